What follows belongs to an exercise in optimizing a design on an open flow for small area, a short achievable clock period and few clock cycles per item; a production flow would make more cautious choices.
Where RTL was checked, it was by simulation tests only, not by an equivalence proof against the original.
Order is by start time. A run may have started before the one above it ended, and the first run may already hold edits.
Some runs may be left out. An edit can pass the tests and still lose a function that they never use.
Function not checked in runs 2 to 4: the RTL went through the layout flow alone.

File: flow/design.v
module qdr_mix64 (
    input  wire [63:0] z_in,
    output wire [63:0] z_out
);
    wire [63:0] a = z_in ^ (z_in >> 31);
    wire [63:0] b = a * 64'h8C3A5E17B46D92F5;
    wire [63:0] c = b ^ (b >> 29);
    wire [63:0] d = c * 64'hE7C13B59A2064D8B;
    assign z_out = d ^ (d >> 32);
endmodule
module quadrille (
    input  wire        clk,
    input  wire        rst,
    input  wire        cfg_valid,
    output wire        cfg_ready,
    input  wire [63:0] cfg_seed_lo,
    input  wire [63:0] cfg_seed_hi,
    input  wire [15:0] cfg_dataset_id,
    input  wire [23:0] cfg_epoch,
    input  wire [48:0] cfg_n,
    input  wire        req_valid,
    output wire        req_ready,
    input  wire [47:0] req_pos,
    input  wire        req_inv,
    input  wire [7:0]  req_tag,
    output reg         rsp_valid,
    input  wire        rsp_ready,
    output reg  [7:0]  rsp_tag,
    output reg  [47:0] rsp_index
);
    reg         keys_valid;
    reg         kgen;           
    reg  [3:0]  kcnt;           
    reg         busy;           
    reg  [2:0]  rnd;            
    reg         inv;
    reg  [7:0]  tag;
    reg  [23:0] left_q, right_q;
    reg  [63:0] s_lo, s_hi, t_word, k_tmp;
    reg  [63:0] keys [0:7];
    reg  [48:0] n_q;
    reg  [4:0]  h_q;            
    reg  [23:0] mask_q;
    wire [47:0] n_m1 = cfg_n[47:0] - 48'd1;    
    reg  [5:0]  nbits;
    integer     i;
    always @* begin
        nbits = 6'd0;
        for (i = 0; i < 48; i = i + 1)
            if (n_m1[i]) nbits = i[5:0] + 6'd1;
    end
    wire [4:0]  h_new = (nbits <= 6'd2) ? 5'd1 : nbits[5:1] + {4'd0, nbits[0]};
    reg [63:0] rc;
    always @* begin
        case (kcnt)
            4'd0:  rc = 64'h9E3779B97F4A7C15;
            4'd1:  rc = 64'h3C6EF372FE94F82A;
            4'd2:  rc = 64'hDAA66D2C7DDF743F;
            4'd3:  rc = 64'h78DDE6E5FD29F054;
            4'd4:  rc = 64'h1715609F7C746C69;
            4'd5:  rc = 64'hB54CDA58FBBEE87E;
            4'd6:  rc = 64'h538454127B096493;
            4'd7:  rc = 64'hF1BBCDCBFA53E0A8;
            4'd8:  rc = 64'h8FF34785799E5CBD;
            4'd9:  rc = 64'h2E2AC13EF8E8D8D2;
            4'd10: rc = 64'hCC623AF8783354E7;
            4'd11: rc = 64'h6A99B4B1F77DD0FC;
            4'd12: rc = 64'h08D12E6B76C84D11;
            4'd13: rc = 64'hA708A824F612C926;
            4'd14: rc = 64'h454021DE755D453B;
            default: rc = 64'hE3779B97F4A7C150;
        endcase
    end
    wire [2:0]  kidx   = inv ? (3'd7 - rnd) : rnd;
    wire [23:0] f_half = inv ? left_q : right_q;
    wire [63:0] mix_in = kgen ? (kcnt[0] ? (s_hi ^ t_word ^ rc) : (s_lo ^ rc))
                              : ({40'd0, f_half} ^ keys[kidx]);
    wire [63:0] mix_out;
    qdr_mix64 u_mix (.z_in(mix_in), .z_out(mix_out));
    wire [23:0] f      = mix_out[23:0] & mask_q;
    wire [23:0] left_n  = inv ? (right_q ^ f) : right_q;
    wire [23:0] right_n = inv ? left_q : (left_q ^ f);
    wire [47:0] y      = ({24'd0, left_n} << h_q) | {24'd0, right_n};
    wire        y_in   = ({1'b0, y} < n_q);
    wire        last   = (rnd == 3'd7);
    wire        out_free = !rsp_valid || rsp_ready;
    assign cfg_ready = !kgen && !busy && !rsp_valid;
    assign req_ready = keys_valid && !kgen && !busy;
    wire cfg_fire = cfg_valid && cfg_ready;
    wire req_fire = req_valid && req_ready;
    wire [23:0] pos_mask = (24'd1 << h_q) - 24'd1;
    integer k;
    always @(posedge clk) begin
        if (rst) begin
            keys_valid <= 1'b0;
            kgen       <= 1'b0;
            kcnt       <= 4'd0;
            busy       <= 1'b0;
            rnd        <= 3'd0;
            rsp_valid  <= 1'b0;
        end else begin
            if (rsp_valid && rsp_ready)
                rsp_valid <= 1'b0;
            if (cfg_fire) begin
                s_lo       <= cfg_seed_lo;
                s_hi       <= cfg_seed_hi;
                t_word     <= {8'h51, 16'h0000, cfg_dataset_id, cfg_epoch};
                n_q        <= cfg_n;
                h_q        <= h_new;
                mask_q     <= (24'd1 << h_new) - 24'd1;
                keys_valid <= 1'b0;
                kgen       <= 1'b1;
                kcnt       <= 4'd0;
            end else if (kgen) begin
                if (!kcnt[0])
                    k_tmp <= mix_out;
                else
                    keys[kcnt[3:1]] <= k_tmp ^ mix_out;
                kcnt <= kcnt + 4'd1;
                if (kcnt == 4'd15) begin
                    kgen       <= 1'b0;
                    keys_valid <= 1'b1;
                end
            end
            if (req_fire) begin
                busy    <= 1'b1;
                rnd     <= 3'd0;
                inv     <= req_inv;
                tag     <= req_tag;
                left_q  <= req_pos[47:0] >> h_q;
                right_q <= req_pos[23:0] & pos_mask;
            end else if (busy) begin
                if (!last) begin
                    left_q  <= left_n;
                    right_q <= right_n;
                    rnd     <= rnd + 3'd1;
                end else if (!y_in) begin
                    left_q  <= left_n;
                    right_q <= right_n;
                    rnd     <= 3'd0;
                end else if (out_free) begin
                    busy      <= 1'b0;
                    rsp_valid <= 1'b1;
                    rsp_tag   <= tag;
                    rsp_index <= y;
                end
            end
        end
    end
endmodule
File: flow/run.sh
#!/bin/bash
# synth_recipe.tcl (not shown) runs the flow's synth.tcl, then flattens the netlist and writes it again
# the make line also repeats each setting of config.mk as NAME=value (left out here)
make -C /OpenROAD-flow-scripts/flow DESIGN_CONFIG=/design/flow/config.mk WORK_HOME=/design/flow/orfs CLKGATE_MAP_FILE= SYNTH_SCRIPT=/design/flow/synth_recipe.tcl finish
File: flow/config.mk
export PLATFORM = sky130hd
export DESIGN_NAME = quadrille
export DESIGN_NICKNAME = quadrille
export VERILOG_FILES = /design/flow/design.v
export SDC_FILE = /design/flow/constraint.sdc
export NUM_CORES = 4
export LEC_CHECK = 0
export CAP_MARGIN = 20
export CORE_MARGIN = 2
export CORE_UTILIZATION = 40
export SLEW_MARGIN = 20
File: flow/constraint.sdc
create_clock -name core_clock -period 28.0 [get_ports {clk}]
set_input_delay 5.6000 -clock core_clock [delete_from_list [all_inputs] [get_ports {clk}]]
set_output_delay 5.6000 -clock core_clock [all_outputs]
set_load 0.01 [all_outputs]
==> run_results.csv, run 1 <==
group,metric,value,unit
sta,fmax,37.4,MHz
place,hpwlAfterDp,366000,microns
synth,netlist_area,0.113,sq mm
synth,ys_ff_latch,992,
critical_path,cp-end-kind,"flip-flop",
synth,synth-main-ff-cell,"edfxtp_1",
sta,hold_viol,0,
floorplanning,start_util,0.401,
clock_network,clockBufferDepth,3,
synth,postSynthAreaPerCell,11.3,sq um
synth,yosysSeqAreaShare,0.259,
floorplanning,die_area,0.287,sq mm
floorplanning,die_y,535,microns
layout,area_growth,11.2,%
worst_hold_path,hold_start,"tag[7]$_DFFE_PP_",
worst_hold_path,holdPathStages,0,
grt,antenna_found_initial,16,
sta,period_minus_slack,26.75,ns
critical_path,rr_worst_depth,74,
layout,seq_area,0.0292,sq mm
sta,worst_pin_slew,1.21,ns
synth,synth_nets,13100,
sta,skew,0.0450,ns
clock_network,htree_levels,3,
critical_path,worst_ep_arrival_time,27.14,ns
critical_path,criticalPathCategory,"flip-flop to flip-flop",
critical_path,crit_required,28.39,ns
floorplanning,rows,195,
critical_path,cp-start-kind,"flip-flop",
critical_path,crit_path_frequent_cell,"fa_1",
clock_network,cts_tree,"done",
outcome,status,"finished clean",
synth,synth_edf_count,935,
layout,drive_above_1_share,0.0675,
sta,slew_violations,0,
routing,drt_wl_total,429000,microns
sta,max_slew_margin,0.188,
floorplanning,io_pins,338,
layout,multiInputGateArea,0.0734,sq mm
critical_path,reg2reg_to,"left_q[15]$_DFFE_PP_",
grt,grt_pass1_wl,610000,microns
clock_network,clk_pin_slew,0.06,ns
layout,final_nets,13500,
critical_path,cp_num_buf_inv,14,
routing,routed_via_density,5.41,
sta,timing.final.crit_share,0.956,
floorplanning,coreArea,0.282,sq mm
critical_path,cp_max_fo,53,
critical_path,rrSetupSlack,1.25,ns
grt,grt_pass1_vias,82500,
synth,async_flop_share,0,
job,max_cap_viol_count,0,
grt,grtUsageTotal,0.302,
routing,ant_nets,0,
grt,grt_remaining_overflow,0,
routing,first_iter_violations,6276,
routing,dr.pass1.iters,8,
grt,grt_max_degree,87,
synth,synth_warnings,1,
worst_hold_path,hold_class,"flip-flop to flip-flop",
synth,synthCells,9959,
critical_path,max_stage_delay,0.85,ns
synth,ys_types,113,
critical_path,r2r_start,"inv$_DFFE_PP_",
clock_network,cts_buffers,104,
worst_hold_path,holdPathEnd,"rsp_tag[7]$_DFFE_PP_",
place,portBuffers,337,
clock_network,clock_latency,0.72,ns
sta,rsz0062_at_grt,"false",
critical_path,cp_slowest_cell,"xor2_1",
place,place_congestion,1.07,
floorplanning,die_x,535,microns
routing,wl_per_cell,30.1,microns
clock_network,cts.sinks,992,
routing,num_vias,77100,
layout,fillers,26400,
routing,drc,0,
sta,setup_viol,0,
critical_path,path_delay_family,"adder cells",
clock_network,root_buffer,"clkbuf_16",
sta,fin_tns_setup,0,ns
[through the flow]
| stage | util | setup WS (ns) | cell area (sq um) | instances | hold slack, ns |
|---|---|---|---|---|---|
| 2_1_floorplan | - | 2.63 | 113000 | 9959 | 0.400 |
| 3_5_place_dp | 0.434 | 1.26 | 122000 | 14100 | 0.405 |
| 5_1_grt | 0.446 | 0.185 | 126000 | 14200 | 0.424 |
| 6_report | 0.446 | 1.25 | 126000 | 14200 | 0.419 |
| 4_1_cts | 0.446 | 1.22 | 126000 | 14200 | 0.419 |
| 3_3_place_gp | 0.434 | 1.32 | 122000 | 14000 | 0.400 |
[cell usage after synthesis (24+ instances only)]
cell type | count | area (sq um)
nand3_1 | 72 | 360
nand2_1 | 323 | 1210
o31ai_1 | 28 | 210
xnor2_1 | 451 | 3950
o21a_1 | 28 | 210
edfxtp_1 | 935 | 28100
buf_1 | 32 | 120
a21oi_1 | 314 | 1570
o21bai_1 | 27 | 203
ha_1 | 1225 | 15300
a31oi_1 | 40 | 250
and3_1 | 51 | 319
nor2_1 | 331 | 1240
clkbuf_1 | 151 | 567
xor2_1 | 244 | 2140
nor3_1 | 83 | 415
inv_1 | 2569 | 9640
fa_1 | 1608 | 32200
o21ai_0 | 197 | 986
nand2b_1 | 34 | 213
dfxtp_1 | 57 | 1140
nor2b_1 | 39 | 244
a211oi_1 | 63 | 473
a21o_1 | 115 | 863
or2_2 | 24 | 150
o211ai_1 | 30 | 225
mux4_2 | 167 | 3760
mux2i_1 | 173 | 1730
and2_1 | 51 | 319
nand4_1 | 38 | 238
[what timing repair did]
action / CTS / global route
hold buffers: 0 / 0
resized for setup: 0 / 1
setup buffers: 0 / 0
setup endpoints to repair: 0 / 40
[layout make-up]
type,instances,area share
Clock inverter,70,0.00534
Sequential cell,992,0.233
Inverter,2575,0.0770
Antenna cell,3,0.0000598
Tap cell,3743,0.0373
Timing Repair Buffer,570,0.0415
Multi-Input combinational cell,6173,0.584
Clock buffer,121,0.0216
[registers in the layout (all words and copies together), names as in the netlist, 24 cells and up]
register	flops
mask_q	24
n_q	49
right_q	24
rsp_index	48
s_lo	64
left_q	24
t_word	40
k_tmp	64
s_hi	64
rc	46
keys	512
[kinds of logic after synthesis]
family | after synthesis | synth area share
AOI/OAI and AO/OA | 1078 | 0.0625
xor gates and xnor gates | 726 | 0.0597
adders and majority gates | 2833 | 0.421
buffers and inverters | 2794 | 0.0941
DFF | 992 | 0.259
muxes | 375 | 0.0541
and+or+nand+nor | 1161 | 0.0498
[layout by cell type (no fill, tap or decap), drive strengths merged, types with 40 or more instances in the layout]
| cell | count |
|---|---|
| a211oi | 68 |
| a21o | 116 |
| a21oi | 317 |
| a31oi | 40 |
| and2 | 51 |
| and3 | 51 |
| buf | 233 |
| clkbuf | 121 |
| clkdlybuf4s50 | 337 |
| clkinv | 52 |
| dfxtp | 57 |
| edfxtp | 935 |
| fa | 1608 |
| ha | 1225 |
| inv | 2577 |
| mux2i | 175 |
| mux4 | 181 |
| nand2 | 323 |
| nand3 | 73 |
| nor2 | 331 |
| nor3 | 86 |
| o21ai | 218 |
| xnor2 | 465 |
| xor2 | 245 |
[how the worst max path moves through the flow]
stage                  start              endpoint  slack (ns)  cells past startpoint
2_1_floorplan  inv$_DFFE_PP_   left_q[0]$_DFFE_PP_        2.63                     79
3_3_place_gp   inv$_DFFE_PP_  left_q[18]$_DFFE_PP_        1.32                     78
3_5_place_dp   inv$_DFFE_PP_  left_q[18]$_DFFE_PP_        1.26                     77
4_1_cts        inv$_DFFE_PP_  left_q[18]$_DFFE_PP_        1.22                     77
5_1_grt        inv$_DFFE_PP_  left_q[15]$_DFFE_PP_        0.18                     77
6_report       inv$_DFFE_PP_  left_q[15]$_DFFE_PP_        1.25                     74
[metal layers]
layer / up-vias / routed length (microns) / GRT usage / share of wire
met5: - / 69 / 0 / 0.00016
met1: 40000 / 169000 / 0.386 / 0.39
li1: 33200 / - / - / -
met2: 3134 / 202000 / 0.493 / 0.47
met3: 768 / 30000 / 0.0520 / 0.070
met4: 10 / 27700 / 0.155 / 0.064
Testbench counts, summed over its fixed seeds: cycles 58,120, items 3,072.
Power of run 1 is left out: the tool's default activity adds up to more than one toggle a clock period on the data nets, which glitch-free logic cannot reach.
==> inputs of run 2 (changes only) <==
==> flow/design.v (replaced) <==
module qdr_mul1 (
    input  wire [39:0] q,
    input  wire [23:0] u,
    output wire [63:0] b
);
    localparam [63:0] C1 = 64'h8C3A5E17B46D92F5;
    function [127:0] csd;            
        input [63:0] c;
        reg   [65:0] x;
        reg   [63:0] p, n;
        integer i;
        begin
            x = {2'b00, c}; p = 64'd0; n = 64'd0;
            for (i = 0; i < 64; i = i + 1) begin
                if (x[0]) begin
                    if (x[1]) begin n[i] = 1'b1; x = x + 66'd1; end
                    else      begin p[i] = 1'b1; x = x - 66'd1; end
                end
                x = x >> 1;
            end
            csd = {n, p};
        end
    endfunction
    localparam [127:0] D1 = csd(C1);
    reg [63:0] acc;
    integer j;
    always @* begin
        acc = {q, 24'd0};
        for (j = 0; j < 64; j = j + 1) begin
            if (D1[j])      acc = acc + ({40'd0, u} << j);
            if (D1[64 + j]) acc = acc - ({40'd0, u} << j);
        end
    end
    assign b = acc;
endmodule
module qdr_tail (
    input  wire [63:0] b,
    output wire [63:0] m
);
    localparam [63:0] C2 = 64'hE7C13B59A2064D8B;
    function [127:0] csd;
        input [63:0] c;
        reg   [65:0] x;
        reg   [63:0] p, n;
        integer i;
        begin
            x = {2'b00, c}; p = 64'd0; n = 64'd0;
            for (i = 0; i < 64; i = i + 1) begin
                if (x[0]) begin
                    if (x[1]) begin n[i] = 1'b1; x = x + 66'd1; end
                    else      begin p[i] = 1'b1; x = x - 66'd1; end
                end
                x = x >> 1;
            end
            csd = {n, p};
        end
    endfunction
    localparam [127:0] D2 = csd(C2);
    wire [63:0] c = b ^ (b >> 29);
    reg  [63:0] d;
    integer j;
    always @* begin
        d = 64'd0;
        for (j = 0; j < 64; j = j + 1) begin
            if (D2[j])      d = d + (c << j);
            if (D2[64 + j]) d = d - (c << j);
        end
    end
    assign m = d ^ (d >> 32);
endmodule
module quadrille (
    input  wire        clk,
    input  wire        rst,
    input  wire        cfg_valid,
    output wire        cfg_ready,
    input  wire [63:0] cfg_seed_lo,
    input  wire [63:0] cfg_seed_hi,
    input  wire [15:0] cfg_dataset_id,
    input  wire [23:0] cfg_epoch,
    input  wire [48:0] cfg_n,
    input  wire        req_valid,
    output wire        req_ready,
    input  wire [47:0] req_pos,
    input  wire        req_inv,
    input  wire [7:0]  req_tag,
    output reg         rsp_valid,
    input  wire        rsp_ready,
    output reg  [7:0]  rsp_tag,
    output reg  [47:0] rsp_index
);
    reg [63:0] p_alo;      
    reg [63:0] p_ahi;      
    reg [47:0] p_pos;
    reg        p_inv;
    reg        p_ok;       
    wire [63:0] x_in = cfg_seed_hi ^ {8'h51, 16'h0000, cfg_dataset_id, cfg_epoch};
    always @(posedge clk) begin
        p_alo <= cfg_seed_lo ^ (cfg_seed_lo >> 31);
        p_ahi <= x_in ^ (x_in >> 31);
        p_pos <= req_pos;
        p_inv <= req_inv;
    end
    reg         kg;             
    reg  [6:0]  kc;             
    reg         cfg_rdy;
    reg         keys_ok;
    reg  [48:0] n_q;
    reg  [4:0]  h_q;            
    reg  [63:0] keys [0:7];     
    reg         ph;             
    reg  [1:0]  act;            
    reg  [1:0]  chk;            
    reg  [23:0] ca [0:1];
    reg  [23:0] cb [0:1];
    reg  [2:0]  crnd [0:1];
    reg  [1:0]  cinv;
    reg  [7:0]  ctag [0:1];
    reg  [63:0] b_q;            
    reg         s2v;            
    reg  [2:0]  s2op;           
    wire [47:0] n_m1 = n_q[47:0] - 48'd1;
    reg  [5:0]  nbits;
    integer     i;
    always @* begin
        nbits = 6'd0;
        for (i = 0; i < 48; i = i + 1)
            if (n_m1[i]) nbits = i[5:0] + 6'd1;
    end
    wire [4:0]  h_new = (nbits <= 6'd2) ? 5'd1 : nbits[5:1] + {4'd0, nbits[0]};
    reg  [23:0] mask;
    always @* begin
        for (i = 0; i < 24; i = i + 1)
            mask[i] = (i < h_q);
    end
    wire [3:0]  kr  = kc[6:3];
    wire [2:0]  ks  = kc[2:0];
    wire [2:0]  krm = kr[2:0] - 3'd1;
    reg [63:0] rca;             
    wire [3:0] rci = {kr[2:0], ks[2]};
    always @* begin
        case (rci)
            4'd0:  rca = 64'h9E3779B843248F67;
            4'd1:  rca = 64'h3C6EF37286491ECF;
            4'd2:  rca = 64'hDAA66D2DC893AE67;
            4'd3:  rca = 64'h78DDE6E50C923D9F;
            4'd4:  rca = 64'h1715609F525EAD57;
            4'd5:  rca = 64'hB54CDA5991275CCF;
            4'd6:  rca = 64'h53845412DC01CCB7;
            4'd7:  rca = 64'hF1BBCDCA19247B3F;
            4'd8:  rca = 64'h8FF347846678D3B7;
            4'd9:  rca = 64'h2E2AC13EA4BD5AAF;
            4'd10: rca = 64'hCC623AF9E0F72117;
            4'd11: rca = 64'h6A99B4B1224EB99F;
            4'd12: rca = 64'h08D12E6B676A11C7;
            4'd13: rca = 64'hA708A825B803996F;
            4'd14: rca = 64'h454021DEFFDD0687;
            default: rca = 64'hE3779B963248F67F;
        endcase
    end
    wire [63:0] ka = (ks[2] ? p_ahi : p_alo) ^ rca;
    wire kg_m    = kg && !kr[3] && (ks != 3'd3) && (ks != 3'd4);
    wire [1:0] kstep = (ks == 3'd0 || ks == 3'd5) ? 2'd0 :
                       (ks == 3'd1 || ks == 3'd6) ? 2'd1 : 2'd2;
    wire kg_qa   = kg && (kr != 4'd0) && (kr[3] ? ks == 3'd1 : ks == 3'd3);
    wire kg_qb   = kg && (kr != 4'd0) && (kr[3] ? ks == 3'd2 : ks == 3'd4);
    wire kg_end  = kg && kr[3] && ks == 3'd2;
    wire [2:0]  rk    = cinv[ph] ? ~crnd[ph] : crnd[ph];
    wire [2:0]  kidx  = kg ? krm : rk;
    wire [63:0] key   = keys[kidx];
    wire [23:0] cb_s  = cb[ph];
    reg  [23:0] u1;
    reg  [39:0] q1;
    always @* begin
        if (!kg) begin
            u1 = key[23:0] ^ cb_s;
            q1 = key[63:24];
        end else if (kg_m) begin
            u1 = (kstep == 2'd0) ? {8'd0, ka[63:48]} :
                 (kstep == 2'd1) ? ka[47:24] : ka[23:0];
            q1 = (kstep == 2'd0) ? 40'd0 : b_q[39:0];
        end else begin
            u1 = kg_qa ? {8'd0, key[63:48]} : key[47:24];
            q1 = kg_qa ? 40'd0 : b_q[39:0];
        end
    end
    wire [63:0] b_n;
    qdr_mul1 u_mul1 (.q(q1), .u(u1), .b(b_n));
    wire [63:0] m;
    qdr_tail u_tail (.b(b_q), .m(m));
    wire        q2   = ~ph;                       
    wire [23:0] f    = m[23:0] & mask;
    wire [63:0] kx   = key ^ m;                   
    wire [63:0] ak   = kx ^ (kx >> 31);
    wire        sinv = cinv[ph];
    wire [23:0] jhi  = sinv ? cb[ph] : ca[ph];
    wire [23:0] jlo  = sinv ? ca[ph] : cb[ph];
    wire [47:0] y    = ({24'd0, jhi} << h_q) | {24'd0, jlo};
    wire        y_in = ({1'b0, y} < n_q);
    wire        retire = keys_ok && act[ph] && chk[ph] && y_in && !rsp_valid;
    wire        go     = keys_ok && act[ph] && (!chk[ph] || !y_in);
    wire        lctx   = act[0];                  
    wire        req_go = keys_ok && p_ok && !(act[0] && act[1]);
    assign req_ready = req_go;
    assign cfg_ready = cfg_rdy;
    wire [23:0] sp_l = p_pos >> h_q;
    wire [23:0] sp_r = p_pos[23:0] & mask;
    integer k;
    always @(posedge clk) begin
        if (rst) begin
            kg      <= 1'b0;
            kc      <= 7'd0;
            cfg_rdy <= 1'b0;
            keys_ok <= 1'b0;
            act     <= 2'b00;
            chk     <= 2'b00;
            s2v     <= 1'b0;
            s2op    <= 3'd0;
            p_ok    <= 1'b0;
            rsp_valid <= 1'b0;
            ph      <= 1'b0;
        end else begin
            ph   <= ~ph;
            p_ok <= req_valid && !req_go;
            if (cfg_rdy) begin
                cfg_rdy <= 1'b0;
                keys_ok <= 1'b1;
            end else if (!kg && cfg_valid) begin
                kg      <= 1'b1;
                kc      <= 7'd0;
                keys_ok <= 1'b0;
                n_q     <= cfg_n;
            end else if (kg) begin
                kc   <= kc + 7'd1;
                h_q  <= h_new;
                if (kg_end) begin
                    kg      <= 1'b0;
                    cfg_rdy <= 1'b1;
                end
            end
            s2op <= 3'd0;
            if (kg_m && kstep == 2'd2) s2op <= ks[2] ? 3'd2 : 3'd1;
            if (kg_qb)                 s2op <= 3'd3;
            case (s2op)
                3'd1: keys[kr[2:0]] <= m;                          
                3'd2: keys[krm]     <= ak;                         
                3'd3: keys[krm][63:24] <= b_q[39:0];               
                default: ;
            endcase
            b_q <= b_n;
            s2v <= go;
            if (keys_ok && act[ph] && chk[ph] && (go || retire))
                chk[ph] <= 1'b0;
            if (retire) begin
                act[ph]   <= 1'b0;
                rsp_valid <= 1'b1;
                rsp_tag   <= ctag[ph];
                rsp_index <= y;
            end else if (rsp_valid && rsp_ready)
                rsp_valid <= 1'b0;
            if (s2v) begin
                ca[q2]   <= cb[q2];
                cb[q2]   <= ca[q2] ^ f;
                crnd[q2] <= crnd[q2] + 3'd1;
                if (crnd[q2] == 3'd7) chk[q2] <= 1'b1;
            end
            if (req_go) begin
                act[lctx]  <= 1'b1;
                chk[lctx]  <= 1'b0;
                ca[lctx]   <= p_inv ? sp_r : sp_l;
                cb[lctx]   <= p_inv ? sp_l : sp_r;
                crnd[lctx] <= 3'd0;
                cinv[lctx] <= p_inv;
                ctag[lctx] <= req_tag;
            end
        end
    end
endmodule
==> run 2 against run 1 <==
Still clean on timing, DRC and antenna; global-route usage decreased by 2.5 points; synthesized cell count decreased by 13%; clock-buffer cell count increased by 21; critical path depth decreased by 39; area after synthesis decreased by 20%; worst hold slack improved by 0.13 ns; first-iteration DRC count increased by 15%; sequential share of layout area increased by 5.3 points; fmax increased by 120%; die area decreased by 20%; critical endpoint is now b_q[63]$_DFFE_PN_; highest routed layer unchanged.
==> run_results.csv, run 2 <==
group,metric,value,unit
outcome,status,"finished clean",
critical_path,rrSetupSlack,15.59,ns
synth,synth_xor_area_frac,0.0568,
sta,hold_viol,0,
layout,area_growth,12.8,%
synth,synth-main-ff-cell,"edfxtp_1",
sta,timing.final.crit_share,0.443,
synth,synth_edf_count,800,
synth,yosysSeqAreaShare,0.322,
clock_network,cts_resized,0,
sta,fmax,80.6,MHz
critical_path,criticalPathCategory,"flip-flop to flip-flop",
critical_path,crit_path_end,"b_q[63]$_DFFE_PN_",
synth,synth_compound_gate_area_share,0.0992,
floorplanning,die_x,480,microns
critical_path,cp_max_fo,165,
layout,mostFrequentLayoutCells,"1404 x inv_1, 996 x fa_1, 800 x edfxtp_1",
critical_path,crit_required,28.49,ns
synth,netlist_area,0.0905,sq mm
synth,muxShareOfSynthArea,0.0593,
routing,dr.pass1.iters,8,
grt,grt_pass1_vias,67400,
synth,async_flop_share,0,
worst_hold_path,hold_class,"flip-flop to flip-flop",
synth,synth_most_common_cell,"inv_1",
synth,synthTopCellsByArea,"edfxtp_1 27%, fa_1 22%, ha_1 8.5%, inv_1 5.8%, dfxtp_1 5.7%",
synth,synth_nets,10500,
grt,antenna_found_initial,11,
sta,setup_viol,0,
critical_path,cp_slowest_cell,"o41ai_1",
sta,rsz0062_at_grt,"false",
critical_path,max_stage_delay,0.89,ns
critical_path,worst_ep_arrival_time,12.90,ns
synth,ys_types,92,
grt,grt_max_degree,166,
synth,synth_warnings,3,
grt,grt_remaining_overflow,0,
place,portBuffers,337,
floorplanning,coreArea,0.225,sq mm
synth,synthAdderAreaFrac,0.305,
floorplanning,io_pins,338,
synth,postSynthAreaPerCell,10.5,sq um
clock_network,cts_buffers,117,
clock_network,clock_latency,0.85,ns
routing,routed_via_density,5.60,
critical_path,rr_worst_depth,35,
synth,synth_comb_area_leader,"adder cells",
clock_network,htree_levels,3,
critical_path,crit_path_frequent_cell,"inv_1",
place,hpwlAfterDp,249000,microns
routing,ant_nets,0,
clock_network,root_buffer,"clkbuf_16",
layout,largest_reg_flops,512,
layout,final_nets,10800,
sta,max_slew_margin,0.136,
routing,num_vias,67500,
synth,synthCells,8636,
synth,yosysTopAreaCell,"edfxtp_1",
layout,utilization,0.454,
clock_network,clk_pin_slew,0.07,ns
synth,netlist_top_cells_count,"1408 x inv_1, 996 x fa_1, 800 x edfxtp_1, 798 x nand2_1, 614 x ha_1",
layout,drive_above_1_share,0.0692,
routing,drc,0,
layout,layout_commonest_cell,"inv_1",
synth,ys_ff_latch,1056,
routing,wl_per_cell,26.7,microns
clock_network,post-cts-setup-buffer-count,0,
clock_network,cts_tree,"done",
routing,first_iter_violations,7245,
synth,yosysTopAreaCellShare,0.266,
sta,fin_tns_setup,0,ns
synth,synth_simple_gate_area_frac,0.0840,
layout,fillers,21000,
clock_network,ctsHoldBuffers,0,
floorplanning,die_area,0.230,sq mm
floorplanning,die_y,480,microns
floorplanning,rows,174,
sta,skew,0.103,ns
job,max_cap_viol_count,0,
floorplanning,start_util,0.402,
sta,worst_pin_slew,1.30,ns
sta,period_minus_slack,12.41,ns
critical_path,reg2reg_to,"b_q[63]$_DFFE_PN_",
clock_network,cts.sinks,1056,
clock_network,clockBufferDepth,3,
critical_path,cp-start-kind,"flip-flop",
sta,slew_violations,0,
critical_path,cp-end-kind,"flip-flop",
routing,drt_wl_total,321000,microns
place,place_congestion,1.02,
grt,grtUsageTotal,0.277,
grt,grt_pass1_wl,466000,microns
[run 2: worst min-delay path by stage]
| stage | endpoint | from | cells past startpoint |
|---|---|---|---|
| finish | rsp_tag[1]$_DFFE_PP_ | ctag[0][1]$_DFFE_PP_ | 1 |
| global placement | crnd[1][2]$_SDFFE_PP0P_ | crnd[1][2]$_SDFFE_PP0P_ | 1 |
| floorplan | flip-flop | p_inv$_DFF_P_ | 0 |
| CTS | rsp_tag[4]$_DFFE_PP_ | ctag[1][4]$_DFFE_PP_ | 1 |
| detailed placement | rsp_tag[4]$_DFFE_PP_ | ctag[1][4]$_DFFE_PP_ | 1 |
| global route | rsp_tag[1]$_DFFE_PP_ | ctag[0][1]$_DFFE_PP_ | 1 |
[run 2: layout make-up]
type | count | area, sq um | area share
clock inverters | 75 | 845 | 0.00828
diodes | 7 | 17.5 | 0.000172
flip-flops and latches | 1056 | 29200 | 0.286
well taps | 2992 | 3740 | 0.0367
clock buffers | 142 | 3080 | 0.0302
inverters | 1413 | 5310 | 0.0520
multi-input cells | 5839 | 55100 | 0.540
repair buffers | 525 | 4810 | 0.0472
[run 2: metal layers]
layer / global-route usage / wire, microns / vias to the layer above
met5: 0 / 58 / -
met4: 0.118 / 16100 / 10
met3: 0.0749 / 34200 / 613
met2: 0.415 / 140000 / 3479
met1: 0.377 / 131000 / 33800
li1: - / - / 29600
[run 2: cell families after synthesis]
family,count (synthesis)
adder cells (fa/ha/maj),1610
AO/OA/AOI/OAI,1437
XOR/XNOR,585
multiplexers,485
flip-flops,1056
buffers and inverters,1741
AND/OR/NAND/NOR,1722
[run 2: worst max-delay path, delay by kind of cell (launching register included)]
kind / cells / cell delay [ns]
AO/OA/AOI/OAI: 14 / 4.53
XOR/XNOR: 2 / 0.43
adder cells (fa/ha/maj): 7 / 2.98
buffers and inverters: 8 / 2.27
flip-flops: 1 / 0.32
multiplexers: 1 / 0.64
AND/OR/NAND/NOR: 3 / 0.56
[run 2: through the flow]
stage	hold WS, ns	std cells	cell area (sq um)	setup WS [ns]
detailed placement	0.533	11800	98100	16.01
CTS	0.547	12000	102000	15.83
finish	0.546	12000	102000	15.59
floorplan	0.444	8636	90500	17.05
global route	0.559	12000	102000	14.95
global placement	0.522	11800	98100	16.09
Power of run 2 is left out for the same reason.
--- run 3: outline of the changes from run 2 ---
flow/design.v: 277 -> 2544 lines; modules unchanged: 0
  qdr_mul1: edited, 35 -> 850 lines, not shown
  qdr_mul2: new, 1341 lines, shown in part
  qdr_fa: new, 10 lines
  qdr_ha: new, 9 lines
  quadrille: edited, 207 -> 334 lines
  removed: qdr_tail
==> module qdr_mul2 as of run 3, first 38 of 1341 lines <==
module qdr_mul2 (
    input  wire [63:0] c,
    output wire [63:0] d
);
    wire [63:0] nc = ~c;
    wire t2_1, t2_2;
    qdr_fa t2_1_f (.a(nc[54]), .b(nc[52]), .ci(c[50]), .s(t2_1), .co(t2_2));
    wire t2_3, t2_4;
    qdr_fa t2_3_f (.a(nc[55]), .b(nc[53]), .ci(c[51]), .s(t2_3), .co(t2_4));
    wire t2_5, t2_6;
    qdr_fa t2_5_f (.a(nc[56]), .b(nc[54]), .ci(c[52]), .s(t2_5), .co(t2_6));
    wire t2_7, t2_8;
    qdr_fa t2_7_f (.a(nc[57]), .b(nc[55]), .ci(c[53]), .s(t2_7), .co(t2_8));
    wire t2_9, t2_10;
    qdr_fa t2_9_f (.a(nc[58]), .b(nc[56]), .ci(c[54]), .s(t2_9), .co(t2_10));
    wire t2_11, t2_12;
    qdr_fa t2_11_f (.a(nc[59]), .b(nc[57]), .ci(c[55]), .s(t2_11), .co(t2_12));
    wire t2_13, t2_14;
    qdr_ha t2_13_h (.a(nc[52]), .b(nc[50]), .s(t2_13), .c(t2_14));
    wire t2_15, t2_16;
    qdr_fa t2_15_f (.a(nc[60]), .b(nc[58]), .ci(c[56]), .s(t2_15), .co(t2_16));
    wire t2_17, t2_18;
    qdr_fa t2_17_f (.a(nc[53]), .b(nc[51]), .ci(c[48]), .s(t2_17), .co(t2_18));
    wire t2_19, t2_20;
    qdr_fa t2_19_f (.a(nc[61]), .b(nc[59]), .ci(c[57]), .s(t2_19), .co(t2_20));
    wire t2_21, t2_22;
    qdr_fa t2_21_f (.a(nc[54]), .b(nc[52]), .ci(c[49]), .s(t2_21), .co(t2_22));
    wire t2_23, t2_24;
    qdr_fa t2_23_f (.a(c[47]), .b(nc[44]), .ci(c[42]), .s(t2_23), .co(t2_24));
    wire t2_25, t2_26;
    qdr_fa t2_25_f (.a(nc[62]), .b(nc[60]), .ci(c[58]), .s(t2_25), .co(t2_26));
    wire t2_27, t2_28;
    qdr_fa t2_27_f (.a(nc[55]), .b(nc[53]), .ci(c[50]), .s(t2_27), .co(t2_28));
    wire t2_29, t2_30;
    qdr_fa t2_29_f (.a(c[48]), .b(nc[45]), .ci(c[43]), .s(t2_29), .co(t2_30));
    wire t2_31, t2_32;
    qdr_fa t2_31_f (.a(nc[63]), .b(nc[61]), .ci(c[59]), .s(t2_31), .co(t2_32));
    wire t2_33, t2_34;
==> module qdr_fa as of run 3 <==
module qdr_fa (
    input  wire a,
    input  wire b,
    input  wire ci,
    output wire s,
    output wire co
);
    assign s  = a ^ b ^ ci;
    assign co = (a & b) | (ci & (a ^ b));
endmodule
==> module qdr_ha as of run 3 <==
module qdr_ha (
    input  wire a,
    input  wire b,
    output wire s,
    output wire c
);
    assign s = a ^ b;
    assign c = a & b;
endmodule
==> module quadrille as of run 3 <==
module quadrille (
    input  wire        clk,
    input  wire        rst,
    input  wire        cfg_valid,
    output wire        cfg_ready,
    input  wire [63:0] cfg_seed_lo,
    input  wire [63:0] cfg_seed_hi,
    input  wire [15:0] cfg_dataset_id,
    input  wire [23:0] cfg_epoch,
    input  wire [48:0] cfg_n,
    input  wire        req_valid,
    output wire        req_ready,
    input  wire [47:0] req_pos,
    input  wire        req_inv,
    input  wire [7:0]  req_tag,
    output reg         rsp_valid,
    input  wire        rsp_ready,
    output reg  [7:0]  rsp_tag,
    output reg  [47:0] rsp_index
);
    localparam NDP = 1;               
    localparam KPD = 8 / NDP;         
    reg [63:0] p_alo;      
    reg [63:0] p_ahi;      
    wire [63:0] x_in = cfg_seed_hi ^ {8'h51, 16'h0000, cfg_dataset_id, cfg_epoch};
    always @(posedge clk) begin
        p_alo <= cfg_seed_lo ^ (cfg_seed_lo >> 31);
        p_ahi <= x_in ^ (x_in >> 31);
    end
    reg         kg;             
    reg         kfin;           
    reg  [6:0]  kc;             
    reg         cfg_rdy;
    reg         keys_ok;
    reg  [48:0] n_q;
    reg  [4:0]  h_q;            
    reg  [511:0] kall;          
    reg         rb_full;
    reg         rq_rdy;         
    reg  [47:0] rb_pos;
    reg         rb_inv;
    reg  [7:0]  rb_tag;
    wire [47:0] n_m1 = n_q[47:0] - 48'd1;
    reg  [5:0]  nbits;
    integer     i;
    always @* begin
        nbits = 6'd0;
        for (i = 0; i < 48; i = i + 1)
            if (n_m1[i]) nbits = i[5:0] + 6'd1;
    end
    wire [4:0]  h_new = (nbits <= 6'd2) ? 5'd1 : nbits[5:1] + {4'd0, nbits[0]};
    reg  [23:0] mask;
    always @* begin
        for (i = 0; i < 24; i = i + 1)
            mask[i] = (i < h_q);
    end
    wire [23:0] sp_l  = rb_pos >> h_q;
    wire [23:0] sp_r  = rb_pos[23:0] & mask;
    wire [23:0] sp_b  = rb_inv ? sp_l : sp_r;
    wire [23:0] sp_a  = rb_inv ? sp_r : sp_l;
    wire [63:0] key_n = rb_inv ? kall[511:448] : kall[63:0];    
    wire [3:0]  kr    = kc[6:3];
    wire [2:0]  ks    = kc[2:0];
    wire        km    = kg && (kr != KPD) && (ks != 3'd3) && (ks != 3'd4);
    wire [1:0]  kstep = (ks == 3'd0 || ks == 3'd5) ? 2'd0 :
                        (ks == 3'd1 || ks == 3'd6) ? 2'd1 : 2'd2;
    wire        kqa   = kg && (kr != 4'd0) && ks == 3'd3;
    wire        kqb   = kg && (kr != 4'd0) && ks == 3'd4;
    wire        kend  = kg && (kr == KPD) && ks == 3'd4;
    reg         kdv, kdm, kdqa, kdqb, kdsrc;
    reg  [1:0]  kdstep;
    reg  [3:0]  kdkr;
    always @(posedge clk) begin
        kdv    <= kg;
        kdm    <= km;
        kdqa   <= kqa;
        kdqb   <= kqb;
        kdsrc  <= ks[2];
        kdstep <= kstep;
        kdkr   <= kr;
    end
    function [63:0] rca_f;      
        input [3:0] i;
        begin
            case (i)
                4'd0:  rca_f = 64'h9E3779B843248F67;
                4'd1:  rca_f = 64'h3C6EF37286491ECF;
                4'd2:  rca_f = 64'hDAA66D2DC893AE67;
                4'd3:  rca_f = 64'h78DDE6E50C923D9F;
                4'd4:  rca_f = 64'h1715609F525EAD57;
                4'd5:  rca_f = 64'hB54CDA5991275CCF;
                4'd6:  rca_f = 64'h53845412DC01CCB7;
                4'd7:  rca_f = 64'hF1BBCDCA19247B3F;
                4'd8:  rca_f = 64'h8FF347846678D3B7;
                4'd9:  rca_f = 64'h2E2AC13EA4BD5AAF;
                4'd10: rca_f = 64'hCC623AF9E0F72117;
                4'd11: rca_f = 64'h6A99B4B1224EB99F;
                4'd12: rca_f = 64'h08D12E6B676A11C7;
                4'd13: rca_f = 64'hA708A825B803996F;
                4'd14: rca_f = 64'h454021DEFFDD0687;
                default: rca_f = 64'hE3779B963248F67F;
            endcase
        end
    endfunction
    wire [NDP-1:0] want;        
    wire [NDP-1:0] ans;         
    wire [NDP-1:0] tk;          
    wire [NDP-1:0] kfin_w;      
    wire [48*NDP-1:0] y_all;
    wire [8*NDP-1:0]  t_all;
    wire [64*NDP-1:0] kwd_all;    
    wire [7:0]        kwe;        
    wire rfree = !rsp_valid;
    genvar g, e;
    generate
        for (g = 0; g < NDP; g = g + 1) begin : g_dp
            reg         s1v, s2v, s3v;      
            reg  [23:0] u_q;
            reg  [39:0] q_q;
            reg  [63:0] c_q;                
            reg  [63:0] d_q;                
            reg         c1_act, c2_act, c3_act;
            reg         c1_pend, c2_pend, c3_pend;    
            reg  [23:0] c1_a, c2_a, c3_a;
            reg  [23:0] c1_b, c2_b, c3_b;
            reg  [2:0]  c1_r, c2_r, c3_r;
            reg         c1_i, c2_i, c3_i;
            reg  [7:0]  c1_t, c2_t, c3_t;
            reg         s1fb;               
            reg         s1w2, s2w;          
            reg  [1:0]  s1w, s2w3, s3w;     
            reg  [2:0]  s1k, s2k, s2k3, s3k;
            wire [39:0] fb_b;               
            for (e = 0; e < 40; e = e + 1) begin : g_fb
                if (e <= 5)
                    assign fb_b[e] = c_q[e] ^ c_q[e + 29] ^ c_q[e + 58];
                else if (e <= 34)
                    assign fb_b[e] = c_q[e] ^ c_q[e + 29];
                else
                    assign fb_b[e] = c_q[e];
            end
            wire [39:0] q1 = s1fb ? fb_b : q_q;
            wire [63:0] b_n;
            qdr_mul1 u_mul1 (.q(q1), .u(u_q), .b(b_n));
            wire [63:0] c_n = b_n ^ (b_n >> 29);
            wire [63:0] d_n;
            qdr_mul2 u_mul2 (.c(c_q), .d(d_n));
            wire [63:0] m  = d_q ^ (d_q >> 32);
            wire [23:0] f  = m[23:0] & mask;
            wire [23:0] na = c3_b;
            wire [23:0] nb = c3_a ^ f;
            wire [2:0]  nr = c3_r + 3'd1;
            wire [23:0] va  = c3_pend ? c3_a : na;
            wire [23:0] vb  = c3_pend ? c3_b : nb;
            wire [23:0] jhi = c3_i ? vb : va;
            wire [23:0] jlo = c3_i ? va : vb;
            wire [47:0] y   = ({24'd0, jhi} << h_q) | {24'd0, jlo};
            wire        y_in = ({1'b0, y} < n_q);
            wire done  = s3v && (c3_r == 3'd7) && y_in;
            wire waitr = !s3v && c3_act && c3_pend;
            wire idle  = !s3v && !c3_act;
            wire cont  = s3v && !done;
            assign want[g] = done || waitr;
            if (g == 0) begin : g_p0
                assign ans[g] = want[g] && rfree;
                assign tk[g]  = keys_ok && rb_full && (idle || ans[g]);
            end else begin : g_pn
                assign ans[g] = want[g] && rfree && !(|want[g-1:0]);
                assign tk[g]  = keys_ok && rb_full && (idle || ans[g]) && !(|tk[g-1:0]);
            end
            wire blk = want[g] && !ans[g];
            assign y_all[48 * g +: 48] = y;
            assign t_all[8 * g +: 8]   = c3_t;
            wire [2:0]  gk   = g * KPD + kdkr;          
            wire [2:0]  gkm  = g * KPD + kdkr - 1;      
            wire [63:0] ka   = (kdsrc ? p_ahi : p_alo) ^ rca_f({gk, kdsrc});
            wire [2:0]  nk   = c3_i ? ~nr : nr;
            wire [2:0]  kidx = (kdv || kfin) ? gkm : nk;
            wire [63:0] key_c = kall[64 * kidx +: 64];
            reg  [23:0] ku;
            always @* begin
                if (kdm)
                    ku = (kdstep == 2'd0) ? {8'd0, ka[63:48]} :
                         (kdstep == 2'd1) ? ka[47:24] : ka[23:0];
                else if (kdqa)
                    ku = {8'd0, key_c[63:48]};
                else
                    ku = key_c[47:24];
            end
            wire [63:0] m_kx = key_c ^ m;
            wire [63:0] kwd  = s2w ? {fb_b, key_c[23:0]} :
                               (s3w == 2'd1) ? m : (m_kx ^ (m_kx >> 31));
            assign kfin_w[g] = s2w;
            always @(posedge clk) begin
                if (rst) begin
                    s1v <= 1'b0; s2v <= 1'b0; s3v <= 1'b0;
                    c1_act <= 1'b0; c2_act <= 1'b0; c3_act <= 1'b0;
                    c1_pend <= 1'b0; c2_pend <= 1'b0; c3_pend <= 1'b0;
                    s1fb <= 1'b0;
                    s1w2 <= 1'b0; s2w <= 1'b0;
                    s1w <= 2'd0; s2w3 <= 2'd0; s3w <= 2'd0;
                end else begin
                    s2v <= s1v;
                    s3v <= s2v;
                    c2_act  <= c1_act;  c3_act  <= c2_act;
                    c2_pend <= c1_pend; c3_pend <= c2_pend;
                    s1fb <= kdv && ((kdm && kdstep != 2'd0) || kdqb);
                    s1w  <= (kdm && kdstep == 2'd2) ? (kdsrc ? 2'd2 : 2'd1) : 2'd0;
                    s1w2 <= kdqb;
                    s2w  <= s1w2;
                    s2w3 <= s1w;
                    s3w  <= s2w3;
                    s1v     <= tk[g] || cont;
                    c1_act  <= tk[g] || (c3_act && !ans[g]);
                    c1_pend <= !tk[g] && blk;
                end
            end
            always @(posedge clk) begin
                c_q <= c_n;
                d_q <= d_n;
                s1k  <= kdqb ? gkm : gk;
                s2k  <= s1k;
                s2k3 <= s1k;
                s3k  <= s2k3;
                c2_a <= c1_a; c3_a <= c2_a;
                c2_b <= c1_b; c3_b <= c2_b;
                c2_r <= c1_r; c3_r <= c2_r;
                c2_i <= c1_i; c3_i <= c2_i;
                c2_t <= c1_t; c3_t <= c2_t;
                if (tk[g]) begin
                    c1_a <= sp_a;
                    c1_b <= sp_b;
                    c1_r <= 3'd0;
                    c1_i <= rb_inv;
                    c1_t <= rb_tag;
                end else begin
                    c1_a <= (s3v && !(waitr)) ? na : c3_a;
                    c1_b <= (s3v && !(waitr)) ? nb : c3_b;
                    c1_r <= s3v ? nr : c3_r;
                    c1_i <= c3_i;
                    c1_t <= c3_t;
                end
                if (kdv) begin
                    u_q <= ku;
                    q_q <= 40'd0;
                end else if (tk[g]) begin
                    u_q <= key_n[23:0] ^ sp_b;
                    q_q <= key_n[63:24];
                end else begin
                    u_q <= key_c[23:0] ^ nb;
                    q_q <= key_c[63:24];
                end
            end
            assign kwd_all[64 * g +: 64] = kwd;
            for (e = 0; e < KPD; e = e + 1) begin : g_kw
                assign kwe[g * KPD + e] = (s3w != 2'd0 && s3k == g * KPD + e) ||
                                          (s2w && s2k == g * KPD + e);
            end
        end
    endgenerate
    assign req_ready = rq_rdy;
    assign cfg_ready = cfg_rdy;
    wire rb_take_in = rq_rdy && req_valid;
    wire take_any   = |tk;
    wire ans_any    = |ans;
    reg [47:0] y_ans;
    reg [7:0]  t_ans;
    integer k;
    always @* begin
        y_ans = y_all[47:0];
        t_ans = t_all[7:0];
        for (k = NDP - 1; k >= 0; k = k - 1)
            if (ans[k]) begin
                y_ans = y_all[48 * k +: 48];
                t_ans = t_all[8 * k +: 8];
            end
    end
    always @(posedge clk) begin
        if (rst) begin
            kg      <= 1'b0;
            kfin    <= 1'b0;
            kc      <= 6'd0;
            cfg_rdy <= 1'b0;
            keys_ok <= 1'b0;
            rb_full <= 1'b0;
            rq_rdy  <= 1'b0;
            rsp_valid <= 1'b0;
        end else begin
            if (cfg_rdy) begin
                cfg_rdy <= 1'b0;
                keys_ok <= 1'b1;
            end else if (!kg && !kfin && cfg_valid) begin
                kg      <= 1'b1;
                keys_ok <= 1'b0;
            end else if (kg) begin
                if (kend) begin
                    kg   <= 1'b0;
                    kfin <= 1'b1;
                end
            end
            kc <= kg ? kc + 7'd1 : kfin ? kc : 7'd0;
            if (kfin && kfin_w[0]) begin         
                kfin    <= 1'b0;
                cfg_rdy <= 1'b1;
            end
            rb_full <= (rb_full && !take_any) || rb_take_in;
            rq_rdy  <= !((rb_full && !take_any) || rb_take_in);
            if (ans_any)
                rsp_valid <= 1'b1;
            else if (rsp_valid && rsp_ready)
                rsp_valid <= 1'b0;
        end
    end
    always @(posedge clk) begin
        for (k = 0; k < 8; k = k + 1)
            if (kwe[k])
                kall[64 * k +: 64] <= kwd_all[64 * (k / KPD) +: 64];
    end
    always @(posedge clk) begin
        if (kg && kc == 7'd0)
            n_q <= cfg_n;                        
        if (kg)
            h_q <= h_new;
        if (rq_rdy) begin
            rb_pos <= req_pos;
            rb_inv <= req_inv;
            rb_tag <= req_tag;
        end
        if (ans_any) begin
            rsp_tag   <= t_ans;
            rsp_index <= y_ans;
        end
    end
endmodule
--- a/flow/config.mk
+++ b/flow/config.mk
@@ -10,2 +10,4 @@
 export CORE_UTILIZATION = 40
 export SLEW_MARGIN = 20
+export SYNTH_HIERARCHICAL = 1
+export SYNTH_MINIMUM_KEEP_SIZE = 0
==> run 3 against run 2 <==
Utilization is 0.33 points higher; synthesized cell count is 18% lower; first-iteration DRC count is 8.5% lower; cell count is 14% lower; still clean; critical endpoint is now g_dp[0].u_q[3]$_DFF_P_; largest cell class unchanged.
==> run_results.csv, run 3 <==
group,metric,value,unit
outcome,status,"finished clean",
sta,holdWs,0.298,ns
synth,yosysTopAreaCell,"edfxtp_1",
synth,ys_types,106,
layout,largest_reg_flops,512,
grt,grt_max_degree,202,
sta,fmax,120,MHz
grt,grtUsageMet1,0.377,
synth,netlist_area,0.0873,sq mm
layout,drive_above_1_share,0.103,
critical_path,cp-end-kind,"flip-flop",
clock_network,root_buffer,"clkbuf_16",
clock_network,cts_buffers,142,
grt,grtUsageTotal,0.275,
place,portBuffers,337,
synth,async_flop_share,0,
floorplanning,rows,171,
routing,dr.pass1.iters,7,
synth,synth_warnings,7,
floorplanning,io_pins,338,
place,hpwlAfterDp,235000,microns
routing,routed_via_density,5.89,
sta,hold_viol,0,
clock_network,ctsHoldBuffers,0,
floorplanning,start_util,0.402,
clock_network,clockBufferDepth,3,
clock_network,clk_pin_slew,0.07,ns
layout,instances_no_fill,10400,
layout,area_growth,13.7,%
synth,ys_ff_latch,1280,
grt,grt-busiest-layer,"met2",
floorplanning,die_area,0.222,sq mm
job,max_cap_viol_count,0,
grt,grt_pass1_vias,62500,
worst_hold_path,hold_class,"flip-flop to flip-flop",
routing,first_iter_violations,6627,
grt,antenna_found_initial,6,
sta,slew_violations,0,
sta,period_minus_slack,8.34,ns
sta,skew,0.0839,ns
synth,synth_nets,8680,
critical_path,worst_ep_arrival_time,9.09,ns
routing,drc,0,
synth,synthTopCellsByArea,"edfxtp_1 23%, fa_1 23%, dfxtp_1 14%, mux4_2 5.3%, ha_1 3.8%",
clock_network,htree_levels,4,
place,dpl.cell_count,10100,
grt,grt_pass1_wl,444000,microns
clock_network,cts_tree,"done",
grt,use_met2,0.425,
grt,met3_usage,0.0527,
clock_network,post-cts-setup-buffer-count,0,
layout,mostFrequentLayoutCells,"1015 x fa_1, 679 x edfxtp_1, 589 x dfxtp_1",
routing,drt_wl_total,308000,microns
synth,yosysSeqAreaShare,0.371,
layout,fillers,19600,
layout,layout_commonest_cell,"fa_1",
synth,postSynthAreaPerCell,12.3,sq um
synth,synthCells,7123,
clock_network,cts_resized,0,
floorplanning,coreArea,0.217,sq mm
sta,max_slew_margin,0.212,
clock_network,cts.sinks,1280,
routing,ant_nets,0,
clock_network,clock_latency,0.83,ns
sta,setup_viol,0,
sta,worst_pin_slew,1.15,ns
place,place_congestion,0.968,
synth,synth-main-ff-cell,"edfxtp_1",
sta,rsz0062_at_grt,"false",
sta,fin_tns_setup,0,ns
synth,yosysTopAreaCellShare,0.234,
synth,synth_edf_count,679,
synth,netlist_top_cells_count,"1015 x fa_1, 679 x edfxtp_1, 601 x dfxtp_1, 476 x nor2_1, 402 x a21oi_1",
critical_path,criticalPathCategory,"flip-flop to flip-flop",
synth,synth_most_common_cell,"fa_1",
critical_path,crit_required,28.75,ns
floorplanning,die_x,471,microns
layout,final_nets,8974,
sta,timing.final.crit_share,0.298,
routing,num_vias,61200,
floorplanning,die_y,471,microns
critical_path,cp_max_fo,201,
routing,wl_per_cell,29.6,microns
grt,grt_remaining_overflow,0,
critical_path,cp-start-kind,"flip-flop",
-- run 3: changes by cell type in the layout (fill, tap and decap cells not counted), moves of 46 or more --
cell	previous run	this run
mux2i_1	329	267
nand3_1	150	88
o21ai_0	367	251
nor2_1	373	476
dfxtp_1	252	589
nand2_1	795	373
mux2_2	119	73
edfxtp_1	800	679
ha_1	614	263
mux4_2	29	206
inv_1	1404	323
-- run 3: area by class of cell --
| type | instances | area (sq um) | share of cell area |
|---|---|---|---|
| tap | 2854 | 3570 | 0.0360 |
| clock buffer | 196 | 4100 | 0.0413 |
| antenna | 2 | 5.00 | 0.0000504 |
| clock inverter | 64 | 758 | 0.00764 |
| inverter | 331 | 1240 | 0.0125 |
| timing repair buffer | 499 | 4670 | 0.0471 |
| multi-input combinational | 5163 | 52500 | 0.528 |
| sequential | 1280 | 32400 | 0.327 |
-- run 3: per-layer routing --
| metal | wire, microns | vias to the layer above |
|---|---|---|
| met5 | 0 | - |
| met4 | 16300 | 0 |
| met3 | 26600 | 627 |
| met2 | 138000 | 3103 |
| met1 | 126000 | 31500 |
| li1 | - | 26000 |
-- run 3: final timing paths --
| check | slack, ns | depth (start not counted) | startpoint | end |
|---|---|---|---|---|
| min reg2reg | 0.30 | 0 | g_dp[0].c2_a[22]$_DFF_P_ | g_dp[0].c3_a[22]$_DFF_P_ |
| min | 0.30 | 0 | g_dp[0].c2_a[22]$_DFF_P_ | g_dp[0].c3_a[22]$_DFF_P_ |
| max | 19.66 | 21 | h_q[0]$_SDFFCE_PP1P_ | g_dp[0].u_q[3]$_DFF_P_ |
| max reg2reg | 19.66 | 21 | h_q[0]$_SDFFCE_PP1P_ | g_dp[0].u_q[3]$_DFF_P_ |
-- run 3: critical path: stages, from the launching register on --
cell and delay [ns]:
edfxtp_1 0.93, buf_4 0.90, a31oi_1 0.20, nor3_1 0.28, xnor2_1 0.27, a211o_1 0.20, o21ai_0 0.20, mux4_2 0.57
mux2i_1 0.39, mux2i_1 0.15, a221o_1 0.38, ha_1 0.29, nand2_1 0.08, nor4_1 0.40, o311a_1 0.32, nor4b_1 0.07
a211o_1 0.49, a21oi_4 0.74, buf_12 0.69, mux2i_1 0.29, nor2_1 0.07, a31oi_1 0.16
-- run 3: stage by stage --
stage,instance area [sq um],util,setup slack (ns)
after floorplan,87300,-,20.30
after global routing,99300,0.457,19.13
after CTS,99200,0.457,19.76
final,99300,0.457,19.66
after detailed placement,94300,0.434,19.76
after global placement,94300,0.434,20.12
-- run 3: logic make-up after synthesis --
group | Yosys count | synth area share
adder cells (fa/ha/maj) | 1278 | 0.270
AND/OR/NAND/NOR | 1408 | 0.0760
AO/OA/AOI/OAI | 1355 | 0.101
multiplexers | 548 | 0.0934
buffers and inverters | 680 | 0.0302
flip-flops | 1280 | 0.371
XOR/XNOR | 574 | 0.0576
-- run 3: modules after synthesis, one instance, submodules excluded --
module,cells,cell area [sq um]
qdr_fa,1,20.0
qdr_mul2,683,4390
qdr_mul1,643,4190
quadrille,4745,58000
qdr_ha,1,12.5
Power of run 3 is left out for the same reason.
==> inputs of run 4 (changes only) <==
--- a/flow/design.v
+++ b/flow/design.v
@@ -2229,5 +2229,5 @@
     output reg  [47:0] rsp_index
 );
-    localparam NDP = 1;               
+    localparam NDP = 2;               
     localparam KPD = 8 / NDP;         
     reg [63:0] p_alo;      
@@ -2243,5 +2243,5 @@
     reg         cfg_rdy;
     reg         keys_ok;
-    reg  [48:0] n_q;
+    reg  [48:0] n_q;            
     reg  [4:0]  h_q;            
     reg  [511:0] kall;          
@@ -2265,6 +2265,7 @@
             mask[i] = (i < h_q);
     end
-    wire [23:0] sp_l  = rb_pos >> h_q;
-    wire [23:0] sp_r  = rb_pos[23:0] & mask;
+    wire [47:0] sh_in = kg ? n_q[47:0] : rb_pos;
+    wire [23:0] sp_l  = sh_in >> h_q;
+    wire [23:0] sp_r  = sh_in[23:0] & mask;
     wire [23:0] sp_b  = rb_inv ? sp_l : sp_r;
     wire [23:0] sp_a  = rb_inv ? sp_r : sp_l;
@@ -2366,5 +2367,6 @@
             wire [23:0] jlo = c3_i ? va : vb;
             wire [47:0] y   = ({24'd0, jhi} << h_q) | {24'd0, jlo};
-            wire        y_in = ({1'b0, y} < n_q);
+            wire        y_in = n_q[48] || (jhi < n_q[47:24]) ||
+                               ((jhi == n_q[47:24]) && (jlo < n_q[23:0]));
             wire done  = s3v && (c3_r == 3'd7) && y_in;
             wire waitr = !s3v && c3_act && c3_pend;
@@ -2478,8 +2480,8 @@
     integer k;
     always @* begin
-        y_ans = y_all[47:0];
-        t_ans = t_all[7:0];
-        for (k = NDP - 1; k >= 0; k = k - 1)
-            if (ans[k]) begin
+        y_ans = y_all[48 * (NDP - 1) +: 48];
+        t_ans = t_all[8 * (NDP - 1) +: 8];
+        for (k = NDP - 2; k >= 0; k = k - 1)
+            if (want[k]) begin
                 y_ans = y_all[48 * k +: 48];
                 t_ans = t_all[8 * k +: 8];
@@ -2530,6 +2532,8 @@
         if (kg && kc == 7'd0)
             n_q <= cfg_n;                        
-        if (kg)
+        if (kg && kc == 7'd1)
             h_q <= h_new;
+        if (kg && kc == 7'd2)
+            n_q <= {n_q[48], sp_l, sp_r};
         if (rq_rdy) begin
             rb_pos <= req_pos;
@@ -2537,5 +2541,5 @@
             rb_tag <= req_tag;
         end
-        if (ans_any) begin
+        if (!rsp_valid) begin                    
             rsp_tag   <= t_ans;
             rsp_index <= y_ans;
==> flow/flow/run.sh (new file) <==
#!/bin/bash
# Layout: the standard flow (standard.sh, unchanged synthesis and steps),
# with buf_4 cells as the port buffers that placement inserts.
export BUFFER_PORTS_ARGS="-buffer_cell sky130_fd_sc_hd__buf_4"
bash standard.sh > standard.log 2>&1
==> flow/standard.sh (new file) <==
#!/bin/bash
# synth_recipe.tcl (not shown) runs the flow's synth.tcl, then flattens the netlist and writes it again
# the make line also repeats each setting of config.mk as NAME=value (left out here)
make -C /OpenROAD-flow-scripts/flow DESIGN_CONFIG=/design/flow/config.mk WORK_HOME=/design/flow/orfs CLKGATE_MAP_FILE= SYNTH_SCRIPT=/design/flow/synth_recipe.tcl "${@:-finish}"
removed: flow/run.sh
==> run 4 against run 3 <==
Still clean on timing, DRC and antenna; sequential share of layout area fell by 7.4 points; worst hold slack got worse by 0.035 ns; critical path depth fell by 2; final area rose by 60%; synthesized cell count grew 74%; global-route usage rose by 5.5 points; fmax increased by 0.87%; clock-buffer cell count rose by 55; highest routed layer is now met5; cell count rose by 69%; non-clock buffer count up 183.
==> run_results.csv, run 4 <==
group,metric,value,unit
outcome,status,"finished clean",
sta,max_slew_margin,0.127,
clock_network,cts_tree,"done",
routing,dr.pass1.iters,8,
synth,synth_warnings,7,
routing,wl_per_cell,34.6,microns
synth,synth_edf_count,679,
clock_network,post-cts-setup-buffer-count,0,
clock_network,htree_levels,4,
grt,antenna_found_initial,36,
clock_network,clockBufferDepth,4,
synth,ys_ff_latch,1664,
worst_hold_path,hold_class,"flip-flop to flip-flop",
synth,synth_compound_gate_area_share,0.113,
place,dpl.cell_count,17200,
floorplanning,io_pins,338,
grt,grtUsageTotal,0.330,
critical_path,criticalPathCategory,"flip-flop to flip-flop",
floorplanning,coreArea,0.356,sq mm
clock_network,cts_buffers,183,
synth,muxShareOfSynthArea,0.101,
job,max_cap_viol_count,0,
synth,synth_most_common_cell,"fa_1",
critical_path,cp_max_fo,108,
synth,netlist_top_cells_count,"2030 x fa_1, 985 x dfxtp_1, 871 x nor2_1, 718 x nand2_1, 679 x edfxtp_1",
critical_path,crit_required,28.76,ns
synth,synth_simple_gate_area_frac,0.0819,
routing,ant_nets,0,
routing,drc,0,
synth,synth_nets,15200,
sta,skew,0.110,ns
synth,synthTopCellsByArea,"fa_1 28%, edfxtp_1 14%, dfxtp_1 14%, mux4_2 5.8%, ha_1 4.5%",
layout,mostFrequentLayoutCells,"2030 x fa_1, 965 x dfxtp_1, 868 x nor2_1",
clock_network,root_buffer,"clkbuf_16",
routing,routed_via_density,6.19,
clock_network,ctsHoldBuffers,0,
grt,grt_pass1_vias,109000,
synth,netlist_area,0.143,sq mm
layout,fillers,33300,
synth,synth_comb_area_leader,"adder cells",
synth,postSynthAreaPerCell,11.6,sq um
synth,yosysTopAreaCellShare,0.284,
sta,fin_tns_setup,0,ns
clock_network,clock_latency,0.92,ns
place,portBuffers,337,
layout,layout_commonest_cell,"fa_1",
grt,grt_max_degree,109,
sta,rsz0062_at_grt,"false",
sta,fmax,121,MHz
layout,drive_above_1_share,0.140,
grt,grt_pass1_wl,844000,microns
clock_network,cts_resized,0,
synth,yosysSeqAreaShare,0.280,
synth,synthCells,12400,
synth,synth-main-ff-cell,"dfxtp_1",
synth,async_flop_share,0,
synth,synth_xor_area_frac,0.0614,
layout,area_growth,10.6,%
floorplanning,rows,219,
routing,drt_wl_total,606000,microns
sta,slew_violations,0,
sta,worst_pin_slew,1.30,ns
sta,timing.final.crit_share,0.295,
routing,num_vias,109000,
floorplanning,die_x,602,microns
synth,yosysTopAreaCell,"fa_1",
layout,reg_top3,"kall x512, g_dp.c_q x128, g_dp.d_q x128",
clock_network,cts.sinks,1664,
sta,period_minus_slack,8.27,ns
routing,first_iter_violations,14200,
sta,setup_viol,0,
grt,grt_remaining_overflow,0,
layout,instances_no_fill,17500,
critical_path,worst_ep_arrival_time,9.03,ns
layout,final_nets,15400,
floorplanning,die_y,602,microns
place,hpwlAfterDp,471000,microns
sta,hold_viol,0,
place,place_congestion,1.01,
floorplanning,start_util,0.402,
synth,synthAdderAreaFrac,0.329,
layout,largest_reg_flops,512,
floorplanning,die_area,0.363,sq mm
clock_network,clk_pin_slew,0.06,ns
synth,ys_types,117,
critical_path,cp-end-kind,"flip-flop",
critical_path,cp-start-kind,"flip-flop",
run 4: cells by family (layout without fill, tap and decap cells):
family | count (synthesis) | after routing
fa+ha+maj | 2547 | 2547
simple gates | 2536 | 2536
compound gates | 2452 | 2452
flops | 1664 | 1664
buf+inv | 1236 | 1597
xor+xnor | 1005 | 1005
mux | 960 | 960
other cells | 0 | 21
run 4: through the flow:
step	setup WS [ns]	hold slack, ns	util	area, sq um
finish	19.73	0.263	0.445	158000
global route	19.44	0.273	0.445	158000
CTS	20.07	0.273	0.445	158000
detailed placement	20.16	0.312	0.427	152000
global placement	20.26	0.310	0.427	152000
floorplan	20.80	0.310	-	143000
run 4: routing by layer:
layer	routed length, microns	track usage	vias to the layer above
li1	-	-	44300
met1	220000	0.411	55600
met2	268000	0.508	7076
met3	66100	0.0784	1599
met4	51700	0.228	18
met5	126	0	-
run 4: area by class of cell:
| cell class | instances | area [sq um] | area share |
|---|---|---|---|
| Multi-Input combinational cell | 9500 | 98600 | 0.622 |
| Tap cell | 4751 | 5940 | 0.0375 |
| Inverter | 574 | 2150 | 0.0136 |
| Clock buffer | 251 | 5350 | 0.0338 |
| Clock inverter | 90 | 1010 | 0.00638 |
| Sequential cell | 1664 | 40200 | 0.253 |
| Timing Repair Buffer | 682 | 5260 | 0.0332 |
| Antenna cell | 21 | 52.6 | 0.000332 |
run 4: Yosys stat by module, one instance, submodules excluded:
module / cells inside / area [sq um] / flops+latches
qdr_mul2: 683 / 4390 / 0
qdr_fa: 1 / 20.0 / 0
quadrille: 7622 / 84300 / 1664
qdr_ha: 1 / 12.5 / 0
qdr_mul1: 654 / 4330 / 0
run 4: path summary, 6_finish.rpt:
| kind | from | end | slack [ns] | cells past startpoint |
|---|---|---|---|---|
| worst max-delay path | h_q[0]$_SDFFCE_PP1P_ | g_dp[0].u_q[14]$_DFF_P_ | 19.73 | 19 |
| worst min-delay path | g_dp[0].c2_a[10]$_DFF_P_ | g_dp[0].c3_a[10]$_DFF_P_ | 0.26 | 0 |
| worst max register to register | h_q[0]$_SDFFCE_PP1P_ | g_dp[0].u_q[14]$_DFF_P_ | 19.73 | 19 |
| worst min register to register | g_dp[0].c2_a[10]$_DFF_P_ | g_dp[0].c3_a[10]$_DFF_P_ | 0.26 | 0 |
run 4: critical path, cell delays in order (launching register included):
cell,delay (ns)
edfxtp_1,0.85
buf_12,0.58
nand3_1,0.32
a21oi_2,0.56
nand2_1,0.14
xor2_1,0.31
a211o_1,0.18
o21ai_0,0.22
ha_1,0.38
nand4_1,0.15
nor3_1,0.30
and2_0,0.22
o211ai_1,0.14
a21bo_2,0.36
o21ai_1,0.55
a21o_4,0.40
buf_4,0.66
buf_4,0.85
nand2b_1,0.31
o221a_2,0.34
Power of run 4 is left out for the same reason.
==> inputs of run 5 (changes only) <==
--- a/flow/design.v
+++ b/flow/design.v
@@ -2260,8 +2260,9 @@
     end
     wire [4:0]  h_new = (nbits <= 6'd2) ? 5'd1 : nbits[5:1] + {4'd0, nbits[0]};
-    reg  [23:0] mask;
-    always @* begin
+    reg  [23:0] mask;           
+    always @(posedge clk) begin
         for (i = 0; i < 24; i = i + 1)
-            mask[i] = (i < h_q);
+            if (kg && kc == 7'd2)
+                mask[i] <= (i < h_q);
     end
     wire [47:0] sh_in = kg ? n_q[47:0] : rb_pos;
@@ -2291,25 +2292,24 @@
         kdkr   <= kr;
     end
-    function [63:0] rca_f;      
+    function [63:0] rca_f;
         input [3:0] i;
         begin
-            case (i)
-                4'd0:  rca_f = 64'h9E3779B843248F67;
-                4'd1:  rca_f = 64'h3C6EF37286491ECF;
-                4'd2:  rca_f = 64'hDAA66D2DC893AE67;
-                4'd3:  rca_f = 64'h78DDE6E50C923D9F;
-                4'd4:  rca_f = 64'h1715609F525EAD57;
-                4'd5:  rca_f = 64'hB54CDA5991275CCF;
-                4'd6:  rca_f = 64'h53845412DC01CCB7;
-                4'd7:  rca_f = 64'hF1BBCDCA19247B3F;
-                4'd8:  rca_f = 64'h8FF347846678D3B7;
-                4'd9:  rca_f = 64'h2E2AC13EA4BD5AAF;
-                4'd10: rca_f = 64'hCC623AF9E0F72117;
-                4'd11: rca_f = 64'h6A99B4B1224EB99F;
-                4'd12: rca_f = 64'h08D12E6B676A11C7;
-                4'd13: rca_f = 64'hA708A825B803996F;
-                4'd14: rca_f = 64'h454021DEFFDD0687;
-                default: rca_f = 64'hE3779B963248F67F;
-            endcase
+            rca_f = 64'd0;
+            rca_f = rca_f | ({64{i == 4'd0}} & 64'h9E3779B843248F67);
+            rca_f = rca_f | ({64{i == 4'd1}} & 64'h3C6EF37286491ECF);
+            rca_f = rca_f | ({64{i == 4'd2}} & 64'hDAA66D2DC893AE67);
+            rca_f = rca_f | ({64{i == 4'd3}} & 64'h78DDE6E50C923D9F);
+            rca_f = rca_f | ({64{i == 4'd4}} & 64'h1715609F525EAD57);
+            rca_f = rca_f | ({64{i == 4'd5}} & 64'hB54CDA5991275CCF);
+            rca_f = rca_f | ({64{i == 4'd6}} & 64'h53845412DC01CCB7);
+            rca_f = rca_f | ({64{i == 4'd7}} & 64'hF1BBCDCA19247B3F);
+            rca_f = rca_f | ({64{i == 4'd8}} & 64'h8FF347846678D3B7);
+            rca_f = rca_f | ({64{i == 4'd9}} & 64'h2E2AC13EA4BD5AAF);
+            rca_f = rca_f | ({64{i == 4'd10}} & 64'hCC623AF9E0F72117);
+            rca_f = rca_f | ({64{i == 4'd11}} & 64'h6A99B4B1224EB99F);
+            rca_f = rca_f | ({64{i == 4'd12}} & 64'h08D12E6B676A11C7);
+            rca_f = rca_f | ({64{i == 4'd13}} & 64'hA708A825B803996F);
+            rca_f = rca_f | ({64{i == 4'd14}} & 64'h454021DEFFDD0687);
+            rca_f = rca_f | ({64{i == 4'd15}} & 64'hE3779B963248F67F);
         end
     endfunction
@@ -2534,5 +2534,5 @@
         if (kg && kc == 7'd1)
             h_q <= h_new;
-        if (kg && kc == 7'd2)
+        if (kg && kc == 7'd3)
             n_q <= {n_q[48], sp_l, sp_r};
         if (rq_rdy) begin
==> flow/run.sh (new file) <==
#!/bin/bash
# synth_recipe.tcl (not shown) runs the flow's synth.tcl, then flattens the netlist and writes it again
# the make line also repeats each setting of config.mk as NAME=value (left out here)
make -C /OpenROAD-flow-scripts/flow DESIGN_CONFIG=/design/flow/config.mk WORK_HOME=/design/flow/orfs CLKGATE_MAP_FILE= SYNTH_SCRIPT=/design/flow/synth_recipe.tcl finish
removed: flow/flow/run.sh
removed: flow/standard.sh
==> run 5 against run 4 <==
Non-clock buffer count rose by 6; global-route usage rose by 0.65 points; sequential share of layout area fell by 0.59 points; die area rose by 1.4%; area after synthesis rose by 1.4%; fmax fell by 4.1%; routed wire length rose by 2.3%; clock skew rose by 0.0040 ns; sequential cell count fell by 26; register-to-register slack got worse by 0.35 ns; synthesized cell count rose by 0.36%; setup slack got worse by 0.35 ns.
==> run_results.csv, run 5 <==
group,metric,value,unit
outcome,status,"finished clean",
sta,holdWs,0.286,ns
place,dp_slack,19.93,ns
critical_path,cp_max_fo,87,
clock_network,htree_levels,4,
clock_network,ctsHoldBuffers,0,
grt,grtUsageTotal,0.337,
floorplanning,die_y,607,microns
place,place_congestion,1.05,
synth,synth_most_common_cell,"fa_1",
synth,synth-main-ff-cell,"dfxtp_1",
sta,timing.final.crit_share,0.308,
layout,drive_above_1_share,0.117,
layout,utilization,0.445,
synth,yosysSeqAreaShare,0.274,
clock_network,cts_buffers,185,
floorplanning,coreArea,0.362,sq mm
floorplanning,die_area,0.368,sq mm
grt,antenna_found_initial,58,
clock_network,post-cts-setup-buffer-count,0,
floorplanning,start_util,0.402,
clock_network,clock_latency,0.95,ns
critical_path,r2r_start,"g_dp[0].d_q[52]$_DFF_P_",
grt,grt_remaining_overflow,0,
worst_hold_path,holdPathStages,0,
critical_path,max_stage_delay,0.96,ns
synth,synth_warnings,7,
layout,reg_top3,"kall x512, g_dp.c_q x128, g_dp.d_q x128",
synth,postSynthAreaPerCell,11.7,sq um
floorplanning,io_pins,338,
sta,skew,0.114,ns
layout,final_nets,15400,
sta,setup_viol,0,
critical_path,rr_worst_depth,18,
sta,setup_ws,19.38,ns
synth,netlist_top_cells_count,"2030 x fa_1, 935 x dfxtp_1, 830 x nor2_1, 727 x nand2_1, 703 x edfxtp_1",
sta,max_slew_margin,0.0605,
layout,mostFrequentLayoutCells,"2030 x fa_1, 916 x dfxtp_1, 828 x nor2_1",
clock_network,cts.sinks,1638,
synth,netlist_area,0.145,sq mm
routing,ant_nets,0,
routing,drt_wl_total,620000,microns
worst_hold_path,hold_start,"g_dp[1].c1_b[2]$_DFF_P_",
critical_path,cp-end-kind,"flip-flop",
routing,dr.pass1.iters,8,
synth,async_flop_share,0,
floorplanning,rows,221,
synth,synthCells,12400,
critical_path,crit_path_frequent_cell,"o21ai_0",
synth,synth_edf_count,703,
worst_hold_path,holdPathEnd,"g_dp[1].c2_b[2]$_DFF_P_",
critical_path,crit_required,28.67,ns
grt,grt_max_degree,100,
clock_network,clk_pin_slew,0.06,ns
critical_path,cp_slowest_cell,"o21ai_0",
synth,ys_ff_latch,1638,
floorplanning,die_x,607,microns
worst_hold_path,hold_class,"flip-flop to flip-flop",
sta,worst_pin_slew,1.40,ns
critical_path,criticalPathCategory,"flip-flop to flip-flop",
layout,area_growth,10.9,%
synth,yosysTopAreaCell,"fa_1",
critical_path,path_cells,"xor2_1 -> nand2_1 -> xnor2_1 -> nand2_1 -> o21ai_0 -> o21ai_0 -> ha_1 -> nand4_1 -> nor4_1 -> o21ai_0 -> a211oi_1 -> nor4_2 -> o21ai_1 -> a21o_4 -> buf_4 -> buf_4 -> nor2_1 -> a211oi_1",
synth,yosysTopAreaCellShare,0.280,
clock_network,root_buffer,"clkbuf_16",
routing,num_vias,111000,
synth,ys_types,125,
critical_path,rrSetupSlack,19.38,ns
sta,rsz0062_at_grt,"false",
grt,grt_pass1_vias,112000,
grt,grt_pass1_wl,868000,microns
sta,slew_violations,0,
routing,wl_per_cell,35.2,microns
place,hpwlAfterDp,481000,microns
layout,layout_commonest_cell,"fa_1",
routing,first_iter_violations,14500,
layout,largest_reg_flops,512,
routing,routed_via_density,6.30,
critical_path,reg2reg_to,"g_dp[0].q_q[17]$_SDFF_PP0_",
job,max_cap_viol_count,0,
routing,drc,0,
sta,fin_tns_setup,0,ns
clock_network,cts_resized,0,
synth,synthTopCellsByArea,"fa_1 28%, edfxtp_1 15%, dfxtp_1 13%, mux4_2 5.9%, ha_1 4.2%",
critical_path,worst_ep_arrival_time,9.29,ns
sta,hold_viol,0,
place,portBuffers,337,
sta,period_minus_slack,8.62,ns
clock_network,clockBufferDepth,4,
sta,fmax,116,MHz
critical_path,cp-start-kind,"flip-flop",
clock_network,cts_tree,"done",
synth,synth_nets,15200,
-- run 5: changes by cell type after synthesis, moves of 41 or more --
| cell | previous run | this run |
|---|---|---|
| nor4bb_1 | 0 | 66 |
| nor2_1 | 871 | 830 |
| o211ai_1 | 164 | 109 |
| o21ai_0 | 518 | 460 |
| dfxtp_1 | 985 | 935 |
| nor3b_1 | 9 | 58 |
-- run 5: cells by family (layout without fill, tap and decap cells) --
kind of cell             count (synthesis)  count (layout)  synth area share
AND/OR/NAND/NOR                       2649            2649            0.0886
adder cells (fa/ha/maj)               2521            2521             0.322
AO/OA/AOI/OAI                         2329            2329             0.106
flip-flops                            1638            1638             0.274
buffers and inverters                 1273            1623            0.0365
XOR/XNOR                              1020            1020            0.0615
multiplexers                          1015            1015             0.111
other                                    0              30                 0
-- run 5: metrics by stage --
stage                     std cells  cell area (sq um)
after CTS                     17600             161000
after floorplan               12400             145000
after global routing          17600             161000
after global placement        17200             155000
after detailed placement      17200             155000
final                         17600             161000
-- run 5: how the worst max path moves through the flow --
stage	depth (start not counted)	slack (ns)	from	to
2_1_floorplan	0	20.77	rq_rdy$_SDFF_PP0_	req_ready
3_3_place_gp	18	19.86	g_dp[0].d_q[53]$_DFF_P_	g_dp[0].q_q[17]$_SDFF_PP0_
3_5_place_dp	18	19.93	g_dp[0].d_q[52]$_DFF_P_	g_dp[0].q_q[17]$_SDFF_PP0_
4_1_cts	18	19.86	g_dp[0].d_q[52]$_DFF_P_	g_dp[0].q_q[17]$_SDFF_PP0_
5_1_grt	18	19.62	g_dp[0].d_q[52]$_DFF_P_	g_dp[0].q_q[17]$_SDFF_PP0_
6_report	18	19.38	g_dp[0].d_q[52]$_DFF_P_	g_dp[0].q_q[17]$_SDFF_PP0_
-- run 5: critical path: cells and delay by family (launching register included) --
family / cells / cell delay (ns)
AO/OA/AOI/OAI: 7 / 3.50
flip-flops: 1 / 0.71
adder cells (fa/ha/maj): 1 / 0.24
AND/OR/NAND/NOR: 6 / 1.52
XOR/XNOR: 2 / 0.75
buffers and inverters: 2 / 1.57
-- run 5: layout make-up --
type / count / area [sq um]
Sequential cell: 1638 / 39900
Multi-Input combinational cell: 9534 / 101000
Clock buffer: 265 / 5440
Inverter: 594 / 2230
Fill cell: 33500 / 201000
Clock inverter: 76 / 908
Antenna cell: 30 / 75.1
Tap cell: 4794 / 6000
Timing Repair Buffer: 688 / 6100
-- run 5: metal layers --
| metal | routed length (microns) | global-route usage | vias to the layer above |
|---|---|---|---|
| li1 | - | - | 44700 |
| met1 | 225000 | 0.418 | 56800 |
| met2 | 266000 | 0.499 | 7415 |
| met3 | 73000 | 0.100 | 1966 |
| met4 | 55500 | 0.245 | 40 |
| met5 | 289 | 0.000392 | - |
-- run 5: modules after synthesis (local to each module, per instance) --
| module | cell area [sq um] | flops+latches |
|---|---|---|
| qdr_mul2 | 4390 | 0 |
| qdr_fa | 20.0 | 0 |
| qdr_ha | 12.5 | 0 |
| quadrille | 86600 | 1638 |
| qdr_mul1 | 4190 | 0 |
Testbench counts for the RTL of run 5, summed over its fixed seeds: cycles 34,484, items 3,072.
Power of run 5 is left out for the same reason.
==> inputs of run 6 (changes only) <==
--- a/flow/config.mk
+++ b/flow/config.mk
@@ -8,5 +8,5 @@
 export CAP_MARGIN = 20
 export CORE_MARGIN = 2
-export CORE_UTILIZATION = 40
+export CORE_UTILIZATION = 55
 export SLEW_MARGIN = 20
 export SYNTH_HIERARCHICAL = 1
==> run 6 against run 5 <==
First-iteration DRC count is 9.9% higher; final area decreased by 1.0%; die area fell by 27%; critical path depth decreased by 1; via count increased by 2.6%; utilization up 16 points; cell count is 7.4% lower; clock skew shrank 0.047 ns; register-to-register slack better by 0.45 ns; global-route usage increased by 13 points; worst hold slack improved by 0.011 ns; synthesized cell count unchanged; critical endpoint is now g_dp[0].u_q[6]$_DFF_P_.
==> run_results.csv, run 6 <==
group,metric,value,unit
critical_path,max_stage_delay,0.92,ns
synth,ys_ff_latch,1638,
layout,area_growth,9.75,%
floorplanning,start_util,0.554,
routing,drc,0,
synth,yosysTopAreaCell,"fa_1",
grt,grt_max_degree,98,
clock_network,cts_buffers,184,
floorplanning,die_area,0.268,sq mm
synth,netlist_top_cells_count,"2030 x fa_1, 935 x dfxtp_1, 830 x nor2_1, 727 x nand2_1, 703 x edfxtp_1",
critical_path,cp_slowest_cell,"a311oi_1",
clock_network,ctsHoldBuffers,0,
sta,hold_viol,0,
critical_path,worst_ep_arrival_time,8.98,ns
grt,grt_pass1_wl,887000,microns
synth,synthCells,12400,
sta,slew_violations,0,
routing,dr.pass1.iters,7,
layout,largest_reg_flops,512,
clock_network,clk_pin_slew,0.07,ns
layout,drive_above_1_share,0.120,
worst_hold_path,hold_class,"flip-flop to flip-flop",
job,max_cap_viol_count,0,
layout,layout_commonest_cell,"fa_1",
layout,instances_no_fill,16300,
layout,mostFrequentLayoutCells,"2030 x fa_1, 914 x dfxtp_1, 829 x nor2_1",
routing,wl_per_cell,38.9,microns
routing,routed_via_density,6.97,
critical_path,cp-end-kind,"flip-flop",
routing,ant_nets,0,
critical_path,cp-start-kind,"flip-flop",
place,dpl.cell_count,16000,
synth,synthTopCellsByArea,"fa_1 28%, edfxtp_1 15%, dfxtp_1 13%, mux4_2 5.9%, ha_1 4.2%",
synth,yosysTopAreaCellShare,0.280,
clock_network,clockBufferDepth,4,
floorplanning,coreArea,0.263,sq mm
floorplanning,die_x,518,microns
place,hpwlAfterDp,495000,microns
clock_network,cts_tree,"done",
clock_network,cts.sinks,1638,
clock_network,root_buffer,"clkbuf_16",
outcome,status,"finished clean",
synth,synth_edf_count,703,
layout,reg_top3,"kall x512, g_dp.c_q x128, g_dp.d_q x128",
clock_network,cts_resized,0,
place,portBuffers,337,
sta,period_minus_slack,8.16,ns
place,place_congestion,1.11,
sta,rsz0062_at_grt,"false",
floorplanning,io_pins,338,
synth,synth-main-ff-cell,"dfxtp_1",
sta,fmax,122,MHz
sta,worst_pin_slew,1.33,ns
synth,synth_most_common_cell,"fa_1",
sta,setup_viol,0,
critical_path,criticalPathCategory,"flip-flop to flip-flop",
synth,async_flop_share,0,
grt,grtUsageTotal,0.471,
sta,fin_tns_setup,0,ns
synth,postSynthAreaPerCell,11.7,sq um
synth,synth_warnings,7,
floorplanning,rows,188,
routing,num_vias,114000,
sta,max_slew_margin,0.108,
critical_path,cp_max_fo,97,
layout,fillers,21300,
sta,timing.final.crit_share,0.292,
critical_path,crit_path_frequent_cell,"buf_4",
critical_path,crit_required,28.82,ns
grt,grt_remaining_overflow,0,
clock_network,post-cts-setup-buffer-count,0,
synth,ys_types,125,
critical_path,path_cells,"buf_4 -> nor2b_2 -> buf_4 -> a2111o_1 -> a311oi_1 -> inv_1 -> ha_1 -> nand3_1 -> o221ai_1 -> a221oi_1 -> o2111ai_1 -> a31oi_1 -> o21ai_1 -> a21o_4 -> buf_4 -> nand2_1 -> o221a_2",
clock_network,clock_latency,0.93,ns
clock_network,htree_levels,4,
layout,final_nets,15400,
synth,yosysSeqAreaShare,0.274,
floorplanning,die_y,518,microns
routing,drt_wl_total,635000,microns
sta,skew,0.0670,ns
synth,netlist_area,0.145,sq mm
grt,grt_pass1_vias,115000,
routing,first_iter_violations,15900,
synth,synth_nets,15200,
grt,antenna_found_initial,52,
## run 6: final timing paths
check,start,end,slack (ns),depth (start not counted)
worst max-delay path,g_dp[0].c3_i$_DFF_P_,g_dp[0].u_q[6]$_DFF_P_,19.84,17
worst min-delay path,g_dp[0].c1_a[8]$_DFF_P_,g_dp[0].c2_a[8]$_DFF_P_,0.30,0
worst max register to register,g_dp[0].c3_i$_DFF_P_,g_dp[0].u_q[6]$_DFF_P_,19.84,17
worst min register to register,g_dp[0].c1_a[8]$_DFF_P_,g_dp[0].c2_a[8]$_DFF_P_,0.30,0
## run 6: logic make-up after synthesis
family	Yosys count	synth area share
flip-flops	1638	0.274
adder cells (fa/ha/maj)	2521	0.322
AO/OA/AOI/OAI	2329	0.106
AND/OR/NAND/NOR	2649	0.0886
buffers and inverters	1273	0.0365
multiplexers	1015	0.111
XOR/XNOR	1020	0.0615
## run 6: modules after synthesis (local to each module, per instance)
module     area [sq um]  flip-flops and latches  cells inside  times used
quadrille         86600                    1638          7689           1
qdr_mul2           4390                       0           683           2
qdr_mul1           4190                       0           643           2
qdr_fa             20.0                       0             1        2028
qdr_ha             12.5                       0             1          76
## run 6: per-layer routing
metal	global-route usage	up-vias	share of wire
li1	-	44700	-
met1	0.571	57700	0.34
met2	0.685	8982	0.42
met3	0.170	2414	0.14
met4	0.366	40	0.10
met5	0.00320	-	0.00061
## run 6: worst max-delay path: cells and delay by family, from the launching register on
family	cells	cell delay [ns]
AO/OA/AOI/OAI	9	3.72
buffers and inverters	4	2.09
AND/OR/NAND/NOR	3	0.77
flip-flops	1	0.66
adder cells (fa/ha/maj)	1	0.37
## run 6: area by class of cell
class	count	area [sq um]	area share
multi-input cells	9534	101000	0.631
diodes	17	42.5	0.000267
repair buffers	692	6110	0.0383
clock inverters	86	792	0.00497
well taps	3515	4400	0.0276
flip-flops and latches	1638	39900	0.250
inverters	594	2230	0.0140
clock buffers	248	5370	0.0337
## run 6: stage by stage
stage / util / hold WS [ns] / cell area, sq um / worst slack [ns]
after floorplan: - / 0.310 / 145000 / 20.77
after global placement: 0.583 / 0.310 / 153000 / 20.10
after detailed placement: 0.584 / 0.312 / 153000 / 20.26
after CTS: 0.607 / 0.277 / 159000 / 20.12
after global routing: 0.607 / 0.304 / 159000 / 19.67
final: 0.608 / 0.297 / 160000 / 19.84
Power of run 6 is left out for the same reason.
==> inputs of run 7 (changes only) <==
--- a/flow/design.v
+++ b/flow/design.v
@@ -2376,8 +2376,8 @@
             if (g == 0) begin : g_p0
                 assign ans[g] = want[g] && rfree;
-                assign tk[g]  = keys_ok && rb_full && (idle || ans[g]);
+                assign tk[g]  = keys_ok && rb_full && idle;
             end else begin : g_pn
                 assign ans[g] = want[g] && rfree && !(|want[g-1:0]);
-                assign tk[g]  = keys_ok && rb_full && (idle || ans[g]) && !(|tk[g-1:0]);
+                assign tk[g]  = keys_ok && rb_full && idle && !(|tk[g-1:0]);
             end
             wire blk = want[g] && !ans[g];
--- a/flow/config.mk
+++ b/flow/config.mk
@@ -8,5 +8,5 @@
 export CAP_MARGIN = 20
 export CORE_MARGIN = 2
-export CORE_UTILIZATION = 55
+export CORE_UTILIZATION = 40
 export SLEW_MARGIN = 20
 export SYNTH_HIERARCHICAL = 1
==> run 7 against run 6 <==
Clock skew is 0.031 ns higher; via count down 3.0%; sequential cell count did not move; still clean on timing, DRC and antenna; worst hold slack gained 0.0021 ns; fmax increased by 4.4%; final area is 0.45% higher; first-iteration DRC count down 4.3%; setup slack better by 0.34 ns.
==> run_results.csv, run 7 <==
group,metric,value,unit
synth,synth-main-ff-cell,"dfxtp_1",
clock_network,clockBufferDepth,4,
routing,routed_via_density,6.28,
critical_path,crit_path_end,"req_ready",
routing,dr.pass1.iters,9,
sta,fmax,128,MHz
critical_path,path_delay_family,"buffers and inverters",
job,max_cap_viol_count,0,
synth,synth_nets,15200,
grt,grtUsageTotal,0.336,
critical_path,criticalPathCategory,"flip-flop to output pin",
sta,worst_pin_slew,1.28,ns
floorplanning,rows,220,
synth,synthCells,12400,
outcome,status,"finished clean",
critical_path,cp_slowest_cell,"clkdlybuf4s50_1",
synth,yosysTopAreaCellShare,0.283,
floorplanning,die_x,604,microns
clock_network,root_buffer,"clkbuf_16",
synth,synthTopCellsByArea,"fa_1 28%, edfxtp_1 15%, dfxtp_1 13%, mux4_2 6.5%, ha_1 4.3%",
layout,mostFrequentLayoutCells,"2030 x fa_1, 915 x dfxtp_1, 812 x nor2_1",
synth,netlist_top_cells_count,"2030 x fa_1, 935 x dfxtp_1, 812 x nor2_1, 785 x nand2_1, 703 x edfxtp_1",
synth,ys_ff_latch,1638,
place,portBuffers,337,
synth,yosysTopAreaCell,"fa_1",
worst_hold_path,hold_class,"flip-flop to flip-flop",
layout,layout_commonest_cell,"fa_1",
synth,synth_most_common_cell,"fa_1",
routing,num_vias,110000,
critical_path,cp-start-kind,"flip-flop",
routing,ant_nets,0,
worst_hold_path,holdPathStages,0,
clock_network,clock_latency,0.95,ns
synth,postSynthAreaPerCell,11.6,sq um
grt,grt_max_degree,120,
grt,grt_remaining_overflow,0,
clock_network,cts_tree,"done",
clock_network,cts_resized,0,
clock_network,cts.sinks,1638,
layout,drive_above_1_share,0.114,
clock_network,post-cts-setup-buffer-count,0,
place,hpwlAfterDp,479000,microns
layout,reg_top3,"kall x512, g_dp.c_q x128, g_dp.d_q x128",
routing,drc,0,
clock_network,ctsHoldBuffers,0,
clock_network,htree_levels,4,
place,place_congestion,1.09,
sta,setup_viol,0,
critical_path,cp_max_fo,24,
sta,period_minus_slack,7.82,ns
synth,yosysSeqAreaShare,0.277,
critical_path,cp_num_buf_inv,1,
routing,wl_per_cell,35.0,microns
synth,async_flop_share,0,
sta,hold_viol,0,
grt,antenna_found_initial,54,
sta,max_slew_margin,0.141,
clock_network,clk_pin_slew,0.06,ns
sta,rsz0062_at_grt,"false",
floorplanning,coreArea,0.358,sq mm
sta,skew,0.0981,ns
critical_path,rr_worst_depth,15,
critical_path,reg2reg_to,"rsp_index[10]$_DFFE_PN_",
layout,area_growth,11.4,%
critical_path,max_stage_delay,0.63,ns
grt,grt_pass1_vias,110000,
floorplanning,die_area,0.364,sq mm
floorplanning,io_pins,338,
critical_path,crit_required,22.40,ns
layout,largest_reg_flops,512,
critical_path,rrSetupSlack,20.25,ns
layout,final_nets,15400,
clock_network,cts_buffers,188,
routing,first_iter_violations,15200,
critical_path,r2r_start,"g_dp[0].c3_i$_DFF_P_",
synth,synth_warnings,7,
critical_path,crit_start,"rq_rdy$_SDFF_PP0_",
sta,fin_tns_setup,0,ns
grt,grt_pass1_wl,859000,microns
routing,drt_wl_total,616000,microns
synth,ys_types,114,
floorplanning,die_y,604,microns
synth,synth_edf_count,703,
critical_path,worst-path-stages,1,
synth,netlist_area,0.144,sq mm
critical_path,path_cells,"clkdlybuf4s50_1",
floorplanning,start_util,0.401,
sta,slew_violations,0,
critical_path,cp-end-kind,"output pin",
critical_path,worst_ep_arrival_time,2.22,ns
sta,timing.final.crit_share,0.279,
run 7: cell types whose count changed after synthesis, moves of 30 or more:
| cell | previous run | this run |
|---|---|---|
| buf_2 | 150 | 107 |
| mux2i_1 | 368 | 415 |
| a21oi_1 | 679 | 649 |
| mux4_2 | 382 | 416 |
| a211oi_1 | 220 | 190 |
| mux4_1 | 40 | 0 |
| o21ai_0 | 460 | 585 |
| nor3_1 | 212 | 145 |
| o211ai_1 | 109 | 163 |
| nand2_1 | 727 | 785 |
| clkbuf_1 | 390 | 460 |
run 7: worst register-to-register path, cell delays in order, from the launching register on:
cell and delay [ns]:
dfxtp_4 0.64, buf_4 0.75, nor2b_1 0.63, o21ai_0 0.19, o21ai_1 0.79, ha_1 0.26
nand4_1 0.15, nor4_1 0.53, o211ai_1 0.16, a2111oi_0 0.51, o221ai_1 0.33, a31oi_4 0.24
buf_4 0.42, buf_4 0.74, mux2i_1 0.71, a221o_1 0.49
run 7: worst min path at each step:
stage | from | endpoint | slack (ns)
floorplan | g_dp[0].c1_a[0]$_DFF_P_ | g_dp[0].c2_a[0]$_DFF_P_ | 0.31
global placement | g_dp[0].c2_t[1]$_DFF_P_ | g_dp[0].c3_t[1]$_DFF_P_ | 0.31
detailed placement | g_dp[0].c1_a[12]$_DFF_P_ | g_dp[0].c2_a[12]$_DFF_P_ | 0.31
CTS | g_dp[1].c2_b[3]$_DFF_P_ | g_dp[1].c3_b[3]$_DFF_P_ | 0.28
global route | g_dp[1].c2_b[3]$_DFF_P_ | g_dp[1].c3_b[3]$_DFF_P_ | 0.28
finish | g_dp[0].c1_a[16]$_DFF_P_ | g_dp[0].c2_a[16]$_DFF_P_ | 0.30
run 7: routing by layer:
metal / vias up / wire length (microns) / global-route usage / part of all wire
li1: 44500 / - / - / -
met1: 56600 / 224000 / 0.422 / 0.36
met2: 7539 / 264000 / 0.496 / 0.43
met3: 1701 / 74800 / 0.101 / 0.12
met4: 34 / 52800 / 0.233 / 0.086
met5: - / 209 / 0 / 0.00034
run 7: per-module statistics from Yosys, one instance, submodules excluded:
module,flip-flops and latches,copies in the design,area [sq um],cells inside
qdr_fa,0,2028,20.0,1
qdr_ha,0,76,12.5,1
qdr_mul1,0,2,4190,643
qdr_mul2,0,2,4390,683
quadrille,1638,1,85100,7649
run 7: logic make-up after synthesis:
| kind of cell | after synthesis | synth area share |
|---|---|---|
| fa+ha+maj | 2521 | 0.325 |
| simple gates | 2582 | 0.0866 |
| compound gates | 2373 | 0.107 |
| xor+xnor | 1026 | 0.0625 |
| buf+inv | 1254 | 0.0341 |
| mux | 1011 | 0.108 |
| flops | 1638 | 0.277 |
run 7: final cells by class:
cell class,count,area [sq um]
Multi-Input combinational cell,9513,99500
Antenna cell,25,62.6
Timing Repair Buffer,696,6080
Clock inverter,97,1220
Clock buffer,252,5350
Sequential cell,1638,39900
Fill cell,33300,198000
Inverter,583,2190
Tap cell,4773,5970
run 7: metrics by stage:
step | setup slack [ns] | utilization | instance area, sq um | instances | hold slack [ns]
detailed placement | 20.62 | 0.428 | 154000 | 17200 | 0.312
floorplan | 20.80 | - | 144000 | 12400 | 0.310
global placement | 20.62 | 0.428 | 153000 | 17200 | 0.310
global route | 20.03 | 0.447 | 160000 | 17600 | 0.283
finish | 20.18 | 0.447 | 160000 | 17600 | 0.299
CTS | 20.16 | 0.447 | 160000 | 17600 | 0.277
Testbench counts for the RTL of run 7, summed over its fixed seeds: cycles 36,005, items 3,072.
Power of run 7 is left out for the same reason.
==> inputs of run 8 (changes only) <==
--- a/flow/config.mk
+++ b/flow/config.mk
@@ -8,5 +8,5 @@
 export CAP_MARGIN = 20
 export CORE_MARGIN = 2
-export CORE_UTILIZATION = 40
+export CORE_UTILIZATION = 55
 export SLEW_MARGIN = 20
 export SYNTH_HIERARCHICAL = 1
==> run 8 against run 7 <==
Still clean; area after synthesis is the same; non-clock buffer count is 33 lower; clock skew is 0.041 ns lower; largest cell class unchanged.
==> run_results.csv, run 8 <==
group,metric,value,unit
outcome,status,"finished clean",
job,max_cap_viol_count,0,
routing,first_iter_violations,15600,
clock_network,clock_latency,0.89,ns
floorplanning,rows,187,
place,place_congestion,1.07,
clock_network,cts_buffers,175,
place,portBuffers,337,
floorplanning,die_y,515,microns
synth,synth_edf_count,703,
synth,yosysSeqAreaShare,0.277,
synth,synthCells,12400,
synth,yosysTopAreaCellShare,0.283,
sta,period_minus_slack,7.87,ns
layout,reg_top3,"kall x512, g_dp.c_q x128, g_dp.d_q x128",
critical_path,cp_num_buf_inv,3,
clock_network,post-cts-setup-buffer-count,0,
sta,slew_violations,0,
critical_path,worst-path-stages,15,
grt,grtUsageTotal,0.454,
routing,num_vias,111000,
grt,antenna_found_initial,56,
layout,final_nets,15400,
synth,ys_types,114,
clock_network,cts_resized,0,
routing,drc,0,
sta,timing.final.crit_share,0.281,
critical_path,crit_path_end,"rsp_index[12]$_DFFE_PN_",
critical_path,crit_path_frequent_cell,"buf_4",
sta,skew,0.0569,ns
critical_path,cp_max_fo,81,
sta,setup_viol,0,
sta,rsz0062_at_grt,"false",
floorplanning,die_x,515,microns
routing,ant_nets,0,
place,hpwlAfterDp,467000,microns
critical_path,path_delay_family,"compound AO/OA/AOI/OAI gates",
routing,wl_per_cell,36.9,microns
clock_network,cts.sinks,1638,
critical_path,path_cells,"buf_4 -> nor2b_2 -> buf_4 -> a2111oi_0 -> nand2_1 -> ha_1 -> nand4_1 -> nor4_1 -> o211ai_1 -> a2111oi_0 -> o221ai_1 -> a31oi_4 -> buf_4 -> mux4_2 -> a221o_1",
synth,ys_ff_latch,1638,
synth,synth_warnings,7,
floorplanning,die_area,0.266,sq mm
critical_path,criticalPathCategory,"flip-flop to flip-flop",
synth,synth-main-ff-cell,"dfxtp_1",
grt,grt_remaining_overflow,0,
critical_path,crit_start,"g_dp[0].c3_i$_DFF_P_",
critical_path,cp_slowest_cell,"buf_4",
critical_path,crit_required,28.62,ns
grt,grt_pass1_vias,113000,
critical_path,rrSetupSlack,20.13,ns
clock_network,root_buffer,"clkbuf_16",
clock_network,htree_levels,4,
synth,yosysTopAreaCell,"fa_1",
routing,drt_wl_total,600000,microns
worst_hold_path,hold_class,"flip-flop to flip-flop",
routing,routed_via_density,6.84,
layout,largest_reg_flops,512,
clock_network,ctsHoldBuffers,0,
sta,max_slew_margin,0.0865,
critical_path,r2r_start,"g_dp[0].c3_i$_DFF_P_",
critical_path,reg2reg_to,"rsp_index[12]$_DFFE_PN_",
sta,worst_pin_slew,1.36,ns
critical_path,rr_worst_depth,15,
routing,dr.pass1.iters,10,
critical_path,cp-end-kind,"flip-flop",
synth,synthTopCellsByArea,"fa_1 28%, edfxtp_1 15%, dfxtp_1 13%, mux4_2 6.5%, ha_1 4.3%",
sta,hold_viol,0,
synth,netlist_top_cells_count,"2030 x fa_1, 935 x dfxtp_1, 812 x nor2_1, 785 x nand2_1, 703 x edfxtp_1",
layout,fillers,21000,
layout,area_growth,9.82,%
synth,async_flop_share,0,
grt,grt_max_degree,166,
synth,synth_most_common_cell,"fa_1",
sta,fin_tns_setup,0,ns
synth,netlist_area,0.144,sq mm
layout,mostFrequentLayoutCells,"2030 x fa_1, 917 x dfxtp_1, 810 x nor2_1",
synth,synth_nets,15200,
layout,layout_commonest_cell,"fa_1",
critical_path,cp-start-kind,"flip-flop",
clock_network,clockBufferDepth,3,
floorplanning,coreArea,0.260,sq mm
clock_network,clk_pin_slew,0.06,ns
critical_path,worst_ep_arrival_time,8.49,ns
floorplanning,start_util,0.553,
clock_network,cts_tree,"done",
grt,grt_pass1_wl,844000,microns
sta,fmax,127,MHz
floorplanning,io_pins,338,
layout,drive_above_1_share,0.110,
synth,postSynthAreaPerCell,11.6,sq um
critical_path,max_stage_delay,0.83,ns
[run 8: cell types whose count changed in the layout (fill, tap and decap cells not counted), sizes merged]
| cell | change |
|---|---|
| clkinv | -3 |
| bufinv | -14 |
| diode | +16 |
| buf | -33 |
| inv | -6 |
[run 8: worst min path at each step]
stage                                to  depth (start not counted)  slack, ns                      from
6_report        g_dp[1].s2k3[2]$_DFF_P_                          0       0.30    g_dp[1].s1k[2]$_DFF_P_
5_1_grt         g_dp[1].s2k3[2]$_DFF_P_                          0       0.31    g_dp[1].s1k[2]$_DFF_P_
3_5_place_dp   g_dp[0].c2_a[15]$_DFF_P_                          0       0.31  g_dp[0].c1_a[15]$_DFF_P_
4_1_cts          g_dp[0].s2k[2]$_DFF_P_                          0       0.30    g_dp[0].s1k[2]$_DFF_P_
3_3_place_gp    g_dp[0].c3_a[4]$_DFF_P_                          0       0.31   g_dp[0].c2_a[4]$_DFF_P_
2_1_floorplan   g_dp[0].c2_a[0]$_DFF_P_                          0       0.31   g_dp[0].c1_a[0]$_DFF_P_
[run 8: worst register-to-register path, delay by kind of cell (launching register included)]
| family | cells | cell delay (ns) |
|---|---|---|
| multiplexers | 1 | 0.70 |
| adder cells (fa/ha/maj) | 1 | 0.38 |
| AND/OR/NAND/NOR | 4 | 1.05 |
| AO/OA/AOI/OAI | 6 | 2.96 |
| buffers and inverters | 3 | 1.76 |
| flip-flops | 1 | 0.78 |
[run 8: cells by family (layout without fill, tap and decap cells)]
group,after synthesis,in the layout,synth area share
buf+inv,1254,1572,0.0341
fa+ha+maj,2521,2521,0.325
mux,1011,1011,0.108
simple gates,2582,2582,0.0866
xor+xnor,1026,1026,0.0625
flops,1638,1638,0.277
other cells,0,41,0
compound gates,2373,2373,0.107
[run 8: per-stage QoR]
stage / std cells / setup WS [ns] / util / hold WS, ns / instance area [sq um]
3_5_place_dp: 15900 / 20.43 / 0.584 / 0.312 / 152000
6_report: 16300 / 20.13 / 0.608 / 0.302 / 158000
2_1_floorplan: 12400 / 20.80 / - / 0.310 / 144000
3_3_place_gp: 15900 / 20.72 / 0.584 / 0.310 / 152000
5_1_grt: 16200 / 19.96 / 0.607 / 0.309 / 158000
4_1_cts: 16200 / 20.40 / 0.607 / 0.297 / 158000
[run 8: area by class of cell]
class	instances	area, sq um	area share
timing repair buffer	663	5890	0.0373
clock buffer	252	5190	0.0329
multi-input combinational	9513	99500	0.630
antenna	41	103	0.000650
inverter	583	2190	0.0139
tap	3496	4370	0.0277
clock inverter	74	782	0.00495
sequential	1638	39900	0.252
[run 8: Yosys stat by module (local to each module, per instance)]
module | times used | cells inside | cell area, sq um | flops+latches
quadrille | 1 | 7649 | 85100 | 1638
qdr_mul2 | 2 | 683 | 4390 | 0
qdr_mul1 | 2 | 643 | 4190 | 0
qdr_fa | 2028 | 1 | 20.0 | 0
qdr_ha | 76 | 1 | 12.5 | 0
[run 8: metal layers]
layer	vias to the layer above	share of wire	track usage
met2	8216	0.42	0.652
met3	1982	0.14	0.193
li1	44400	-	-
met4	56	0.076	0.276
met1	56600	0.36	0.566
met5	-	0.0014	0.00986
Power of run 8 is left out for the same reason.

port drivers added, routing unchanged:
How much do the figures lean on ideal ports? The routed layouts below were timed once more, with nothing changed but the port constraints. Step 1 (the two cells are an assumption about what drives the block):
set clk [get_ports {clk}]
set_driving_cell -lib_cell sky130_fd_sc_hd__clkbuf_16 $clk
set_driving_cell -lib_cell sky130_fd_sc_hd__buf_2 [delete_from_list [all_inputs] $clk]
Step 2, shift: input delay + t, output delay - t, t = (earliest + latest rising clock arrival at the registers) / 2. This alone moves slack from input paths to output paths. Three values: ideal ports, drivers, drivers and shift; two values: the first two.
run | t (ns) | slack for setup (ns) | slew at the worst register clock pin (ns)
run 1 | 0.770 | 1.246 / 1.246 / 1.246 | 0.07 / 0.07
run 2 | 0.885 | 15.588 / 15.588 / 15.588 | 0.08 / 0.08
run 3 | 0.886 | 19.662 / 19.662 / 19.662 | 0.07 / 0.07
run 4 | 0.977 | 19.734 / 19.734 / 19.734 | 0.07 / 0.07
run 5 | 1.008 | 19.381 / 19.381 / 19.381 | 0.08 / 0.08
run 6 | 1.002 | 19.836 / 19.836 / 19.836 | 0.07 / 0.07
run 7 | 1.021 | 20.178 / 20.057 / 20.245 | 0.08 / 0.08
run 8 | 0.950 | 20.133 / 20.133 / 20.133 | 0.08 / 0.08
After both steps setup and hold are still met in every run listed.
